This design comes from an exercise in tuning for small area, a short achievable clock period and few clock cycles per item on the open sky130 flow, not from production work.
Where RTL was checked, it was by simulation tests only, not by an equivalence proof against the original.
Runs are listed by start time; runs that overlapped did not see each other's results, and the first one shown may already differ from the original design.
The series may have gaps, and a smaller design here may also do less where the tests do not look.
Only the layout flow was run in runs 1 to 3; the RTL was not checked for function there.
Power is estimated from default activity; no workload was simulated.

## design/flow/config.mk

```make
export PLATFORM = sky130hd
export DESIGN_NAME = iz_carrier_unit
export DESIGN_NICKNAME = iz_carrier_unit
export VERILOG_FILES = /design/flow/design.v
export SDC_FILE = /design/flow/constraint.sdc
export NUM_CORES = 4
export LEC_CHECK = 0
export CAP_MARGIN = 20
export CORE_MARGIN = 2
export CORE_UTILIZATION = 25
export PLACE_DENSITY = 0.35
export SLEW_MARGIN = 20
```

## design/flow/constraint.sdc

```tcl
create_clock -name core_clock -period 40.0 [get_ports {clk}]
set_input_delay 8.0000 -clock core_clock [delete_from_list [all_inputs] [get_ports {clk}]]
set_output_delay 8.0000 -clock core_clock [all_outputs]
set_load 0.01 [all_outputs]
```

## design/flow/design.v

```verilog
module iz_carrier_decode (
    input  wire [255:0] c,
    output wire [63:0]  bin_lo,
    output wire [63:0]  bin_mid,
    output wire [63:0]  bin_hi,
    output wire [23:0]  count,
    output wire [5:0]   anchor,
    output wire         nan,
    output wire         pinf,
    output wire         ninf,
    output wire         anyother,
    output wire         cov,
    output wire         bad
);
    localparam [23:0] L        = 24'h800000;    
    localparam [39:0] SLICE_MAX = 40'hFF_FFFF_FFFF;
    wire [63:0] r_lo   = c[63:0];
    wire [63:0] r_mid  = c[127:64];
    wire [63:0] r_hi   = c[191:128];
    wire [23:0] r_cnt  = c[215:192];
    wire [5:0]  r_anc  = c[221:216];
    wire        r_nan  = c[222];
    wire        r_pinf = c[223];
    wire        r_ninf = c[224];
    wire        r_any  = c[225];
    wire        r_cov  = c[226];
    wire [28:0] r_rsv  = c[255:227];
    wire bins_nz  = (r_lo != 64'd0) || (r_mid != 64'd0) || (r_hi != 64'd0);
    wire flags_nz = r_nan || r_pinf || r_ninf || r_any || r_cov;
    wire [63:0] limit = r_cnt * SLICE_MAX;
    wire [63:0] mag_lo  = r_lo[63]  ? (~r_lo  + 64'd1) : r_lo;
    wire [63:0] mag_mid = r_mid[63] ? (~r_mid + 64'd1) : r_mid;
    wire [63:0] mag_hi  = r_hi[63]  ? (~r_hi  + 64'd1) : r_hi;
    wire mag_bad = (mag_lo > limit) || (mag_mid > limit) || (mag_hi > limit);
    wire cov_bad = r_cov && ((r_cnt != L) || bins_nz || (r_anc != 6'd0) ||
                             r_nan || r_pinf || r_ninf || r_any);
    wire empty_bad = (r_cnt == 24'd0) && (bins_nz || flags_nz || (r_anc != 6'd0));
    wire low_bad = ((r_anc < 6'd2) && (r_lo != 64'd0)) ||
                   ((r_anc < 6'd1) && (r_mid != 64'd0));
    assign bad = (r_rsv != 29'd0) || (r_anc > 6'd52) || (r_cnt > L) ||
                 cov_bad || empty_bad || low_bad || mag_bad;
    assign bin_lo   = bad ? 64'd0 : r_lo;
    assign bin_mid  = bad ? 64'd0 : r_mid;
    assign bin_hi   = bad ? 64'd0 : r_hi;
    assign count    = bad ? L     : r_cnt;
    assign anchor   = bad ? 6'd0  : r_anc;
    assign nan      = bad ? 1'b0  : r_nan;
    assign pinf     = bad ? 1'b0  : r_pinf;
    assign ninf     = bad ? 1'b0  : r_ninf;
    assign anyother = bad ? 1'b0  : r_any;
    assign cov      = bad ? 1'b1  : r_cov;
endmodule
module iz_carrier_unit (
    input  wire         clk,
    input  wire         rst,
    input  wire         in_valid,
    output wire         in_ready,
    input  wire [1:0]   in_op,
    input  wire [255:0] in_a,
    input  wire [255:0] in_b,
    output reg          out_valid,
    input  wire         out_ready,
    output reg  [255:0] out_data,
    output reg  [2:0]   out_exc
);
    localparam [23:0] L = 24'h800000;
    localparam [255:0] OVF_CARRIER = {29'd0, 1'b1, 4'd0, 6'd0, 24'h800000, 192'd0};
    localparam [63:0] QNAN = 64'h7FF8_0000_0000_0000;
    localparam [63:0] PINF = 64'h7FF0_0000_0000_0000;
    localparam [63:0] NINF = 64'hFFF0_0000_0000_0000;
    wire [63:0] a_lo, a_mid, a_hi, b_lo, b_mid, b_hi;
    wire [23:0] a_cnt, b_cnt;
    wire [5:0]  a_anc, b_anc;
    wire        a_nan, a_pinf, a_ninf, a_any, a_cov, a_bad;
    wire        b_nan, b_pinf, b_ninf, b_any, b_cov, b_bad;
    iz_carrier_decode u_dec_a (
        .c(in_a), .bin_lo(a_lo), .bin_mid(a_mid), .bin_hi(a_hi),
        .count(a_cnt), .anchor(a_anc), .nan(a_nan), .pinf(a_pinf),
        .ninf(a_ninf), .anyother(a_any), .cov(a_cov), .bad(a_bad)
    );
    iz_carrier_decode u_dec_b (
        .c(in_b), .bin_lo(b_lo), .bin_mid(b_mid), .bin_hi(b_hi),
        .count(b_cnt), .anchor(b_anc), .nan(b_nan), .pinf(b_pinf),
        .ninf(b_ninf), .anyother(b_any), .cov(b_cov), .bad(b_bad)
    );
    wire [63:0] x     = in_b[63:0];
    wire        xs    = x[63];
    wire [10:0] xe    = x[62:52];
    wire [51:0] xf    = x[51:0];
    wire        x_nan  = (xe == 11'h7FF) && (xf != 52'd0);
    wire        x_inf  = (xe == 11'h7FF) && (xf == 52'd0);
    wire        x_zero = (xe == 11'd0) && (xf == 52'd0);
    wire        x_sub  = (xe == 11'd0) && (xf != 52'd0);
    wire        x_fin  = !x_nan && !x_inf && !x_zero;
    wire [52:0] xm     = x_sub ? {1'b0, xf} : {1'b1, xf};
    wire [11:0] xq = x_sub ? 12'd6 : ({1'b0, xe} + 12'd5);
    reg [5:0] sub_msb;
    integer i;
    always @* begin
        sub_msb = 6'd0;
        for (i = 0; i < 52; i = i + 1)
            if (xf[i]) sub_msb = i[5:0];
    end
    wire [11:0] xlead = x_sub ? (12'd6 + {6'd0, sub_msb}) : ({1'b0, xe} + 12'd57);
    wire [11:0] xbin_w = xlead / 12'd40;
    wire [5:0]  xbin = xbin_w[5:0];
    wire [24:0] d_cnt_sum = {1'b0, a_cnt} + 25'd1;
    wire        d_ovf = a_cov || (d_cnt_sum > {1'b0, L});
    wire [5:0]  d_anc = (x_fin && (xbin > a_anc)) ? xbin : a_anc;
    wire [5:0]  d_sh  = d_anc - a_anc;
    reg [63:0] d_lo0, d_mid0, d_hi0;
    always @* begin
        case (d_sh)
            6'd0:    begin d_lo0 = a_lo;  d_mid0 = a_mid; d_hi0 = a_hi;  end
            6'd1:    begin d_lo0 = a_mid; d_mid0 = a_hi;  d_hi0 = 64'd0; end
            6'd2:    begin d_lo0 = a_hi;  d_mid0 = 64'd0; d_hi0 = 64'd0; end
            default: begin d_lo0 = 64'd0; d_mid0 = 64'd0; d_hi0 = 64'd0; end
        endcase
    end
    wire signed [13:0] d_wb = $signed({8'd0, d_anc}) * 14'sd40 - 14'sd80;
    wire signed [13:0] d_r  = $signed({2'b00, xq}) - d_wb;
    wire [13:0]        d_rn = -d_r;
    wire [172:0] d_up  = {120'd0, xm} << d_r[7:0];
    wire [52:0]  d_dn  = xm >> d_rn[11:0];
    wire [119:0] d_win = d_r[13] ? {67'd0, d_dn} : d_up[119:0];
    wire [39:0] s_lo  = (d_anc >= 6'd2) ? d_win[39:0]  : 40'd0;
    wire [39:0] s_mid = (d_anc >= 6'd1) ? d_win[79:40] : 40'd0;
    wire [39:0] s_hi  = d_win[119:80];
    wire [63:0] ss_lo  = xs ? -{24'd0, s_lo}  : {24'd0, s_lo};
    wire [63:0] ss_mid = xs ? -{24'd0, s_mid} : {24'd0, s_mid};
    wire [63:0] ss_hi  = xs ? -{24'd0, s_hi}  : {24'd0, s_hi};
    wire [63:0] d_lo  = x_fin ? (d_lo0  + ss_lo)  : a_lo;
    wire [63:0] d_mid = x_fin ? (d_mid0 + ss_mid) : a_mid;
    wire [63:0] d_hi  = x_fin ? (d_hi0  + ss_hi)  : a_hi;
    wire d_nan  = a_nan  || x_nan;
    wire d_pinf = a_pinf || (x_inf && !xs);
    wire d_ninf = a_ninf || (x_inf && xs);
    wire d_any  = a_any  || !(x_zero && xs);
    wire [255:0] dep_res = d_ovf ? OVF_CARRIER :
        {29'd0, 1'b0, d_any, d_ninf, d_pinf, d_nan, d_anc, d_cnt_sum[23:0],
         d_hi, d_mid, d_lo};
    wire [24:0] m_cnt_sum = {1'b0, a_cnt} + {1'b0, b_cnt};
    wire        m_ovf = a_cov || b_cov || (m_cnt_sum > {1'b0, L});
    wire [5:0] m_anc  = (b_anc > a_anc) ? b_anc : a_anc;
    wire [5:0] m_sh_a = m_anc - a_anc;
    wire [5:0] m_sh_b = m_anc - b_anc;
    reg [63:0] ma_lo, ma_mid, ma_hi, mb_lo, mb_mid, mb_hi;
    always @* begin
        case (m_sh_a)
            6'd0:    begin ma_lo = a_lo;  ma_mid = a_mid; ma_hi = a_hi;  end
            6'd1:    begin ma_lo = a_mid; ma_mid = a_hi;  ma_hi = 64'd0; end
            6'd2:    begin ma_lo = a_hi;  ma_mid = 64'd0; ma_hi = 64'd0; end
            default: begin ma_lo = 64'd0; ma_mid = 64'd0; ma_hi = 64'd0; end
        endcase
        case (m_sh_b)
            6'd0:    begin mb_lo = b_lo;  mb_mid = b_mid; mb_hi = b_hi;  end
            6'd1:    begin mb_lo = b_mid; mb_mid = b_hi;  mb_hi = 64'd0; end
            6'd2:    begin mb_lo = b_hi;  mb_mid = 64'd0; mb_hi = 64'd0; end
            default: begin mb_lo = 64'd0; mb_mid = 64'd0; mb_hi = 64'd0; end
        endcase
    end
    wire [255:0] mrg_res = m_ovf ? OVF_CARRIER :
        {29'd0, 1'b0, a_any || b_any, a_ninf || b_ninf, a_pinf || b_pinf,
         a_nan || b_nan, m_anc, m_cnt_sum[23:0],
         ma_hi + mb_hi, ma_mid + mb_mid, ma_lo + mb_lo};
    wire [145:0] q_v = {{82{a_lo[63]}}, a_lo} +
                       {{42{a_mid[63]}}, a_mid, 40'd0} +
                       {{2{a_hi[63]}}, a_hi, 80'd0};
    wire         q_neg = q_v[145];
    wire [145:0] q_mag = q_neg ? -q_v : q_v;
    wire         q_zero = (q_v == 146'd0);
    reg [7:0] q_lz;
    integer k;
    always @* begin
        q_lz = 8'd0;
        for (k = 0; k < 146; k = k + 1)
            if (q_mag[k]) q_lz = 8'd145 - k[7:0];
    end
    wire [145:0] q_n = q_mag << q_lz;
    wire signed [13:0] q_be = $signed({6'd0, 8'd145}) - $signed({6'd0, q_lz}) +
                              $signed({8'd0, a_anc}) * 14'sd40 - 14'sd137;
    wire        q_sub = (q_be < 14'sd1);
    wire [13:0] q_k   = 14'sd1 - q_be;
    wire [6:0]  q_kc  = (q_k > 14'd70) ? 7'd70 : q_k[6:0];
    wire [209:0] q_s  = q_sub ? ({q_n, 64'd0} >> q_kc) : {q_n, 64'd0};
    wire [52:0] q_mant   = q_s[209:157];
    wire        q_guard  = q_s[156];
    wire        q_sticky = (q_s[155:0] != 156'd0);
    wire        q_inc    = q_guard && (q_sticky || q_mant[0]);
    wire [10:0] q_ef   = q_sub ? 11'd0 : q_be[10:0];
    wire        q_big  = !q_sub && (q_be > 14'sd2046);
    wire [62:0] q_pack = {q_ef, q_mant[51:0]} + {62'd0, q_inc};
    wire        q_ovf  = q_big || (q_pack[62:52] == 11'h7FF);
    reg [63:0] q_res;
    reg [2:0]  q_exc;
    always @* begin
        q_exc = 3'b000;
        if (a_cov) begin
            q_res = QNAN;
            q_exc[0] = 1'b1;
        end else if (a_nan || (a_pinf && a_ninf)) begin
            q_res = QNAN;
            q_exc[1] = a_pinf && a_ninf && !a_nan;
        end else if (a_pinf) begin
            q_res = PINF;
        end else if (a_ninf) begin
            q_res = NINF;
        end else if (q_zero) begin
            q_res = ((a_cnt != 24'd0) && !a_any) ? 64'h8000_0000_0000_0000 : 64'd0;
        end else if (q_ovf) begin
            q_res = q_neg ? NINF : PINF;
            q_exc[2] = 1'b1;
        end else begin
            q_res = {q_neg, q_pack};
        end
    end
    reg [255:0] res;
    reg [2:0]   exc;
    always @* begin
        case (in_op)
            2'd0:    begin res = dep_res; exc = {2'b00, d_ovf}; end
            2'd1:    begin res = mrg_res; exc = {2'b00, m_ovf}; end
            default: begin res = {192'd0, q_res}; exc = q_exc; end
        endcase
    end
    assign in_ready = !out_valid || out_ready;
    always @(posedge clk) begin
        if (rst)
            out_valid <= 1'b0;
        else if (in_ready)
            out_valid <= in_valid;
    end
    always @(posedge clk) begin
        if (in_valid && in_ready) begin
            out_data <= res;
            out_exc  <= exc;
        end
    end
endmodule
```

## design/flow/run.sh

```bash
#!/bin/bash
# synth_recipe.tcl (not shown) runs the flow's synth.tcl, then flattens the netlist and writes it again
# the make line also repeats each setting of config.mk as NAME=value (left out here)
make -C /OpenROAD-flow-scripts/flow DESIGN_CONFIG=/design/flow/config.mk WORK_HOME=/design/flow/orfs CLKGATE_MAP_FILE= SYNTH_SCRIPT=/design/flow/synth_recipe.tcl finish
```

==> results of run 1 <==
[metrics by stage]
step | TNS (ps) | setup slack [ps] | hold WS (ps)
global route | -16.37 | -16.37 | 580.0
detailed placement | 0 | 1492 | 535.4
global placement | 0 | 1287 | 525.9
CTS | 0 | 2033 | 547.3
finish | 0 | 1205 | 546.8
floorplan | 0 | 2547 | 593.0
[registers in the layout (all words and copies together) (netlist names)]
name and flops:
out_data 227, out_valid 1, out_exc 3
[layout make-up]
cell class,instances,area (um^2),area share
clock inverter,17,220.2,0.001338
sequential,231,6927,0.04209
inverter,1230,4629,0.02813
antenna,88,220.2,0.001338
timing repair buffer,2821,23730,0.1442
clock buffer,34,723.2,0.004394
tap,7181,8985,0.05459
multi-input combinational,16490,119100,0.7239
[final timing paths]
check             endpoint  slack (ps)  startpoint  depth (start not counted)
max            out_data[1]        1200   in_a[200]                        103
max reg2reg  out_data[152]       36810   out_valid                          4
min              out_valid         550   out_valid                          2
min reg2reg      out_valid         550   out_valid                          2
[placed cells by master (no fill, tap or decap), types with 129 or more instances in the layout]
cell type / instances
xnor2_1: 915
ha_1: 1373
nor2b_1: 139
fa_1: 464
a21oi_1: 1352
a211oi_1: 204
and2_1: 264
o21bai_1: 129
or2_2: 130
o22ai_1: 296
nor3_1: 538
mux2_2: 211
nand4_1: 263
nand2_1: 1691
o211ai_1: 222
and3_1: 173
o31ai_1: 201
mux2i_1: 573
clkdlybuf4s50_1: 735
nand3_1: 542
xor2_1: 318
inv_1: 1221
buf_4: 2007
nand2b_1: 236
edfxtp_1: 230
a31oi_1: 236
nor2_1: 1855
o21ai_0: 1167
o21a_1: 148
a22oi_1: 170
a21o_1: 285
nor4_1: 171
or3_1: 201
[worst min-delay path, stage by stage (launching register included)]
cell      delay, ps
dfxtp_1         310
nand2b_1        120
a21oi_1          80
[layer usage]
| layer | global-route usage | share of wire | vias to the layer above | wire [um] |
|---|---|---|---|---|
| li1 | - | - | 73810 | - |
| met5 | 0 | 0.00027 | - | 278 |
| met4 | 0.2318 | 0.076 | 44 | 79110 |
| met1 | 0.4731 | 0.42 | 83050 | 434500 |
| met2 | 0.5589 | 0.43 | 8773 | 444100 |
| met3 | 0.06193 | 0.079 | 1879 | 82590 |
[kinds of logic (layout without fill, tap and decap cells)]
logic type | after synthesis | count (layout) | synth area share
compound gates | 5859 | 5859 | 0.2915
other cells | 2 | 118 | 0.00005576
mux | 808 | 808 | 0.06357
flops | 231 | 231 | 0.05143
buf+inv | 2424 | 4102 | 0.07208
fa+ha+maj | 1855 | 1855 | 0.1982
simple gates | 6663 | 6663 | 0.2393
xor+xnor | 1275 | 1275 | 0.08375
==> run_results.csv, run 1 <==
group,metric,value,unit
status,status,"complete, no violations",
synthesis,ys_ff_latch,231,
routing,via_count,167600,
synthesis,avgSynthCellArea,7.045,um^2
synthesis,synthTopCellsByCount,"nor2_1, nand2_1, ha_1",
placed_design,dp.cells,27950,
clocking,cts_num_sinks,231,
critical_path,crit_buf_inv,19,
sta,slew_headroom,0.09159,
floorplan,die_area,544600,um^2
clocking,cts.clk_slew.worst_paths,60,ps
floorplan,pin_count,779,
synthesis,synth_area,134700,um^2
critical_path,end_kind,"flip-flop",
placed_design,post_dp_cell_area,163300,um^2
min_path,min_path_type,"flip-flop to flip-flop",
routing,wirelength,1041000,um
sta,fin_crit,38800,ps
finish,fin_cells,28090,
floorplan,die_w,738.0,um
routing,vias_per_cell,5.965,
sta,min_period_over_period,0.9699,
clocking,clk_path_buf_depth,3,
synthesis,ys_types,139,
placed_design,dpl.hpwl,884800,um
placed_design,io_buffer_count,749,
clocking,cts_tree,"done",
critical_path,path_class,"input pin to flip-flop",
routing,dr.pass1.iters,12,
sta,setup_viol,0,
floorplan,core_area,536500,um^2
sta,fmax,25.78,MHz
finish,nNetsFinal,23170,
critical_path,cpMaxStageDelayCell,"fa_1",
grt,grt.overflow.total,0,
floorplan,fp.dieH,738.0,um
critical_path,slowest_delay,870,ps
sta,skew,64.54,ps
synthesis,ys.flop_type,"edfxtp_1",
sta,timing_hold_violations_final,0,
critical_path,cp_max_fo,57,
grt,grt_antenna_before_repair,166,
finish,fillers,59420,
finish,finish.utilization,0.3068,
synthesis,synth_edf_count,230,
clocking,clk_latency,750,ps
synthesis,async_flop_share,0,
synthesis,netlist.area_leader.share,0.1279,
finish,layout-drive-gt1-share,0.1358,
grt,grt_pass1_vias,158400,
synthesis,yosysWarnings,1,
clocking,postCtsSetupBuffers,0,
floorplan,initial_core_util,0.2510,
synthesis,yosysTopAreaCell,"ha_1",
placed_design,place_congestion,1.050,
routing,dr.first_iter.drc_count,21410,
sta,tightestPinTransition,1363,ps
routing,drt_drc_violations_left,0,
critical_path,cp.arrival,39360,ps
sta,finalMaxSlewViolations,0,
clocking,holdBufCountCts,0,
synthesis,ys_seq_area_frac,0.05143,
clocking,htreeDepth,1,
synthesis,syn_inst,19120,
flow_run,max_cap_violations,0,
floorplan,rows,269,
clocking,cts.repair.resized,0,
clocking,cts-root-buf,"clkbuf_16",
clocking,cts-buffers-inserted,28,
grt,grt_pass1_wl,1386000,um
finish,areaGrowthSynthToFinish,22.20,%
synthesis,yosysMostFrequentCell,"nor2_1",
grt,grt_max_degree,124,
finish,final_area,164600,um^2
synthesis,ys_top_cells_by_area,"ha_1, fa_1, xnor2_1, nor2_1, edfxtp_1",
routing,routedWlPerCell,37.04,um
critical_path,crit_family,"compound AO/OA/AOI/OAI gates",
critical_path,crit_required,40560,ps
routing,ant_nets,0,
grt,track_usage,0.3646,
critical_path,cp_common_cell,"buf_4",
critical_path,startpoint_type,"input pin",
Power of run 1 is left out: the tool's default activity adds up to more than one toggle a clock period on the data nets, which glitch-free logic cannot reach.
==> run 2, diff against run 1 <==
==> design/flow/design.v (replaced) <==
module iz_carrier_decode (
    input  wire [255:0] c,
    output wire         cov
);
    wire [63:0] r_lo  = c[63:0];
    wire [63:0] r_mid = c[127:64];
    wire [63:0] r_hi  = c[191:128];
    wire [23:0] r_cnt = c[215:192];
    wire [5:0]  r_anc = c[221:216];
    wire lo_nz  = |r_lo;
    wire mid_nz = |r_mid;
    wire hi_nz  = |r_hi;
    wire cnt_z  = ~|r_cnt;
    wire [23:0] cm1;
    iz_add #(.W(24)) u_cm1 (.a(r_cnt), .b(24'hFFFFFF), .ci(1'b0), .s(cm1), .co());
    wire bad_lo, bad_mid, bad_hi;
    iz_bin_check u_lo  (.x(r_lo),  .cm1(cm1), .bad(bad_lo));
    iz_bin_check u_mid (.x(r_mid), .cm1(cm1), .bad(bad_mid));
    iz_bin_check u_hi  (.x(r_hi),  .cm1(cm1), .bad(bad_hi));
    wire anc_big = r_anc[5] & r_anc[4] & (r_anc[3] | (r_anc[2] & (r_anc[1] | r_anc[0])));
    wire cnt_big = r_cnt[23] & (|r_cnt[22:0]);
    wire empty_bad = cnt_z & ((|c[225:222]) | (|r_anc) | lo_nz | mid_nz | hi_nz);
    wire low_bad = ((r_anc[5:1] == 5'd0) & lo_nz) | ((r_anc == 6'd0) & mid_nz);
    assign cov = c[226] | (|c[255:227]) | anc_big | cnt_big | empty_bad |
                 low_bad | bad_lo | bad_mid | bad_hi;
endmodule
module iz_bin_check (
    input  wire [63:0] x,
    input  wire [23:0] cm1,
    output wire        bad
);
    wire        s = x[63];
    wire [63:0] y = x ^ {64{s}};
    wire gt1, eq1, gt0, eq0;
    iz_cmp #(.W(24)) u_c1 (.a(y[63:40]), .b(cm1),  .gt(gt1), .eq(eq1));
    iz_cmp #(.W(24)) u_c0 (.a(y[23:0]),  .b(~cm1), .gt(gt0), .eq(eq0));
    assign bad = gt1 | (eq1 & (&y[39:24]) & (gt0 | (s & eq0)));
endmodule
module iz_cmp #(
    parameter W = 8
) (
    input  wire [W-1:0] a,
    input  wire [W-1:0] b,
    output wire         gt,
    output wire         eq
);
    localparam N = 1 << $clog2(W);
    reg [N-1:0] g, e;
    integer i, l;
    always @* begin
        g = {N{1'b0}};
        e = {N{1'b1}};
        for (i = 0; i < W; i = i + 1) begin
            g[i] = a[i] & ~b[i];
            e[i] = ~(a[i] ^ b[i]);
        end
        for (l = 1; l < N; l = l * 2)
            for (i = 0; i + l < N; i = i + 2 * l) begin
                g[i] = g[i + l] | (e[i + l] & g[i]);
                e[i] = e[i + l] & e[i];
            end
    end
    assign gt = g[0];
    assign eq = e[0];
endmodule
module iz_add #(
    parameter W = 8
) (
    input  wire [W-1:0] a,
    input  wire [W-1:0] b,
    input  wire         ci,
    output wire [W-1:0] s,
    output wire         co
);
    reg [W-1:0] p, g, p0;
    integer i, j;
    always @* begin
        p0 = a ^ b;
        p = p0;
        g = a & b;
        g[0] = g[0] | (p[0] & ci);
        for (i = 1; (1 << i) <= W; i = i + 1)
            for (j = (1 << i) - 1; j < W; j = j + (1 << i)) begin
                g[j] = g[j] | (p[j] & g[j - (1 << (i - 1))]);
                p[j] = p[j] & p[j - (1 << (i - 1))];
            end
        for (i = $clog2(W); i > 0; i = i - 1)
            for (j = (1 << i) + (1 << (i - 1)) - 1; j < W; j = j + (1 << i)) begin
                g[j] = g[j] | (p[j] & g[j - (1 << (i - 1))]);
                p[j] = p[j] & p[j - (1 << (i - 1))];
            end
    end
    assign s  = p0 ^ {g[W-2:0], ci};
    assign co = g[W-1];
endmodule
module iz_lead #(
    parameter W  = 145,
    parameter PW = 8
) (
    input  wire [W-1:0]  x,
    output wire [PW-1:0] pp
);
    localparam L = $clog2(W);
    localparam N = 1 << L;
    wire [N-1:0] xp = {{(N-W){1'b0}}, x};
    genvar k, i;
    generate
        for (k = 0; k <= L; k = k + 1) begin : lv
            wire [(N >> k)-1:0] v;
            wire [((N >> k) * (k + 1))-1:0] p;
            for (i = 0; i < (N >> k); i = i + 1) begin : nd
                if (k == 0) begin : leaf
                    assign v[i] = xp[i];
                    assign p[i] = 1'b0;
                end else begin : node
                    wire vh = lv[k-1].v[2*i+1];
                    wire vl = lv[k-1].v[2*i];
                    wire [k-1:0] ph = lv[k-1].p[(2*i+1)*k +: k];
                    wire [k-1:0] pl = lv[k-1].p[(2*i)*k +: k];
                    assign v[i] = vh | vl;
                    assign p[i*(k+1) +: (k+1)] = vh ? {1'b1, ph} : {1'b0, pl};
                end
            end
        end
    endgenerate
    wire [L:0] top_p = lv[L].p[L:0];
    assign pp = {{(PW-L){1'b0}}, top_p[L:1]};
endmodule
module iz_carrier_unit (
    input  wire         clk,
    input  wire         rst,
    input  wire         in_valid,
    output wire         in_ready,
    input  wire [1:0]   in_op,
    input  wire [255:0] in_a,
    input  wire [255:0] in_b,
    output reg          out_valid,
    input  wire         out_ready,
    output wire [255:0] out_data,
    output wire [2:0]   out_exc
);
    localparam [23:0] L = 24'h800000;
    localparam [63:0] QNAN = 64'h7FF8_0000_0000_0000;
    localparam [63:0] PINF = 64'h7FF0_0000_0000_0000;
    localparam [63:0] NINF = 64'hFFF0_0000_0000_0000;
    wire op_dep = (in_op == 2'd0);
    wire op_mrg = (in_op == 2'd1);
    wire op_q   = in_op[1];
    wire [63:0] a_lo  = in_a[63:0];
    wire [63:0] a_mid = in_a[127:64];
    wire [63:0] a_hi  = in_a[191:128];
    wire [23:0] a_cnt = in_a[215:192];
    wire [5:0]  a_anc = in_a[221:216];
    wire        a_nan = in_a[222], a_pinf = in_a[223], a_ninf = in_a[224], a_any = in_a[225];
    wire [63:0] b_lo  = in_b[63:0];
    wire [63:0] b_mid = in_b[127:64];
    wire [63:0] b_hi  = in_b[191:128];
    wire [23:0] b_cnt = in_b[215:192];
    wire [5:0]  b_anc = in_b[221:216];
    wire cov_a, cov_b;
    iz_carrier_decode u_dec_a (.c(in_a), .cov(cov_a));
    iz_carrier_decode u_dec_b (.c(in_b), .cov(cov_b));
    wire [63:0] x  = in_b[63:0];
    wire        xs = x[63];
    wire [10:0] xe = x[62:52];
    wire [51:0] xf = x[51:0];
    wire e_max  = &xe;
    wire e_zero = ~|xe;
    wire f_zero = ~|xf;
    wire x_nan  = e_max & ~f_zero;
    wire x_inf  = e_max & f_zero;
    wire x_zero = e_zero & f_zero;
    wire x_fnz  = ~e_max & ~x_zero;           
    wire [11:0] xg = {1'b0, xe} + 12'd57;
    wire [8:0]  xn = xg[11:3];
    reg  [5:0]  xb_n;
    reg  [2:0]  xr_n;
    integer k5;
    always @* begin
        xb_n = 6'd52;
        for (k5 = 52; k5 >= 1; k5 = k5 - 1)
            if (xn < 5 * k5) xb_n = k5 - 1;
    end
    wire [2:0] xb5 = {xb_n[0], 2'b00} + xb_n[2:0];    
    always @* xr_n = xn[2:0] - xb5;
    wire        sub_hi = |xf[51:34];
    wire [5:0]  xb = e_zero ? {5'd0, sub_hi} : xb_n;
    wire [2:0]  xr = e_zero ? (sub_hi ? 3'd2 : 3'd7) : xr_n;
    wire [2:0]  x3 = e_zero ? 3'd2 : xg[2:0];
    wire        fill = op_dep & x_fnz & xs;
    wire [52:0] xm   = {~e_zero, xf} ^ {53{xs}};
    reg [59:0] va;
    always @* begin
        case (x3)
            3'd0: va = {{7{fill}}, xm};
            3'd1: va = {{6{fill}}, xm, {1{fill}}};
            3'd2: va = {{5{fill}}, xm, {2{fill}}};
            3'd3: va = {{4{fill}}, xm, {3{fill}}};
            3'd4: va = {{3{fill}}, xm, {4{fill}}};
            3'd5: va = {{2{fill}}, xm, {5{fill}}};
            3'd6: va = {{1{fill}}, xm, {6{fill}}};
            default: va = {xm, {7{fill}}};
        endcase
    end
    reg [91:0] vw;
    always @* begin
        case (xr)
            3'd0: vw = {{32{fill}}, va};
            3'd1: vw = {{24{fill}}, va, {8{fill}}};
            3'd2: vw = {{16{fill}}, va, {16{fill}}};
            3'd3: vw = {{8{fill}}, va, {24{fill}}};
            3'd4: vw = {va, {32{fill}}};
            default: vw = {va[35:0], {56{fill}}};
        endcase
    end
    wire [119:0] wx = {vw, {28{fill}}};
    wire [39:0] wx_hi  = wx[119:80];
    wire [39:0] wx_mid = (xb == 6'd0) ? {40{fill}} : wx[79:40];
    wire [39:0] wx_lo  = (xb[5:1] == 5'd0) ? {40{fill}} : wx[39:0];
    wire       y_valid = op_mrg | (op_dep & x_fnz);
    wire [5:0] y_anc   = op_mrg ? b_anc : xb;
    wire       a_ge    = (a_anc >= y_anc);
    wire [5:0] d_ay    = a_anc - y_anc;
    wire [5:0] d_ya    = y_anc - a_anc;
    wire [1:0] dc_ay   = (d_ay > 6'd2) ? 2'd3 : d_ay[1:0];
    wire [1:0] dc_ya   = (d_ya > 6'd2) ? 2'd3 : d_ya[1:0];
    wire       y_up    = y_valid & ~a_ge;
    wire [5:0] m_anc   = y_up ? y_anc : a_anc;
    wire [1:0] sh_a    = y_up ? dc_ya : 2'd0;
    wire [1:0] sh_y    = ~y_valid ? 2'd3 : (a_ge ? dc_ay : 2'd0);
    wire [63:0] yr_lo  = op_dep ? {{24{fill}}, wx_lo}  : b_lo;
    wire [63:0] yr_mid = op_dep ? {{24{fill}}, wx_mid} : b_mid;
    wire [63:0] yr_hi  = op_dep ? {{24{fill}}, wx_hi}  : b_hi;
    wire [63:0] yfill  = {64{fill}};
    wire [63:0] al_hi  = (sh_a == 2'd0) ? a_hi : 64'd0;
    wire [63:0] al_mid = (sh_a == 2'd0) ? a_mid : (sh_a == 2'd1) ? a_hi : 64'd0;
    wire [63:0] al_lo  = (sh_a == 2'd0) ? a_lo : (sh_a == 2'd1) ? a_mid :
                         (sh_a == 2'd2) ? a_hi : 64'd0;
    wire [63:0] yl_hi  = (sh_y == 2'd0) ? yr_hi : yfill;
    wire [63:0] yl_mid = (sh_y == 2'd0) ? yr_mid : (sh_y == 2'd1) ? yr_hi : yfill;
    wire [63:0] yl_lo  = (sh_y == 2'd0) ? yr_lo : (sh_y == 2'd1) ? yr_mid :
                         (sh_y == 2'd2) ? yr_hi : yfill;
    wire [63:0] s_lo, s_mid, s_hi;
    wire [63:0] y_mid = yl_mid | ({64{op_q}} & {{40{a_lo[63]}}, a_lo[63:40]});
    wire        c40;
    wire [24:0] mh1;
    iz_add #(.W(40)) u_c40 (.a(a_mid[39:0]), .b({{16{a_lo[63]}}, a_lo[63:40]}),
                            .ci(1'b0), .s(), .co(c40));
    iz_add #(.W(25)) u_mh1 (.a({a_mid[63], a_mid[63:40]}), .b({25{a_lo[63]}}),
                            .ci(1'b0), .s(mh1), .co());
    wire [63:0] y_hi  = yl_hi  | ({64{op_q}} & {{39{mh1[24]}}, mh1});
    iz_add #(.W(64)) u_add_lo  (.a(al_lo),  .b(yl_lo), .ci(fill), .s(s_lo),  .co());
    iz_add #(.W(64)) u_add_mid (.a(al_mid), .b(y_mid), .ci(fill), .s(s_mid), .co());
    iz_add #(.W(64)) u_add_hi  (.a(al_hi),  .b(y_hi),  .ci(fill | (op_q & c40)), .s(s_hi), .co());
    wire [23:0] cnt_s;
    wire        cnt_c;
    iz_add #(.W(24)) u_add_cnt (.a(a_cnt), .b(op_mrg ? b_cnt : 24'd1), .ci(1'b0),
                                .s(cnt_s), .co(cnt_c));
    wire ovf = cov_a | (op_mrg & cov_b) | cnt_c | (cnt_s[23] & (|cnt_s[22:0]));
    wire f_nan  = a_nan  | (op_mrg ? in_b[222] : (op_dep & x_nan));
    wire f_pinf = a_pinf | (op_mrg ? in_b[223] : (op_dep & x_inf & ~xs));
    wire f_ninf = a_ninf | (op_mrg ? in_b[224] : (op_dep & x_inf & xs));
    wire f_any  = a_any  | (op_mrg ? in_b[225] : (op_dep & ~(x_zero & xs)));
    wire kill  = ~op_q & ovf;             
    wire clear = op_q | ovf;              
    wire [226:0] r_d = {
        kill,
        {f_any, f_ninf, f_pinf, f_nan} & {4{~clear}},
        m_anc & {6{~kill}},
        kill ? L : (cnt_s & {24{~op_q}}),
        {s_hi, s_mid, s_lo} & {192{~kill}}
    };
    wire q_nan = cov_a | a_nan | (a_pinf & a_ninf);
    wire [6:0] f_d = {
        op_q,
        op_q ? cov_a : ovf,                                
        op_q & ~cov_a & a_pinf & a_ninf & ~a_nan,          
        q_nan,
        a_pinf | a_ninf,
        a_ninf,
        (a_cnt != 24'd0) & ~a_any                          
    };
    reg [226:0] r;
    reg         r_q, r_e0, r_e1, r_qnan, r_qinf, r_qneg, r_zneg;
    assign in_ready = !out_valid || out_ready;
    wire take = in_valid && in_ready;
    always @(posedge clk) begin
        if (rst)
            out_valid <= 1'b0;
        else if (in_ready)
            out_valid <= in_valid;
    end
    always @(posedge clk) begin
        if (take) begin
            r <= r_d;
            {r_q, r_e0, r_e1, r_qnan, r_qinf, r_qneg, r_zneg} <= f_d;
        end
    end
    wire [143:0] t    = {r[191:128], r[103:64], r[39:0]};
    wire [5:0]   anc  = r[221:216];
    wire         sgn  = t[143];
    wire [143:0] tn   = t ^ {144{sgn}};       
    wire         t_zero = ~|t;
    wire [7:0] pp;                            
    iz_lead #(.W(145), .PW(8)) u_lead (.x({tn, 1'b1}), .pp(pp));
    reg [7:0] c_anc;
    always @* begin
        case (anc)
            6'd0: c_anc = 8'd139;
            6'd1: c_anc = 8'd99;
            6'd2: c_anc = 8'd59;
            6'd3: c_anc = 8'd19;
            default: c_anc = 8'd0;
        endcase
    end
    wire       nrm = (pp >= c_anc);
    wire [7:0] sft = nrm ? pp : c_anc;
    wire [197:0] xs0 = {t, 54'd0};
    wire [180:0] xs7 = sft[7] ? {{111{1'b0}}, xs0[197:128]} : xs0[180:0];
    wire [116:0] xs6 = sft[6] ? xs7[180:64] : xs7[116:0];
    wire [84:0]  xs5 = sft[5] ? xs6[116:32] : xs6[84:0];
    wire [68:0]  xs4 = sft[4] ? xs5[84:16]  : xs5[68:0];
    wire [60:0]  xs3 = sft[3] ? xs4[68:8]   : xs4[60:0];
    wire [56:0]  xs2 = sft[2] ? xs3[60:4]   : xs3[56:0];
    wire [54:0]  xs1 = sft[1] ? xs2[56:2]   : xs2[54:0];
    wire [53:0]  xs_ = sft[0] ? xs1[54:1]   : xs1[53:0];
    wire st = (sft[7] & (|xs0[127:54])) | (sft[6] & (|xs7[63:0])) |
              (sft[5] & (|xs6[31:0])) | (sft[4] & (|xs5[15:0])) |
              (sft[3] & (|xs4[7:0])) | (sft[2] & (|xs3[3:0])) |
              (sft[1] & (|xs2[1:0])) | (sft[0] & xs1[0]);
    wire [53:0] mg = xs_ ^ {54{sgn}};         
    wire [52:0] m  = mg[53:1];
    wire        g  = mg[0];
    wire        cy  = sgn & ~st;
    wire        inc = cy ? (g | m[0]) : (g & (st | m[0]));
    wire [11:0] e40 = {anc, 5'd0} + {3'd0, anc, 3'd0};
    wire [11:0] epre = nrm ? ({4'd0, pp} + e40 - 12'd139) : 12'd0;
    wire [11:0] ehid = epre + {11'd0, m[52]};
    wire [63:0] pk;
    iz_add #(.W(64)) u_round (.a({ehid, m[51:0]}), .b(64'd0), .ci(inc), .s(pk), .co());
    wire q_ovf = pk[63] | (&pk[62:52]);
    reg [63:0] q_res;
    always @* begin
        if (r_qnan)
            q_res = QNAN;
        else if (r_qinf)
            q_res = r_qneg ? NINF : PINF;
        else if (t_zero)
            q_res = r_zneg ? 64'h8000_0000_0000_0000 : 64'd0;
        else if (q_ovf)
            q_res = sgn ? NINF : PINF;
        else
            q_res = {sgn, pk[62:0]};
    end
    wire q_oexc = ~r_qnan & ~r_qinf & ~t_zero & q_ovf;
    assign out_data = {29'd0,
                       r[226:222],
                       r[221:216] & {6{~r_q}},
                       r[215:192],
                       r[191:64] & {128{~r_q}},
                       r_q ? q_res : r[63:0]};
    assign out_exc = {r_q & q_oexc, r_e1, r_e0};
endmodule
==> run 2 against run 1 <==
Still clean. Flip-flop and latch count is 4 higher. Cell count is 57% lower. Register-to-register slack worse by 1100 ps. Non-clock buffer count is 1720 lower. Wire length is 51% lower. Critical path depth is 55 lower. Sequential share of layout area is 5.2 points higher. First-iteration DRC count is 53% lower. Final area is 55% lower. Via count is 54% lower. Critical path type is now flip-flop to primary output. Largest cell class unchanged.
==> run_results.csv, run 2 <==
group,metric,value,unit
critical_path,path_class,"flip-flop to primary output",
finish,nNetsFinal,10060,
clocking,cts.repair.resized,0,
placed_design,io_buffer_count,749,
synthesis,ys.flop_type,"edfxtp_1",
critical_path,crit_family,"simple AND/OR/NAND/NOR gates",
critical_path,cp_common_cell,"buf_4",
synthesis,yosysTopAreaCell,"ha_1",
sta,slew_headroom,0.1246,
floorplan,core_area,245900,um^2
synthesis,netlist.area_leader.share,0.1334,
grt,grt_max_degree,145,
clocking,postCtsSetupBuffers,0,
routing,vias_per_cell,6.363,
power_and_ir_drop,share_comb_of_total_power,0.769,
critical_path,slowest_delay,920,ps
sta,grt_setup_unrepaired,"false",
routing,routedWlPerCell,42.07,um
synthesis,ys_top_cells_by_area,"ha_1, edfxtp_1, xor2_1, a21oi_1, fa_1",
critical_path,crit_required,32000,ps
power_and_ir_drop,seq_power_share,0.143,
sta,setup_ws,15760,ps
critical_path,crit_cells,48,
clocking,clk_path_buf_depth,3,
routing,dr.pass1.iters,10,
sta,skew,67.19,ps
sta,timing.hold.ws,525.1,ps
power_and_ir_drop,leakagePower,30.34,nW
synthesis,syn_inst,8271,
min_path,whs_path_depth,2,
finish,largest_reg_flops,227,
placed_design,dp_slack,15460,ps
power_and_ir_drop,pwr_density_cell,41.55,nW/um^2
status,status,"complete, no violations",
sta,fin_setup_tns,0,ps
finish,layout-drive-gt1-share,0.06844,
placed_design,place_congestion,1.055,
clocking,cts-root-buf,"clkbuf_16",
clocking,clk_latency,660,ps
synthesis,avgSynthCellArea,7.473,um^2
critical_path,startpoint_type,"flip-flop",
synthesis,yosysWarnings,6,
synthesis,synth_area,61810,um^2
min_path,min_path_type,"flip-flop to flip-flop",
grt,track_usage,0.3848,
sta,finalMaxSlewViolations,0,
floorplan,die_area,251200,um^2
sta,timing_hold_violations_final,0,
critical_path,cp.arrival,16240,ps
floorplan,die_w,501.2,um
critical_path,crit_buf_inv,9,
synthesis,ys_types,125,
synthesis,synth_edf_count,234,
finish,areaGrowthSynthToFinish,20.55,%
synthesis,yosysMostFrequentCell,"nor2_1",
power_and_ir_drop,p_sw,1.844,mW
critical_path,end_kind,"primary output",
synthesis,synthTopCellsByCount,"nor2_1, ha_1, nand2_1",
finish,fin_cells,12030,
synthesis,ys_ff_latch,235,
power_and_ir_drop,peakVddDrop,0.03017,mV
floorplan,initial_core_util,0.2513,
routing,dr.first_iter.drc_count,10020,
sta,tightestPinTransition,1304,ps
critical_path,cpMaxStageDelayCell,"or3_1",
clocking,cts-buffers-inserted,30,
clocking,holdBufCountCts,0,
clocking,cts.clk_slew.worst_paths,60,ps
clocking,cts_tree,"done",
floorplan,rows,182,
placed_design,dp.cells,11940,
sta,min_period_over_period,0.6059,
finish,final_common_cell,"clkdlybuf4s50_1",
synthesis,ys_seq_area_frac,0.1140,
finish,layout_common_cells,"clkdlybuf4s50_1, nor2_1, ha_1",
floorplan,pin_count,779,
power_and_ir_drop,switching_share,0.5956,
critical_path,cp_max_fo,80,
power_and_ir_drop,power.internal,1.252,mW
sta,setup_viol,0,
grt,grt_pass1_vias,71930,
clocking,cts_num_sinks,235,
routing,wirelength,506000,um
routing,drt_drc_violations_left,0,
power_and_ir_drop,pwr-share-clk,0.088,
flow_run,max_cap_violations,0,
synthesis,async_flop_share,0,
floorplan,fp.dieH,501.2,um
clocking,htreeDepth,1,
sta,fmax,41.26,MHz
routing,ant_nets,0,
grt,grt_antenna_before_repair,69,
sta,fin_crit,24240,ps
placed_design,dpl.hpwl,410500,um
routing,via_count,76530,
critical_path,reg2reg_depth,5,
finish,top_register,"r",
grt,grt_pass1_wl,667700,um
grt,grt.overflow.total,0,
run 2: changes by cell type after synthesis, moves of 400 or more:
cell | before | now
nand2_1 | 1701 | 551
ha_1 | 1377 | 659
mux2i_1 | 574 | 110
xnor2_1 | 940 | 196
a21oi_1 | 1358 | 536
o21ai_0 | 1175 | 445
clkbuf_1 | 843 | 443
nor2_1 | 1868 | 674
inv_1 | 1222 | 441
run 2: final timing paths:
| kind | startpoint | end | slack [ps] |
|---|---|---|---|
| min | out_valid | out_valid | 530 |
| max | r[191] | out_data[27] | 15760 |
| min reg2reg | out_valid | out_valid | 530 |
| max reg2reg | out_valid | r[154] | 35760 |
run 2: power by group through the flow:
| stage | clock network (mW) | registers, mW | logic [mW] |
|---|---|---|---|
| finish | 0.272 | 0.444 | 2.38 |
| detailed placement | 0 | 0.437 | 2.29 |
| floorplan | 0 | 0.360 | 1.25 |
| global placement | 0 | 0.440 | 2.31 |
| CTS | 0.279 | 0.433 | 2.30 |
| global route | 0.284 | 0.435 | 2.48 |
run 2: layer usage:
layer | vias up | wire length, um | GRT usage
met5 | - | 275 | 0
met4 | 46 | 42660 | 0.2611
met3 | 1314 | 46220 | 0.09363
met2 | 4973 | 218100 | 0.5939
met1 | 37880 | 198700 | 0.4715
li1 | 32310 | - | -
run 2: tightest hold or removal path: cells and delay by family, from the launching register on:
| family | cells | cell delay [ps] |
|---|---|---|
| and+or+nand+nor | 1 | 100 |
| DFF | 1 | 310 |
| AOI/OAI and AO/OA | 1 | 70 |
run 2: cell families after synthesis:
logic type / Yosys count / share of synthesized area
compound gates: 2849 / 0.3243
xor+xnor: 559 / 0.07943
buf+inv: 1121 / 0.07492
simple gates: 2571 / 0.2068
mux: 146 / 0.02520
fa+ha+maj: 789 / 0.1753
flops: 235 / 0.1140
other cells: 1 / 0.00006067
run 2: final cells by class:
class	instances	area [um^2]
inverter	447	1683
fill	26650	171400
multi-input combinational	6943	50620
tap	3220	4029
clock buffer	34	787.0
clock inverter	21	150.1
antenna	26	65.06
timing repair buffer	1101	10130
sequential	235	7047
run 2: stage by stage:
stage                     power, mW  cell area (um^2)  utilization
after floorplan               1.609             61910            -
after global placement        2.753             73400       0.2984
after detailed placement      2.732             73460       0.2987
after CTS                     3.016             74400       0.3025
after global routing          3.202             74450       0.3027
final                         3.096             74510       0.3030
==> run 3, diff against run 2 <==
--- a/design/flow/config.mk
+++ b/design/flow/config.mk
@@ -7,2 +7,3 @@
 export LEC_CHECK = 0
+export ABC_AREA = 1
 export CAP_MARGIN = 20
==> run 3 against run 2 <==
Die area about the same. Area after synthesis about the same. Via count down 1.3%. Sequential power down 3%. Highest routed layer unchanged. Cell count up 14%. Global-route usage down 3.8 points. Utilization down 0.62 points.
==> run_results.csv, run 3 <==
group,metric,value,unit
critical_path,startpoint_type,"flip-flop",
grt,grt.overflow.total,0,
synthesis,netlist.area_leader.share,0.1482,
synthesis,yosysMostFrequentCell,"nand2_1",
synthesis,avgSynthCellArea,6.181,um^2
flow_run,max_cap_violations,0,
clocking,cts_tree,"done",
sta,fin_setup_tns,0,ps
floorplan,initial_core_util,0.2512,
routing,via_count,75560,
clocking,cts.repair.resized,0,
sta,setup_viol,0,
power_and_ir_drop,pwr_density_cell,40.85,nW/um^2
sta,setup_ws,15640,ps
routing,routedWlPerCell,33.20,um
power_and_ir_drop,p_sw,1.818,mW
grt,track_usage,0.3472,
sta,finalMaxSlewViolations,0,
synthesis,ys.flop_type,"edfxtp_1",
synthesis,ys_ff_latch,235,
sta,timing_hold_violations_final,0,
critical_path,slowest_delay,710,ps
power_and_ir_drop,pwr-share-clk,0.093,
finish,multi_input_area,47330,um^2
finish,nNetsFinal,11720,
floorplan,pin_count,779,
critical_path,cpMaxStageDelayCell,"inv_2",
floorplan,core_area,245900,um^2
critical_path,end_kind,"primary output",
clocking,cts.clk_slew.worst_paths,90,ps
synthesis,yosysWarnings,6,
synthesis,synthTopCellsByCount,"nand2_1, inv_1, nor2_1",
power_and_ir_drop,seq_power_share,0.145,
placed_design,io_buffer_count,749,
synthesis,synth_edf_count,234,
finish,largest_reg_flops,227,
sta,slew_headroom,0.1124,
grt,grt_pass1_vias,71930,
critical_path,path_class,"flip-flop to primary output",
clocking,postCtsSetupBuffers,0,
routing,wl_met3,31980,um
critical_path,cp.arrival,16360,ps
clocking,cts-buffers-inserted,30,
clocking,holdBufCountCts,0,
sta,min_period_over_period,0.6089,
finish,top_register,"r",
routing,dr.first_iter.drc_count,8323,
floorplan,rows,182,
placed_design,place_congestion,1.053,
sta,skew,61.92,ps
synthesis,yosysTopAreaCell,"nand2_1",
clocking,htreeDepth,1,
finish,areaGrowthSynthToFinish,18.13,%
grt,grt_max_degree,129,
critical_path,cp_common_cell,"nand2_1",
routing,drt_drc_violations_left,0,
finish,layout_common_cells,"nand2_1, inv_1, nor2_1",
clocking,clk_latency,670,ps
grt,grt_pass1_wl,609200,um
synthesis,ys_top_cells_by_area,"nand2_1, ha_1, edfxtp_1, inv_1, nand3_1",
floorplan,die_area,251100,um^2
critical_path,crit_required,32000,ps
routing,wirelength,454200,um
power_and_ir_drop,power.internal,1.163,mW
min_path,min_path_type,"flip-flop to flip-flop",
placed_design,dp_slack,15710,ps
finish,fillers,27700,
sta,fmax,41.05,MHz
finish,final_common_cell,"nand2_1",
sta,grt_setup_unrepaired,"false",
synthesis,ys_seq_area_frac,0.1141,
synthesis,ys_types,89,
routing,ant_nets,0,
routing,vias_per_cell,5.524,
floorplan,fp.dieH,501.1,um
synthesis,syn_inst,9995,
routing,wl_met1,186400,um
routing,dr.pass1.iters,7,
critical_path,cp_max_fo,128,
routing,route.met2.wl,199900,um
finish,seqCellArea,7047,um^2
power_and_ir_drop,peakVddDrop,0.03068,mV
routing,highest_layer,"met5",
clocking,cts_num_sinks,235,
status,status,"complete, no violations",
clocking,cts-root-buf,"clkbuf_16",
floorplan,die_w,501.1,um
grt,grt_antenna_before_repair,25,
power_and_ir_drop,share_comb_of_total_power,0.762,
sta,fin_crit,24360,ps
sta,tightestPinTransition,1318,ps
clocking,clk_path_buf_depth,3,
power_and_ir_drop,leakagePower,33.84,nW
synthesis,synth_area,61780,um^2
synthesis,async_flop_share,0,
finish,layout-drive-gt1-share,0.03831,
placed_design,dpl.hpwl,382500,um
power_and_ir_drop,switching_share,0.6098,
==> run 3: cell types whose count changed after synthesis, moves of 112 or more <==
cell      delta
nand2_1   +1888
a21o_1     -207
clkbuf_1   -128
nand3_1    +590
nor2b_1    -188
and2_1     -112
inv_1      +767
nor2_1     +318
o21ai_0    +112
==> run 3: final timing paths <==
check                 start      endpoint  slack, ps  depth (start not counted)
setup reg to reg  out_valid         r[98]      36750                          4
hold reg to reg   out_valid     out_valid        550                          2
setup / recovery     r[191]  out_data[43]      15640                         58
hold / removal    out_valid     out_valid        550                          2
==> run 3: kinds of logic (layout without fill, tap and decap cells) <==
kind of cell | after synthesis | count (layout) | synth area share
adders and majority gates | 788 | 788 | 0.1753
muxes | 2 | 2 | 0.0003241
AOI/OAI and AO/OA | 1852 | 1852 | 0.1834
buffers and inverters | 1820 | 2237 | 0.1258
DFF | 235 | 235 | 0.1141
other | 1 | 47 | 0.00006070
and+or+nand+nor | 4839 | 4839 | 0.3360
xor gates and xnor gates | 458 | 458 | 0.06505
==> run 3: final cells by class <==
type / count / share of cell area
antenna: 18 / 0.0006172
clock buffer: 31 / 0.01063
clock inverter: 25 / 0.002606
multi-input combinational: 7968 / 0.6485
sequential: 235 / 0.09655
inverter: 1250 / 0.06455
tap: 3220 / 0.05520
timing repair buffer: 931 / 0.1214
==> run 3: critical path: cells and delay by family (launching register included) <==
kind	cells	cell delay, ps
xor+xnor	3	510
simple gates	29	5650
compound gates	11	3580
mux	1	210
fa+ha+maj	4	850
buf+inv	10	4090
flops	1	410
==> run 3: metrics by stage <==
| stage | std cells | power, mW | hold WS, ps | utilization | area [um^2] |
|---|---|---|---|---|---|
| floorplan | 10020 | 1.686 | 577.0 | - | 61890 |
| global placement | 13600 | 2.654 | 524.1 | 0.2925 | 71950 |
| detailed placement | 13600 | 2.647 | 535.1 | 0.2926 | 71960 |
| CTS | 13660 | 2.939 | 553.3 | 0.2965 | 72930 |
| global route | 13670 | 3.177 | 588.4 | 0.2967 | 72960 |
| finish | 13680 | 2.981 | 553.8 | 0.2968 | 72980 |
==> run 3: routing by layer <==
layer / global-route usage / up-vias
met5: 0 / -
met4: 0.2214 / 14
met3: 0.05404 / 893
met2: 0.5520 / 3772
met1: 0.4362 / 36310
li1: - / 34570
==> run 3: power groups by stage <==
stage	sequential (mW)	combinational (mW)	clock, mW
CTS	0.428	2.22	0.286
detailed placement	0.433	2.21	0
floorplan	0.373	1.31	0
global route	0.430	2.45	0.294
global placement	0.433	2.22	0
finish	0.432	2.27	0.279
==> run 4, diff against run 3 <==
--- a/design/flow/design.v
+++ b/design/flow/design.v
@@ -46,3 +46,3 @@
 );
-    localparam N = 1 << $clog2(W);
+    localparam N = (W <= 8) ? 8 : (W <= 16) ? 16 : (W <= 32) ? 32 : (W <= 64) ? 64 : (W <= 128) ? 128 : 256;
     reg [N-1:0] g, e;
@@ -86,3 +86,3 @@
             end
-        for (i = $clog2(W); i > 0; i = i - 1)
+        for (i = 8; i > 0; i = i - 1)
             for (j = (1 << i) + (1 << (i - 1)) - 1; j < W; j = j + (1 << i)) begin
@@ -102,3 +102,3 @@
 );
-    localparam L = $clog2(W);
+    localparam L = (W <= 8) ? 3 : (W <= 16) ? 4 : (W <= 32) ? 5 : (W <= 64) ? 6 : (W <= 128) ? 7 : 8;
     localparam N = 1 << L;
@@ -177,10 +177,16 @@
     reg  [2:0]  xr_n;
-    integer k5;
+    wire [4:0] xuv = {1'b0, xn[7:4]} + {1'b0, xn[3:0]} + {xn[8], 4'd0};
+    reg  [2:0] xq1;
     always @* begin
-        xb_n = 6'd52;
-        for (k5 = 52; k5 >= 1; k5 = k5 - 1)
-            if (xn < 5 * k5) xb_n = k5 - 1;
+        case (xuv)
+            5'd0, 5'd1, 5'd2, 5'd3, 5'd4:      begin xq1 = 3'd0; xr_n = xuv[2:0];         end
+            5'd5, 5'd6, 5'd7, 5'd8, 5'd9:      begin xq1 = 3'd1; xr_n = xuv[2:0] - 3'd5;  end
+            5'd10, 5'd11, 5'd12, 5'd13, 5'd14: begin xq1 = 3'd2; xr_n = xuv[2:0] - 3'd2;  end
+            5'd15, 5'd16, 5'd17, 5'd18, 5'd19: begin xq1 = 3'd3; xr_n = xuv[2:0] - 3'd7;  end
+            5'd20, 5'd21, 5'd22, 5'd23, 5'd24: begin xq1 = 3'd4; xr_n = xuv[2:0] - 3'd4;  end
+            5'd25, 5'd26, 5'd27, 5'd28, 5'd29: begin xq1 = 3'd5; xr_n = xuv[2:0] - 3'd1;  end
+            default:                           begin xq1 = 3'd6; xr_n = xuv[2:0] - 3'd6;  end
+        endcase
     end
-    wire [2:0] xb5 = {xb_n[0], 2'b00} + xb_n[2:0];    
-    always @* xr_n = xn[2:0] - xb5;
+    always @* xb_n = {xn[8:4], 1'b0} + {1'b0, xn[8:4]} + {3'd0, xq1};
     wire        sub_hi = |xf[51:34];
@@ -221,7 +227,15 @@
     wire [5:0] y_anc   = op_mrg ? b_anc : xb;
-    wire       a_ge    = (a_anc >= y_anc);
-    wire [5:0] d_ay    = a_anc - y_anc;
-    wire [5:0] d_ya    = y_anc - a_anc;
-    wire [1:0] dc_ay   = (d_ay > 6'd2) ? 2'd3 : d_ay[1:0];
-    wire [1:0] dc_ya   = (d_ya > 6'd2) ? 2'd3 : d_ya[1:0];
+    wire signed [12:0] xd = $signed({2'b00, xe}) - $signed({1'b0, a_anc, 5'd0}) -
+                            $signed({4'b0000, a_anc, 3'd0});
+    wire [3:0] dn_le = {xd < -13'sd137, xd < -13'sd97, xd < -13'sd57, xd < -13'sd17};
+    wire [1:0] dn_ge = {xd >= 13'sd63, xd >= 13'sd23};
+    wire signed [6:0] bd = $signed({1'b0, y_anc}) - $signed({1'b0, a_anc});
+    wire [3:0] db_le = {bd <= -7'sd3, bd <= -7'sd2, bd <= -7'sd1, bd <= 7'sd0};
+    wire [1:0] db_ge = {bd >= 7'sd3, bd >= 7'sd2};
+    wire       use_xd  = op_dep & ~e_zero;
+    wire [3:0] le      = use_xd ? dn_le : db_le;
+    wire [1:0] ge      = use_xd ? dn_ge : db_ge;
+    wire       a_ge    = le[0];
+    wire [1:0] dc_ay   = le[3] ? 2'd3 : le[2] ? 2'd2 : le[1] ? 2'd1 : 2'd0;
+    wire [1:0] dc_ya   = ge[1] ? 2'd3 : ge[0] ? 2'd2 : 2'd1;
     wire       y_up    = y_valid & ~a_ge;
@@ -303,16 +317,9 @@
     wire         t_zero = ~|t;
-    wire [7:0] pp;                            
-    iz_lead #(.W(145), .PW(8)) u_lead (.x({tn, 1'b1}), .pp(pp));
-    reg [7:0] c_anc;
-    always @* begin
-        case (anc)
-            6'd0: c_anc = 8'd139;
-            6'd1: c_anc = 8'd99;
-            6'd2: c_anc = 8'd59;
-            6'd3: c_anc = 8'd19;
-            default: c_anc = 8'd0;
-        endcase
-    end
-    wire       nrm = (pp >= c_anc);
-    wire [7:0] sft = nrm ? pp : c_anc;
+    wire [144:0] lz_in = {tn, 1'b1} |
+                         ({145{anc == 6'd0}} & (145'd1 << 139)) |
+                         ({145{anc == 6'd1}} & (145'd1 << 99)) |
+                         ({145{anc == 6'd2}} & (145'd1 << 59)) |
+                         ({145{anc == 6'd3}} & (145'd1 << 19));
+    wire [7:0] sft;
+    iz_lead #(.W(145), .PW(8)) u_lead (.x(lz_in), .pp(sft));
     wire [197:0] xs0 = {t, 54'd0};
@@ -335,4 +342,4 @@
     wire        inc = cy ? (g | m[0]) : (g & (st | m[0]));
-    wire [11:0] e40 = {anc, 5'd0} + {3'd0, anc, 3'd0};
-    wire [11:0] epre = nrm ? ({4'd0, pp} + e40 - 12'd139) : 12'd0;
+    wire [11:0] e40 = {anc, 5'd0} + {3'd0, anc, 3'd0} - 12'd139;
+    wire [11:0] epre = {4'd0, sft} + e40;
     wire [11:0] ehid = epre + {11'd0, m[52]};
==> design/flow/flow/run.sh (new file) <==
#!/bin/bash
# Layout flow: the standard ORFS flow, run with a setup-slack margin so
# that ORFS's timing repair works towards a shorter achieved period than the
# 40 ns clock asks for. Clock, constraints and every other step are the
# standard ones. The make output goes to flow_make.log in this folder.
set -euo pipefail
MARGIN=${MARGIN:-22}
bash standard.sh SETUP_SLACK_MARGIN=$MARGIN finish > flow_make.log 2>&1
==> design/flow/standard.sh (new file) <==
#!/bin/bash
# synth_recipe.tcl (not shown) runs the flow's synth.tcl, then flattens the netlist and writes it again
# the make line also repeats each setting of config.mk as NAME=value (left out here)
make -C /OpenROAD-flow-scripts/flow DESIGN_CONFIG=/design/flow/config.mk WORK_HOME=/design/flow/orfs CLKGATE_MAP_FILE= SYNTH_SCRIPT=/design/flow/synth_recipe.tcl "${@:-finish}"
--- a/design/flow/config.mk
+++ b/design/flow/config.mk
@@ -10,4 +10,4 @@
 export CORE_MARGIN = 2
-export CORE_UTILIZATION = 25
-export PLACE_DENSITY = 0.35
+export CORE_UTILIZATION = 50
+export PLACE_DENSITY = 0.65
 export SLEW_MARGIN = 20
removed: design/flow/run.sh
==> run 4 against run 3 <==
Area after synthesis decreased by 1.9%. Combinational power rose by 51%. Die area shrank 51%. Sequential share of layout area down 0.14 points. Critical path depth increased by 8. Count of clock-buffer cells in the layout increased by 4. Hold slack better by 19 ps. Register-to-register slack better by 730 ps. Synthesized cell count shrank 3.0%. Worst setup slack improved by 6200 ps. Final area increased by 1.5%. Via count is 9.0% higher.
==> run_results.csv, run 4 <==
group,metric,value,unit
status,status,"complete, no violations",
floorplan,core_area,120100,um^2
routing,routedWlPerCell,33.00,um
synthesis,yosysTopAreaCell,"nand2_1",
placed_design,place_congestion,1.226,
clocking,cts-root-buf,"clkbuf_16",
grt,track_usage,0.5977,
routing,wirelength,395700,um
sta,slew_headroom,0.05658,
placed_design,dpl.hpwl,303100,um
sta,min_period_over_period,0.4548,
critical_path,crit_start,"in_b[53]",
sta,fin_setup_tns,0,ps
finish,nNetsFinal,11650,
synthesis,avgSynthCellArea,6.248,um^2
synthesis,synthTopCellsByCount,"nand2_1, inv_1, nor2_1",
sta,timing.hold.ws,572.9,ps
power_and_ir_drop,peakVddDrop,0.04695,mV
finish,areaGrowthSynthToFinish,22.20,%
critical_path,r2r_setup_slack,37480,ps
power_and_ir_drop,finalPower,4.185,mW
critical_path,r2r_end,"r[226]",
routing,via_count,82380,
critical_path,crit_required,40360,ps
synthesis,ys.flop_type,"edfxtp_1",
critical_path,slowest_delay,1160,ps
min_path,whs_path_depth,2,
placed_design,io_buffer_count,749,
finish,layout_common_cells,"nand2_1, inv_1, nor2_1",
sta,timing_hold_violations_final,0,
grt,grt_pass1_wl,540300,um
flow_run,max_cap_violations,0,
routing,ant_nets,0,
power_and_ir_drop,pwr_density_cell,56.51,nW/um^2
grt,grt.overflow.total,0,
floorplan,initial_core_util,0.5045,
min_path,min_to,"out_valid",
floorplan,die_area,124000,um^2
clocking,cts.clk_slew.worst_paths,60,ps
routing,vias_per_cell,6.870,
finish,finish.utilization,0.6165,
grt,grt_pass1_vias,75010,
power_and_ir_drop,leakagePower,35.48,nW
routing,dr.first_iter.drc_count,16410,
min_path,min_path_type,"flip-flop to flip-flop",
finish,final_common_cell,"nand2_1",
finish,top_register,"r",
clocking,htreeDepth,1,
placed_design,dp.cells,11720,
min_path,hold_start,"out_valid",
critical_path,cpMaxStageDelayCell,"o22ai_1",
synthesis,netlist.area_leader.share,0.1419,
sta,skew,43.60,ps
critical_path,cp.arrival,18550,ps
sta,finalMaxSlewViolations,0,
sta,setup_viol,0,
clocking,clk_path_buf_depth,3,
synthesis,synth_area,60600,um^2
clocking,cts-buffers-inserted,28,
synthesis,ys_top_cells_by_area,"nand2_1, ha_1, edfxtp_1, inv_1, nor2_1",
finish,layout-drive-gt1-share,0.07845,
sta,fmax,54.97,MHz
finish,largest_reg_flops,227,
critical_path,regToRegStartpoint,"out_valid",
critical_path,path_class,"input pin to flip-flop",
critical_path,end_kind,"flip-flop",
clocking,holdBufCountCts,0,
sta,tightestPinTransition,1415,ps
floorplan,pin_count,779,
critical_path,reg2reg_depth,3,
routing,drt_drc_violations_left,0,
finish,fin_cells,11990,
critical_path,startpoint_type,"input pin",
synthesis,synth_edf_count,234,
clocking,cts_num_sinks,235,
grt,grt_max_degree,175,
floorplan,rows,127,
floorplan,die_w,352.2,um
finish,fillers,11150,
synthesis,ys_seq_area_frac,0.1163,
synthesis,async_flop_share,0,
floorplan,fp.dieH,352.2,um
clocking,cts_tree,"done",
synthesis,syn_inst,9700,
critical_path,cp_common_cell,"nand2_1",
synthesis,ys_types,79,
synthesis,yosysWarnings,6,
clocking,clk_latency,650,ps
routing,dr.pass1.iters,15,
grt,grt_antenna_before_repair,34,
critical_path,cp_max_fo,30,
synthesis,yosysMostFrequentCell,"nand2_1",
sta,grt_setup_unrepaired,"true",
synthesis,ys_ff_latch,235,
sta,fin_crit,18190,ps
run 4: cell count changes after synthesis, sizes merged, moves of 24 or more:
cell	delta
a21oi	+32
a221oi	+81
a22oi	+99
buf	+25
clkbuf	-62
inv	-62
nand2	-146
nand3	-72
nand4	-93
o2111ai	-37
o22ai	-47
xor2	+24
run 4: timing repair:
action,CTS,global route
endpoints found under the setup margin,248,151
gates cloned,24,12
pin swaps,79,136
resized for setup,279,239
setup buffers,77,78
run 4: how the worst max path moves through the flow:
stage                   to  slack, ps
floorplan           r[127]      21940
global placement     r[63]      17660
detailed placement   r[63]      17500
CTS                  r[63]      21990
global route         r[63]      21490
finish               r[63]      21810
run 4: cells by family after synthesis:
kind of cell	after synthesis	share of synthesized area
buffers and inverters	1712	0.1163
xor gates and xnor gates	499	0.07236
DFF	235	0.1163
AOI/OAI and AO/OA	1912	0.1919
and+or+nand+nor	4537	0.3209
muxes	2	0.0003303
other	1	0.00006188
adders and majority gates	802	0.1818
run 4: layout make-up:
type / count / area (um^2) / area share
repair buffers: 1094 / 11200 / 0.1512
repair inverters: 6 / 47.55 / 0.0006420
inverters: 1179 / 4572 / 0.06173
multi-input cells: 7787 / 48210 / 0.6509
clock inverters: 15 / 148.9 / 0.002010
diodes: 28 / 70.07 / 0.0009461
flip-flops and latches: 235 / 7047 / 0.09515
clock buffers: 35 / 757.0 / 0.01022
well taps: 1612 / 2017 / 0.02723
run 4: critical path: cells and delay by family:
kind	cells	cell delay, ps
XOR/XNOR	3	570
buffers and inverters	16	2260
AO/OA/AOI/OAI	11	2770
AND/OR/NAND/NOR	28	2690
adder cells (fa/ha/maj)	8	2210
run 4: routing by layer:
metal | wire length [um] | GRT usage | vias up
met3 | 65180 | 0.2882 | 2847
li1 | - | - | 34140
met5 | 478 | 0.02154 | -
met2 | 149500 | 0.8265 | 8145
met1 | 123700 | 0.6375 | 37210
met4 | 56820 | 0.6341 | 30
run 4: stage by stage:
step | worst slack (ps) | cell area (um^2)
2_1_floorplan | 21940 | 60960
3_3_place_gp | 17660 | 69150
3_5_place_dp | 17500 | 69170
4_1_cts | 21990 | 72170
5_1_grt | 21490 | 74010
6_report | 21810 | 74060
run 4: where the power goes:
group / internal [mW] / switching, mW
Clock: 0.142 / 0.119
Combinational: 1.12 / 2.30
Sequential: 0.367 / 0.132
Testbench counts for the RTL of run 4, summed over its fixed seeds: cycles 12,008, items 12,000.
==> run 5, diff against run 4 <==
==> design/flow/flow/run.sh (replaced) <==
#!/bin/bash
# Layout flow: the standard ORFS flow (standard.sh), with three changes to
# how the layout is made:
#  - synthesis maps the logic with the ABC script in flow/abc_area.script
#    (an area-oriented mapping in place of ORFS's abc_area.script); the rest
#    of synthesis is the standard one, so registers keep their names and cells;
#  - ORFS's timing repair works to a setup-slack margin, so that it aims at a
#    shorter achieved period than the 40 ns clock asks for;
#  - the buffer that the standard flow puts on every port is buf_1.
# Clock, constraints and every other step are the standard ones. Each make
# run's output goes to a log file in this folder.
set -euo pipefail
MARGIN=${MARGIN:-22}
rm -rf synth_scripts
cp -r "$FLOW_HOME/scripts" synth_scripts
cp flow/abc_area.script synth_scripts/abc_area.script
bash standard.sh SCRIPTS_DIR="$PWD/synth_scripts" synth > flow_synth.log 2>&1
bash standard.sh SETUP_SLACK_MARGIN=$MARGIN \
    "BUFFER_PORTS_ARGS=-buffer_cell sky130_fd_sc_hd__buf_1" finish > flow_make.log 2>&1
==> design/flow/flow/abc_area.script (new file) <==
strash
&get -n
&fraig -x
&put
scorr
dc2
strash
&get -n
&dch -f
&nf
&put
topo
stime -c
==> run 5 against run 4 <==
The run now fails in global routing. Synthesized cell count shrank 29%. Area after synthesis shrank 12%.
==> run_results.csv, run 5 <==
group,metric,value,unit
status,status,"stopped before the end",
status,lastStage,"global routing",
status,firstError,"[ERROR GRT-0232] Routing congestion too high. Check the congestion heatmap in the GUI.",
floorplan,initial_core_util,0.5020,
synthesis,yosysMostFrequentCell,"a21oi_1",
synthesis,muxShareOfSynthArea,0.05452,
synthesis,yosysTopAreaCell,"ha_1",
synthesis,netlist.area_leader.share,0.1567,
synthesis,synth_edf_count,234,
floorplan,pin_count,779,
synthesis,synth_comb_area_leader,"compound AO/OA/AOI/OAI gates",
grt,grt.overflow.total,1,
clocking,cts_num_sinks,235,
synthesis,avgSynthCellArea,7.749,um^2
synthesis,synth-adder-area-share,0.2056,
clocking,clk_path_buf_depth,3,
synthesis,synth_area,53590,um^2
synthesis,syn_inst,6916,
synthesis,synthXorXnorAreaFrac,0.09855,
synthesis,synthSimpleGateAreaFrac,0.2118,
placed_design,dp.cells,9237,
grt,grt_max_degree,175,
clocking,cts-root-buf,"clkbuf_16",
placed_design,io_buffer_count,749,
clocking,cts-buffers-inserted,27,
synthesis,ys.flop_type,"edfxtp_1",
synthesis,ys_seq_area_frac,0.1315,
synthesis,ys_top_cells_by_area,"ha_1, edfxtp_1, a21oi_1, xor2_1, mux2i_1",
floorplan,fp.dieH,331.4,um
synthesis,async_flop_share,0,
floorplan,die_w,331.4,um
floorplan,rows,120,
synthesis,ys_types,75,
synthesis,synth-compound-area-share,0.2600,
placed_design,place_congestion,1.152,
synthesis,yosysWarnings,6,
placed_design,dpl.hpwl,261500,um
synthesis,synthTopCellsByCount,"a21oi_1, ha_1, nor2_1",
synthesis,ys_ff_latch,235,
clocking,htreeDepth,1,
grt,track_usage,0.6989,
clocking,holdBufCountCts,0,
[run 5: changes by cell type after synthesis, sizes merged, moves of 201 or more]
cell / previous run / this run
nand2: 2310 / 588
inv: 1173 / 0
nand3: 731 / 168
clkinv: 6 / 422
nor2: 1005 / 654
mux2i: 2 / 284
clkbuf: 271 / 0
o21ai: 648 / 439
buf: 262 / 60
nor2b: 0 / 201
[run 5: routing by layer]
metal	GRT usage	GRT overflow
met5	0.1698	0
met4	0.7843	0
met3	0.4865	0
met2	0.9023	1
met1	0.6778	0
[run 5: worst min-delay path by stage]
stage / start / to / slack (ps) / cells after the start
detailed placement: out_valid / out_valid / 540 / 2
global placement: out_valid / out_valid / 500 / 2
floorplan: out_valid / out_valid / 590 / 2
CTS: out_valid / out_valid / 570 / 2
[run 5: cell families after synthesis]
kind of cell | Yosys count
AOI/OAI and AO/OA | 2152
xor gates and xnor gates | 603
DFF | 235
muxes | 291
adders and majority gates | 802
other | 1
buffers and inverters | 482
and+or+nand+nor | 2350
[run 5: repair_timing]
item / 4_1_cts
setup buffers: 250
gates resized for setup: 591
endpoints found under the setup margin: 247
pin swaps: 257
cloned: 43
[run 5: per-stage QoR]
stage / setup slack [ps] / hold slack [ps] / instance area (um^2)
CTS: 16420 / 570.0 / 67020
detailed placement: 12780 / 536.4 / 60390
floorplan: 8143 / 594.2 / 54580
global placement: 13190 / 496.8 / 60380
==> run 6, diff against run 5 <==
--- a/design/flow/design.v
+++ b/design/flow/design.v
@@ -193,4 +193,15 @@
     wire [5:0]  xb = e_zero ? {5'd0, sub_hi} : xb_n;
-    wire [2:0]  xr = e_zero ? (sub_hi ? 3'd2 : 3'd7) : xr_n;
-    wire [2:0]  x3 = e_zero ? 3'd2 : xg[2:0];
+    wire [5:0]  xm5s = {2'b00, xe[10:7]} + {2'b00, xe[6:3]} + 6'd2 + {5'd0, &xe[2:0]};
+    reg  [2:0]  xr_f;
+    always @* begin
+        case (xm5s)
+            6'd0, 6'd5, 6'd10, 6'd15, 6'd20, 6'd25, 6'd30: xr_f = 3'd0;
+            6'd1, 6'd6, 6'd11, 6'd16, 6'd21, 6'd26, 6'd31: xr_f = 3'd1;
+            6'd2, 6'd7, 6'd12, 6'd17, 6'd22, 6'd27, 6'd32: xr_f = 3'd2;
+            6'd3, 6'd8, 6'd13, 6'd18, 6'd23, 6'd28, 6'd33: xr_f = 3'd3;
+            default: xr_f = 3'd4;
+        endcase
+    end
+    wire [2:0]  xr = e_zero ? (sub_hi ? 3'd2 : 3'd7) : xr_f;
+    wire [2:0]  x3 = e_zero ? 3'd2 : (xe[2:0] + 3'd1);
     wire        fill = op_dep & x_fnz & xs;
@@ -223,4 +234,6 @@
     wire [39:0] wx_hi  = wx[119:80];
-    wire [39:0] wx_mid = (xb == 6'd0) ? {40{fill}} : wx[79:40];
-    wire [39:0] wx_lo  = (xb[5:1] == 5'd0) ? {40{fill}} : wx[39:0];
+    wire        xb_is0 = e_zero & ~sub_hi;
+    wire        xb_le1 = e_zero | (xe < 11'd23);
+    wire [39:0] wx_mid = xb_is0 ? {40{fill}} : wx[79:40];
+    wire [39:0] wx_lo  = xb_le1 ? {40{fill}} : wx[39:0];
     wire       y_valid = op_mrg | (op_dep & x_fnz);
@@ -231,3 +244,4 @@
     wire [1:0] dn_ge = {xd >= 13'sd63, xd >= 13'sd23};
-    wire signed [6:0] bd = $signed({1'b0, y_anc}) - $signed({1'b0, a_anc});
+    wire [5:0] yb_anc  = op_mrg ? b_anc : {5'd0, sub_hi};
+    wire signed [6:0] bd = $signed({1'b0, yb_anc}) - $signed({1'b0, a_anc});
     wire [3:0] db_le = {bd <= -7'sd3, bd <= -7'sd2, bd <= -7'sd1, bd <= 7'sd0};
==> design/flow/flow/run.sh (replaced) <==
#!/bin/bash
# Layout flow: the standard ORFS flow, with two changes to how the layout
# is made: ORFS's timing repair works to a setup-slack margin, so that it aims
# at a shorter achieved period than the 40 ns clock asks for, and the buffer
# that the standard flow puts on every port is the small buf_1. Clock,
# constraints and every other step are the standard ones. The make output goes
# to flow_make.log in this folder.
set -euo pipefail
MARGIN=${MARGIN:-22}
bash standard.sh SETUP_SLACK_MARGIN=$MARGIN \
    "BUFFER_PORTS_ARGS=-buffer_cell sky130_fd_sc_hd__buf_1" finish > flow_make.log 2>&1
--- a/design/flow/config.mk
+++ b/design/flow/config.mk
@@ -10,4 +10,4 @@
 export CORE_MARGIN = 2
-export CORE_UTILIZATION = 50
-export PLACE_DENSITY = 0.65
+export CORE_UTILIZATION = 40
+export PLACE_DENSITY = 0.55
 export SLEW_MARGIN = 20
removed: design/flow/flow/abc_area.script
==> run 6 against run 5 <==
Now clean on timing, DRC and antenna. Area after synthesis is 11% higher. Synthesized cell count is 37% higher.
==> run_results.csv, run 6 <==
group,metric,value,unit
floorplan,pin_count,779,
synthesis,synth-adder-area-share,0.1882,
sta,min_period_over_period,0.4461,
routing,dr.first_iter.drc_count,10920,
power_and_ir_drop,pwr_density_cell,36.28,nW/um^2
sta,fin_setup_tns,0,ps
critical_path,regToRegStartpoint,"out_valid",
sta,skew,23.14,ps
grt,grt_pass1_wl,546000,um
synthesis,syn_inst,9468,
grt,grt_antenna_before_repair,24,
synthesis,ys_ff_latch,235,
synthesis,synth-compound-area-share,0.1925,
routing,ant_nets,0,
critical_path,end_kind,"flip-flop",
finish,final_area,65540,um^2
synthesis,synth_comb_area_leader,"simple AND/OR/NAND/NOR gates",
flow_run,max_cap_violations,0,
finish,layout_common_cells,"nand2_1, inv_1, nor2_1",
critical_path,crit_required,40370,ps
critical_path,startpoint_type,"input pin",
placed_design,dpl.hpwl,331200,um
finish,largest_reg_flops,227,
clocking,cts-root-buf,"clkbuf_16",
routing,vias_per_cell,6.435,
synthesis,synthXorXnorAreaFrac,0.07001,
finish,layout-drive-gt1-share,0.04216,
synthesis,netlist.area_leader.share,0.1429,
synthesis,yosysWarnings,6,
finish,fillers,15850,
sta,timing_hold_violations_final,0,
sta,fin_crit,17850,ps
synthesis,synthSimpleGateAreaFrac,0.3134,
sta,finalMaxSlewViolations,0,
min_path,min_path_type,"flip-flop to flip-flop",
floorplan,fp.dieH,390.1,um
synthesis,synth_edf_count,234,
routing,routedWlPerCell,33.86,um
min_path,whs_path_depth,2,
synthesis,synthTopCellsByCount,"nand2_1, inv_1, nor2_1",
critical_path,cp.arrival,18220,ps
placed_design,io_buffer_count,749,
clocking,holdBufCountCts,0,
synthesis,ys_seq_area_frac,0.1182,
synthesis,muxShareOfSynthArea,0.0001678,
routing,dr.pass1.iters,8,
synthesis,ys_top_cells_by_area,"ha_1, nand2_1, edfxtp_1, inv_1, nand3_1",
critical_path,reg2reg_depth,4,
floorplan,rows,141,
routing,wirelength,403600,um
finish,top_register,"r",
critical_path,crit_buf_inv,8,
placed_design,post_dp_cell_area,63870,um^2
grt,grt_max_degree,180,
clocking,cts-buffers-inserted,27,
power_and_ir_drop,leakagePower,31.20,nW
floorplan,die_w,390.1,um
synthesis,avgSynthCellArea,6.299,um^2
critical_path,slowest_delay,900,ps
min_path,hold_start,"out_valid",
grt,grt_pass1_vias,70150,
clocking,cts_tree,"done",
floorplan,core_area,147800,um^2
sta,slew_headroom,0.1098,
critical_path,path_class,"input pin to flip-flop",
power_and_ir_drop,peakVddDrop,0.03403,mV
synthesis,yosysMostFrequentCell,"nand2_1",
min_path,min_to,"out_valid",
floorplan,die_area,152200,um^2
status,status,"complete, no violations",
synthesis,ys.flop_type,"edfxtp_1",
critical_path,cpMaxStageDelayCell,"o31ai_1",
sta,fmax,56.04,MHz
grt,grt.overflow.total,0,
synthesis,yosysTopAreaCell,"ha_1",
sta,setup_viol,0,
routing,drt_drc_violations_left,0,
clocking,htreeDepth,1,
synthesis,synth_area,59640,um^2
critical_path,crit_family,"simple AND/OR/NAND/NOR gates",
critical_path,r2r_end,"r[111]",
finish,nNetsFinal,11280,
finish,final_common_cell,"nand2_1",
sta,tightestPinTransition,1321,ps
critical_path,r2r_setup_slack,36840,ps
placed_design,place_congestion,1.163,
critical_path,crit_start,"in_b[60]",
floorplan,initial_core_util,0.4034,
critical_path,cp_max_fo,40,
finish,areaGrowthSynthToFinish,9.905,%
clocking,cts_num_sinks,235,
clocking,cts.clk_slew.worst_paths,70,ps
routing,via_count,76690,
synthesis,async_flop_share,0,
clocking,clk_path_buf_depth,3,
synthesis,ys_types,75,
clocking,clk_latency,630,ps
grt,track_usage,0.5082,
critical_path,cp_common_cell,"nand2_1",
sta,grt_setup_unrepaired,"true",
-- run 6: cell types whose count changed after synthesis, moves of 110 or more --
cell	delta
and2_0	-110
a21oi_1	-219
nand3_1	+648
a22o_1	-112
nor2b_1	-201
nand2_1	+1347
clkbuf_1	+298
nor2_1	+347
o21ai_0	+128
mux2i_1	-283
clkinv_1	-414
inv_1	+1167
-- run 6: final cells by class --
type | instances | area [um^2] | share of cell area
Clock buffer | 28 | 679.4 | 0.01037
Inverter | 1201 | 4548 | 0.06939
Timing Repair Buffer | 928 | 4408 | 0.06725
Clock inverter | 20 | 220.2 | 0.003360
Multi-Input combinational cell | 7549 | 46160 | 0.7042
Sequential cell | 235 | 7047 | 0.1075
Timing Repair inverter | 1 | 5.005 | 0.00007636
Tap cell | 1930 | 2415 | 0.03684
Antenna cell | 26 | 65.06 | 0.0009927
-- run 6: cell families (layout without fill, tap and decap cells) --
kind of cell,count (synthesis),in the layout
simple gates,4314,4318
compound gates,1909,1910
buf+inv,1717,2178
fa+ha+maj,816,816
xor+xnor,475,475
flops,235,235
other cells,1,55
mux,1,1
-- run 6: power by group --
part	total (mW)	switching [mW]	internal, mW
clock	0.264	0.119	0.145
sequential	0.401	0.0808	0.321
combinational	1.71	1.22	0.494
total	2.38	1.42	0.959
-- run 6: worst max path at each step --
stage,cells after the start,to
floorplan,2,in_ready
global placement,55,r[191]
detailed placement,52,r[191]
CTS,57,r[63]
global route,40,out_data[45]
finish,48,r[63]
-- run 6: worst reg2reg max path, stage by stage (launching register included) --
cell,delay [ps]
dfxtp_1,350
a21oi_4,140
buf_4,660
buf_4,770
buf_4,790
-- run 6: routing by layer --
metal  share of wire  vias up  track usage  wire length [um]
met2            0.41     5747       0.7553            167000
met5         0.00033        -            0               132
li1                -    33250            -                 -
met3            0.11     1654       0.1203             42510
met4            0.13       20       0.5204             52030
met1            0.35    36020       0.5845            141900
-- run 6: timing repair --
| action | CTS | global route |
|---|---|---|
| setup endpoints to repair | 196 | 147 |
| pin swaps | 2 | 5 |
| setup buffers | 5 | 12 |
| gates resized for setup | 53 | 75 |
| hold endpoints to repair | 0 | 0 |
| gates cloned | 4 | 3 |
-- run 6: metrics by stage --
step	total power, mW	hold slack (ps)	setup WS (ps)	utilization	cells
after floorplan	1.347	589.9	23850	-	9496
after global placement	1.981	519.3	19370	0.4319	11810
after detailed placement	1.999	530.2	19330	0.4320	11820
after CTS	2.272	541.6	22020	0.4399	11870
after global routing	2.479	571.4	21990	0.4430	11900
final	2.378	542.1	22150	0.4433	11920
Testbench counts for the RTL of run 6, summed over its fixed seeds: cycles 12,008, items 12,000.
==> run 7, diff against run 6 <==
--- a/design/flow/flow/run.sh
+++ b/design/flow/flow/run.sh
@@ -8,3 +8,3 @@
 set -euo pipefail
-MARGIN=${MARGIN:-22}
+MARGIN=${MARGIN:-23.5}
 bash standard.sh SETUP_SLACK_MARGIN=$MARGIN \
==> run 7 against run 6 <==
Clock power barely moved. Hold slack got worse by 3.0 ps. Area after synthesis did not move. Combinational power rose by 9.9%. Register-to-register slack got worse by 20 ps. Sequential power rose by 1%. First-iteration DRC count rose by 13%. Cell count rose by 2.0%. Highest routed layer unchanged. Still clean on timing, DRC and antenna. Fmax rose by 7.3%. Power rose by 7.4%.
==> run_results.csv, run 7 <==
group,metric,value,unit
status,status,"complete, no violations",
critical_path,crit_family,"simple AND/OR/NAND/NOR gates",
routing,route.met2.wl,176200,um
critical_path,cpMaxStageDelayCell,"edfxtp_1",
synthesis,ys_ff_latch,235,
finish,areaGrowthSynthToFinish,18.38,%
sta,setup_ws,23370,ps
sta,grt_setup_unrepaired,"false",
floorplan,die_w,390.1,um
finish,layout_common_cells,"nand2_1, inv_1, nor2_1",
critical_path,crit_buf_inv,9,
floorplan,rows,141,
floorplan,die_area,152200,um^2
clocking,cts.clk_slew.worst_paths,70,ps
grt,grt_max_degree,180,
critical_path,cp_max_fo,7,
synthesis,yosysMostFrequentCell,"nand2_1",
sta,fin_setup_tns,0,ps
floorplan,pin_count,779,
sta,timing_hold_violations_final,0,
sta,setup_viol,0,
placed_design,dpl.hpwl,331200,um
routing,routedWlPerCell,35.21,um
placed_design,place_congestion,1.163,
routing,highest_layer,"met5",
synthesis,synth_area,59640,um^2
clocking,holdBufCountCts,0,
synthesis,async_flop_share,0,
power_and_ir_drop,seq_power_share,0.159,
synthesis,ys.flop_type,"edfxtp_1",
synthesis,ys_top_cells_by_area,"ha_1, nand2_1, edfxtp_1, inv_1, nand3_1",
finish,multi_input_area,47870,um^2
power_and_ir_drop,leakagePower,33.35,nW
routing,drt_drc_violations_left,0,
synthesis,synthTopCellsByCount,"nand2_1, inv_1, nor2_1",
grt,grt.overflow.total,0,
floorplan,fp.dieH,390.1,um
critical_path,cp.arrival,8640,ps
synthesis,syn_inst,9468,
synthesis,synth_edf_count,234,
clocking,htreeDepth,1,
sta,fin_crit,16640,ps
placed_design,dp_slack,19330,ps
finish,nNetsFinal,11510,
finish,fillers,15360,
synthesis,yosysTopAreaCell,"ha_1",
grt,grt_pass1_vias,71410,
critical_path,startpoint_type,"flip-flop",
sta,min_period_over_period,0.4159,
clocking,cts-root-buf,"clkbuf_16",
routing,wl_met1,144400,um
placed_design,io_buffer_count,749,
sta,fmax,60.11,MHz
routing,wirelength,428000,um
clocking,cts_tree,"done",
sta,tightestPinTransition,1267,ps
critical_path,path_class,"flip-flop to primary output",
clocking,cts-buffers-inserted,27,
finish,seqCellArea,7047,um^2
grt,track_usage,0.5207,
finish,layout-drive-gt1-share,0.09425,
routing,dr.first_iter.drc_count,12360,
routing,ant_nets,0,
finish,largest_reg_flops,227,
sta,slew_headroom,0.1463,
critical_path,crit_required,32000,ps
synthesis,avgSynthCellArea,6.299,um^2
critical_path,cp_common_cell,"o21ai_2",
finish,final_common_cell,"nand2_1",
power_and_ir_drop,finalPower,2.553,mW
synthesis,ys_types,75,
synthesis,ys_seq_area_frac,0.1182,
routing,vias_per_cell,6.549,
power_and_ir_drop,peakVddDrop,0.03413,mV
grt,grt_antenna_before_repair,34,
power_and_ir_drop,p_sw,1.509,mW
min_path,min_path_type,"flip-flop to flip-flop",
grt,grt_pass1_wl,558700,um
power_and_ir_drop,pwr-share-clk,0.104,
sta,skew,36.68,ps
synthesis,yosysWarnings,6,
clocking,cts_num_sinks,235,
routing,dr.pass1.iters,9,
floorplan,initial_core_util,0.4034,
power_and_ir_drop,pwr_density_cell,36.17,nW/um^2
routing,wl_met3,51230,um
flow_run,max_cap_violations,0,
clocking,clk_latency,640,ps
power_and_ir_drop,share_comb_of_total_power,0.737,
synthesis,netlist.area_leader.share,0.1429,
critical_path,slowest_delay,900,ps
routing,via_count,79610,
sta,finalMaxSlewViolations,0,
power_and_ir_drop,switching_share,0.5912,
critical_path,end_kind,"primary output",
floorplan,core_area,147800,um^2
clocking,clk_path_buf_depth,3,
power_and_ir_drop,power.internal,1.044,mW
finish,top_register,"r",
## run 7: logic make-up after synthesis
kind of cell / after synthesis / synth area share
DFF: 235 / 0.1182
buffers and inverters: 1717 / 0.1175
AOI/OAI and AO/OA: 1909 / 0.1925
other: 1 / 0.00006288
adders and majority gates: 816 / 0.1882
xor gates and xnor gates: 475 / 0.07001
muxes: 1 / 0.0001679
and+or+nand+nor: 4314 / 0.3134
## run 7: repair_timing
| item | CTS | global route |
|---|---|---|
| pin swaps | 42 | 97 |
| cloned | 25 | 41 |
| resized for setup | 304 | 426 |
| setup endpoints to repair | 247 | 158 |
| setup buffers | 70 | 125 |
## run 7: power by group through the flow
stage	logic (mW)	clock network (mW)	registers, mW
after floorplan	0.998	0	0.349
after global placement	1.58	0	0.398
after detailed placement	1.60	0	0.398
after CTS	1.67	0.264	0.393
after global routing	1.97	0.271	0.398
final	1.88	0.266	0.406
## run 7: cell type report
cell class,count,area share
antenna,29,0.001028
tap,1930,0.03421
multi-input combinational,7557,0.6781
clock buffer,28,0.009624
inverter,1201,0.06549
clock inverter,20,0.003119
timing repair inverter,2,0.0001950
sequential,235,0.09982
timing repair buffer,1153,0.1084
## run 7: through the flow
| step | util | cell area, um^2 | std cells | hold slack (ps) |
|---|---|---|---|---|
| 2_1_floorplan | - | 59740 | 9496 | 589.9 |
| 3_3_place_gp | 0.4319 | 63850 | 11810 | 519.3 |
| 3_5_place_dp | 0.4320 | 63870 | 11820 | 530.2 |
| 4_1_cts | 0.4539 | 67110 | 11960 | 541.6 |
| 5_1_grt | 0.4771 | 70530 | 12130 | 571.5 |
| 6_report | 0.4775 | 70600 | 12160 | 539.1 |
## run 7: per-layer routing
layer | track usage | vias to the layer above
met5 | 0 | -
met4 | 0.5325 | 30
met3 | 0.1462 | 2015
met2 | 0.7731 | 6581
met1 | 0.5856 | 37180
li1 | - | 33800
## run 7: final timing paths
| kind | startpoint | to | slack (ps) | cells past startpoint |
|---|---|---|---|---|
| worst min-delay path | out_valid | out_valid | 540 | 2 |
| worst min register to register | out_valid | out_valid | 540 | 2 |
| worst max-delay path | r[167] | out_data[45] | 23370 | 44 |
| worst max register to register | out_valid | r[104] | 36820 | 4 |
## run 7: worst reg2reg max path, delay by kind of cell, from the launching register on
kind            cells  cell delay [ps]
buf+inv             3             2250
flops               1              350
compound gates      1              140
==> run 8, diff against run 7 <==
--- a/design/flow/design.v
+++ b/design/flow/design.v
@@ -358,6 +358,11 @@
     wire [11:0] epre = {4'd0, sft} + e40;
-    wire [11:0] ehid = epre + {11'd0, m[52]};
-    wire [63:0] pk;
-    iz_add #(.W(64)) u_round (.a({ehid, m[51:0]}), .b(64'd0), .ci(inc), .s(pk), .co());
-    wire q_ovf = pk[63] | (&pk[62:52]);
+    wire [51:0] mf;
+    wire        mc;
+    iz_add #(.W(52)) u_round (.a(m[51:0]), .b(52'd0), .ci(inc), .s(mf), .co(mc));
+    wire [11:0] epre1 = epre + 12'd1;
+    wire [11:0] epre2 = epre + 12'd2;
+    wire [11:0] efin  = (m[52] & mc) ? epre2 : (m[52] | mc) ? epre1 : epre;
+    wire [63:0] pk    = {efin, mf};
+    wire q_ovf = (epre >= 12'd2047) | ((epre == 12'd2046) & (m[52] | mc)) |
+                 ((epre == 12'd2045) & m[52] & mc);
     reg [63:0] q_res;
--- a/design/flow/flow/run.sh
+++ b/design/flow/flow/run.sh
@@ -8,3 +8,3 @@
 set -euo pipefail
-MARGIN=${MARGIN:-23.5}
+MARGIN=${MARGIN:-22.5}
 bash standard.sh SETUP_SLACK_MARGIN=$MARGIN \
==> run 8 against run 7 <==
Clock power down 4%. Combinational power down 6%. Global-route usage down 0.74 points. Die area up 1.1%. Hold slack better by 20 ps. Critical path type is now input pin to flip-flop. Largest cell class unchanged.
==> run_results.csv, run 8 <==
group,metric,value,unit
synthesis,synth_area,60320,um^2
grt,grt-busiest-layer,"met2",
grt,grt.overflow.total,0,
grt,track_usage,0.5133,
clocking,clk_latency,610,ps
critical_path,cpMaxStageDelayCell,"o21ai_0",
clocking,cts-root-buf,"clkbuf_16",
power_and_ir_drop,p_sw,1.417,mW
critical_path,crit_required,40320,ps
sta,fmax,57.59,MHz
power_and_ir_drop,switching_share,0.5896,
routing,ant_nets,0,
clocking,cts_num_sinks,235,
placed_design,io_buffer_count,749,
critical_path,crit_buf_inv,9,
sta,finalMaxSlewViolations,0,
critical_path,startpoint_type,"input pin",
routing,wirelength,412000,um
placed_design,dp_slack,18990,ps
grt,grtUsageMet1,0.5613,
sta,min_period_over_period,0.4341,
floorplan,rows,142,
critical_path,slowest_delay,1000,ps
routing,dr.pass1.iters,10,
clocking,cts_tree,"done",
synthesis,synth_edf_count,234,
placed_design,place_congestion,1.177,
synthesis,syn_inst,9491,
critical_path,end_kind,"flip-flop",
grt,grt_pass1_vias,71920,
finish,largest_reg_flops,227,
sta,timing.hold.ws,558.8,ps
synthesis,yosysTopAreaCell,"ha_1",
finish,layout-drive-gt1-share,0.05574,
critical_path,crit_family,"compound AO/OA/AOI/OAI gates",
synthesis,synthTopCellsByCount,"nand2_1, inv_1, nor2_1",
sta,grt_setup_unrepaired,"true",
critical_path,cp_max_fo,45,
power_and_ir_drop,share_comb_of_total_power,0.730,
floorplan,initial_core_util,0.4027,
min_path,min_path_type,"flip-flop to flip-flop",
grt,grt_pass1_wl,556100,um
synthesis,ys_ff_latch,235,
routing,routedWlPerCell,34.10,um
clocking,holdBufCountCts,0,
finish,top_register,"r",
clocking,cts.clk_slew.worst_paths,80,ps
synthesis,netlist.area_leader.share,0.1406,
floorplan,pin_count,779,
floorplan,die_w,392.3,um
power_and_ir_drop,leakagePower,31.08,nW
synthesis,avgSynthCellArea,6.356,um^2
power_and_ir_drop,seq_power_share,0.163,
sta,fin_crit,17360,ps
floorplan,die_area,153900,um^2
synthesis,ys_types,81,
critical_path,cp.arrival,17680,ps
synthesis,yosysMostFrequentCell,"nand2_1",
finish,finish.utilization,0.4467,
sta,slew_headroom,0.08240,
synthesis,yosysWarnings,7,
finish,layout_common_cells,"nand2_1, inv_1, nor2_1",
clocking,clk_path_buf_depth,3,
clocking,htreeDepth,1,
routing,dr.first_iter.drc_count,12030,
power_and_ir_drop,peakVddDrop,0.03323,mV
routing,drt_drc_violations_left,0,
sta,setup_viol,0,
finish,final_common_cell,"nand2_1",
status,status,"complete, no violations",
synthesis,ys_top_cells_by_area,"ha_1, edfxtp_1, nand2_1, nand3_1, inv_1",
synthesis,ys.flop_type,"edfxtp_1",
floorplan,core_area,149800,um^2
routing,vias_per_cell,6.490,
grt,use_met2,0.7574,
finish,nNetsFinal,11340,
sta,skew,49.79,ps
synthesis,async_flop_share,0,
sta,fin_setup_tns,0,ps
sta,tightestPinTransition,1362,ps
clocking,cts-buffers-inserted,27,
critical_path,path_class,"input pin to flip-flop",
flow_run,max_cap_violations,0,
power_and_ir_drop,pwr_density_cell,35.93,nW/um^2
power_and_ir_drop,pwr-share-clk,0.106,
synthesis,ys_seq_area_frac,0.1168,
sta,timing_hold_violations_final,0,
floorplan,fp.dieH,392.3,um
placed_design,dpl.hpwl,333000,um
routing,via_count,78420,
finish,areaGrowthSynthToFinish,10.90,%
grt,grt_max_degree,144,
power_and_ir_drop,finalPower,2.403,mW
grt,grt_antenna_before_repair,59,
power_and_ir_drop,power.internal,986.4,uW
critical_path,cp_common_cell,"nand2_1",
sta,setup_ws,22640,ps
grt,gr-usage-met3,0.1876,
run 8: cell type report:
| type | count | area (um^2) |
|---|---|---|
| timing repair inverter | 4 | 20.02 |
| multi-input combinational | 7558 | 46930 |
| tap | 2016 | 2522 |
| timing repair buffer | 983 | 4822 |
| clock inverter | 17 | 185.2 |
| sequential | 235 | 7047 |
| clock buffer | 33 | 698.2 |
| antenna | 37 | 92.59 |
| inverter | 1199 | 4583 |
| fill | 16010 | 82880 |
run 8: worst reg2reg max path, delay by kind of cell, from the launching register on:
kind | cells | cell delay [ps]
AOI/OAI and AO/OA | 1 | 600
buffers and inverters | 2 | 1690
DFF | 1 | 350
run 8: path summary, 6_finish.rpt:
check	depth (start not counted)	slack [ps]	from	end
max	43	22640	in_b[52]	r[191]
min	2	560	out_valid	out_valid
max reg2reg	3	36870	out_valid	r[136]
min reg2reg	2	560	out_valid	out_valid
run 8: per-layer routing:
layer	up-vias	wire [um]
met3	1931	51440
met4	34	50540
met2	6027	169800
met1	36760	140000
met5	-	247
li1	33670	-
run 8: power by group through the flow:
stage / combinational, mW / clock (mW) / sequential (mW)
after floorplan: 1.02 / 0 / 0.348
after detailed placement: 1.61 / 0 / 0.390
after global routing: 1.86 / 0.265 / 0.388
after global placement: 1.60 / 0 / 0.390
final: 1.76 / 0.256 / 0.393
after CTS: 1.63 / 0.257 / 0.385
run 8: timing repair:
| item | 4_1_cts | 5_1_grt |
|---|---|---|
| gates resized for setup | 73 | 120 |
| cloned | 2 | 7 |
| setup endpoints to repair | 196 | 102 |
| pin swaps | 7 | 15 |
| setup buffers | 14 | 28 |
run 8: cell families (layout without fill, tap and decap cells):
family,count (synthesis),in the layout,share of synthesized area
multiplexers,1,1,0.0001659
buffers and inverters,1729,2236,0.1183
AND/OR/NAND/NOR,4302,4305,0.3135
adder cells (fa/ha/maj),813,813,0.1854
XOR/XNOR,477,477,0.06926
flip-flops,235,235,0.1168
AO/OA/AOI/OAI,1933,1933,0.1965
other,1,66,0.00006217
run 8: metrics by stage:
step                      cell area (um^2)  cells
after detailed placement             64740  11940
after global placement               64730  11940
after CTS                            66000  12010
after global routing                 66820  12050
after floorplan                      60430   9519
final                                66900  12080
Testbench counts for the RTL of run 8, summed over its fixed seeds: cycles 12,008, items 12,000.
==> run 9, diff against run 8 <==
--- a/design/flow/flow/run.sh
+++ b/design/flow/flow/run.sh
@@ -8,3 +8,3 @@
 set -euo pipefail
-MARGIN=${MARGIN:-22.5}
+MARGIN=${MARGIN:-23.5}
 bash standard.sh SETUP_SLACK_MARGIN=$MARGIN \
==> run 9 against run 8 <==
Area after synthesis stayed put. Non-clock buffer count rose by 94. Count of clock-buffer cells in the layout decreased by 2. Flip-flop and latch count unchanged. Clock power increased by 5%. Critical path type unchanged. Largest cell class unchanged. Largest power group unchanged. Highest routed layer unchanged.
==> run_results.csv, run 9 <==
group,metric,value,unit
synthesis,ys_top_cells_by_area,"ha_1, edfxtp_1, nand2_1, nand3_1, inv_1",
sta,skew,50.11,ps
synthesis,syn_inst,9491,
placed_design,dpl.hpwl,337300,um
critical_path,r2r_setup_slack,37050,ps
min_path,hold_start,"out_valid",
synthesis,yosysWarnings,7,
finish,final_common_cell,"nand2_1",
min_path,min_path_type,"flip-flop to flip-flop",
critical_path,regToRegStartpoint,"out_valid",
critical_path,end_kind,"flip-flop",
synthesis,synth_edf_count,234,
clocking,clk_latency,640,ps
min_path,whs_path_depth,2,
sta,timing_hold_violations_final,0,
sta,min_period_over_period,0.4105,
sta,fmax,60.90,MHz
clocking,htreeDepth,1,
power_and_ir_drop,leakagePower,32.05,nW
routing,dr.pass1.iters,9,
grt,track_usage,0.5240,
finish,seqCellArea,7047,um^2
critical_path,crit_required,40300,ps
grt,grt_pass1_wl,565900,um
synthesis,avgSynthCellArea,6.356,um^2
clocking,cts_tree,"done",
placed_design,io_buffer_count,749,
finish,nNetsFinal,11430,
finish,fillers,15880,
placed_design,place_congestion,1.186,
clocking,cts.clk_slew.worst_paths,60,ps
critical_path,r2r_end,"r[138]",
routing,via_count,79160,
synthesis,synthTopCellsByCount,"nand2_1, inv_1, nor2_1",
clocking,cts-root-buf,"clkbuf_16",
power_and_ir_drop,pwr_density_cell,37.01,nW/um^2
sta,grt_setup_unrepaired,"true",
synthesis,yosysTopAreaCell,"ha_1",
sta,finalMaxSlewViolations,0,
synthesis,synth_area,60320,um^2
clocking,holdBufCountCts,0,
finish,areaGrowthSynthToFinish,15.04,%
critical_path,cp.arrival,16720,ps
routing,vias_per_cell,6.503,
finish,top_register,"r",
routing,dr.first_iter.drc_count,11800,
sta,fin_crit,16420,ps
floorplan,die_area,153900,um^2
critical_path,cp_max_fo,66,
finish,fin_cells,12170,
grt,grt_max_degree,198,
status,status,"complete, no violations",
finish,multi_input_area,47860,um^2
routing,wirelength,422800,um
clocking,cts_num_sinks,235,
critical_path,cpMaxStageDelayCell,"buf_4",
grt,grt_antenna_before_repair,50,
critical_path,startpoint_type,"input pin",
routing,routedWlPerCell,34.73,um
finish,layout_common_cells,"nand2_1, inv_1, nor2_1",
floorplan,die_w,392.3,um
clocking,cts-buffers-inserted,28,
sta,fin_setup_tns,0,ps
synthesis,ys_seq_area_frac,0.1168,
synthesis,ys_types,81,
sta,setup_viol,0,
synthesis,async_flop_share,0,
finish,largest_reg_flops,227,
routing,drt_drc_violations_left,0,
floorplan,core_area,149800,um^2
critical_path,path_class,"input pin to flip-flop",
clocking,clk_path_buf_depth,3,
flow_run,max_cap_violations,0,
synthesis,yosysMostFrequentCell,"nand2_1",
min_path,min_to,"out_valid",
critical_path,slowest_delay,680,ps
placed_design,dp.cells,11940,
grt,grt_pass1_vias,72460,
finish,layout-drive-gt1-share,0.08053,
floorplan,pin_count,779,
routing,ant_nets,0,
critical_path,reg2reg_depth,3,
grt,grt.overflow.total,0,
synthesis,ys.flop_type,"edfxtp_1",
sta,slew_headroom,0.08634,
power_and_ir_drop,peakVddDrop,0.02967,mV
power_and_ir_drop,finalPower,2.569,mW
synthesis,ys_ff_latch,235,
floorplan,rows,142,
critical_path,cp_common_cell,"nand2_1",
synthesis,netlist.area_leader.share,0.1406,
floorplan,initial_core_util,0.4027,
floorplan,fp.dieH,392.3,um
sta,tightestPinTransition,1366,ps
run 9: cell count changes in the layout (fill, tap and decap cells not counted), moves of 9 or more:
cell,previous run,this run
nand2_1,1724,1711
a21oi_2,14,30
a21oi_1,426,409
o21ai_0,499,460
buf_12,8,29
o21ai_1,93,118
a221oi_1,47,38
nor2_1,1025,1011
a221oi_2,0,9
clkbuf_16,28,38
inv_1,1150,1134
o21ai_2,11,22
buf_4,198,247
run 9: layer usage:
| layer | share of wire | track usage | vias to the layer above |
|---|---|---|---|
| li1 | - | - | 33880 |
| met1 | 0.34 | 0.5823 | 37180 |
| met2 | 0.40 | 0.7617 | 6136 |
| met3 | 0.13 | 0.1790 | 1931 |
| met4 | 0.13 | 0.5343 | 36 |
| met5 | 0.0012 | 0.01116 | - |
run 9: area by class of cell:
cell class | instances | share of cell area
tap | 2016 | 0.03635
timing repair inverter | 3 | 0.0003065
clock buffer | 31 | 0.01057
sequential | 235 | 0.1015
antenna | 36 | 0.001298
multi-input combinational | 7559 | 0.6897
timing repair buffer | 1077 | 0.09011
clock inverter | 17 | 0.002668
inverter | 1199 | 0.06747
run 9: cells by family (layout without fill, tap and decap cells):
kind of cell,count (synthesis),count (layout),share of synthesized area
compound gates,1933,1933,0.1965
simple gates,4302,4306,0.3135
mux,1,1,0.0001659
other cells,1,65,0.00006217
flops,235,235,0.1168
buf+inv,1729,2327,0.1183
fa+ha+maj,813,813,0.1854
xor+xnor,477,477,0.06926
run 9: report_power, final:
| group | internal (mW) | switching (mW) |
|---|---|---|
| Sequential | 0.319 | 0.0741 |
| Combinational | 0.592 | 1.31 |
| Clock | 0.151 | 0.117 |
| Total | 1.06 | 1.51 |
run 9: worst max-delay path: cells and delay by family:
kind	cells	cell delay, ps
compound gates	19	4090
fa+ha+maj	2	620
simple gates	16	2760
xor+xnor	1	130
buf+inv	4	970
run 9: what timing repair did:
item / in CTS / in global routing
setup endpoints to repair: 215 / 128
setup buffers: 54 / 64
pin swaps: 42 / 69
resized for setup: 295 / 254
gates cloned: 14 / 11
run 9: worst max path at each step:
stage | startpoint | to | slack [ps] | cells after the start
3_3_place_gp | in_op[1] | r[127] | 19600 | 56
6_report | in_b[37] | r[63] | 23580 | 42
4_1_cts | in_b[52] | r[127] | 23480 | 53
3_5_place_dp | in_op[1] | r[127] | 19380 | 56
5_1_grt | in_b[52] | r[63] | 23430 | 48
2_1_floorplan | in_b[52] | r[127] | 23540 | 49
run 9: per-stage QoR:
| stage | area [um^2] | setup slack [ps] | hold slack, ps | util |
|---|---|---|---|---|
| floorplan | 60430 | 23540 | 589.9 | - |
| global placement | 64750 | 19600 | 511.3 | 0.4323 |
| detailed placement | 64780 | 19380 | 567.3 | 0.4325 |
| CTS | 67490 | 23480 | 574.3 | 0.4506 |
| global route | 69330 | 23430 | 599.6 | 0.4629 |
| finish | 69400 | 23580 | 578.4 | 0.4633 |
==> run 10, diff against run 9 <==
--- a/design/flow/config.mk
+++ b/design/flow/config.mk
@@ -10,4 +10,4 @@
 export CORE_MARGIN = 2
-export CORE_UTILIZATION = 40
-export PLACE_DENSITY = 0.55
+export CORE_UTILIZATION = 45
+export PLACE_DENSITY = 0.6
 export SLEW_MARGIN = 20
==> run 10 against run 9 <==
Critical path depth grew 11. Combinational power hardly changed. Worst setup slack lost 80 ps. Global-route usage rose by 4.1 points. Final area is 0.64% lower. Register-to-register slack got worse by 1000 ps. Largest cell class unchanged.
==> run_results.csv, run 10 <==
group,metric,value,unit
sta,fin_crit,16500,ps
grt,grt_pass1_vias,72320,
sta,fin_setup_tns,0,ps
grt,grt_pass1_wl,550800,um
routing,via_count,81030,
floorplan,fp.dieH,370.1,um
routing,vias_per_cell,6.794,
critical_path,slowest_delay,450,ps
placed_design,dpl.hpwl,318200,um
sta,setup_ws,23500,ps
power_and_ir_drop,pwr-share-clk,0.106,
power_and_ir_drop,finalPower,2.545,mW
synthesis,synth_edf_count,234,
critical_path,startpoint_type,"input pin",
routing,wirelength,409400,um
finish,layout-drive-gt1-share,0.07734,
power_and_ir_drop,leakagePower,32.03,nW
finish,multi_input_area,47720,um^2
critical_path,r2r_setup_slack,36030,ps
placed_design,dp_slack,19450,ps
sta,slew_headroom,0.08580,
clocking,htreeDepth,1,
synthesis,synth_area,60320,um^2
finish,seqCellArea,7047,um^2
floorplan,core_area,133300,um^2
critical_path,cpMaxStageDelayCell,"buf_4",
routing,dr.first_iter.drc_count,14190,
sta,fmax,60.61,MHz
routing,dr.pass1.iters,22,
status,status,"complete, no violations",
routing,routedWlPerCell,34.32,um
finish,top_register,"r",
synthesis,synthTopCellsByCount,"nand2_1, inv_1, nor2_1",
finish,final_common_cell,"nand2_1",
critical_path,cp_common_cell,"nand2_1",
floorplan,die_w,370.1,um
placed_design,place_congestion,1.245,
synthesis,yosysMostFrequentCell,"nand2_1",
synthesis,ys_seq_area_frac,0.1168,
flow_run,max_cap_violations,0,
critical_path,crit_required,40340,ps
power_and_ir_drop,power.internal,1.060,mW
floorplan,pin_count,779,
clocking,cts-root-buf,"clkbuf_16",
finish,layout_common_cells,"nand2_1, inv_1, nor2_1",
floorplan,rows,134,
sta,grt_setup_unrepaired,"true",
power_and_ir_drop,peakVddDrop,0.02924,mV
sta,finalMaxSlewViolations,0,
power_and_ir_drop,pwr_density_cell,36.91,nW/um^2
critical_path,cp.arrival,16830,ps
sta,tightestPinTransition,1362,ps
routing,drt_drc_violations_left,0,
grt,grt.overflow.total,0,
critical_path,cp_max_fo,60,
synthesis,netlist.area_leader.share,0.1406,
floorplan,initial_core_util,0.4526,
synthesis,async_flop_share,0,
critical_path,end_kind,"flip-flop",
power_and_ir_drop,share_comb_of_total_power,0.740,
clocking,cts-buffers-inserted,29,
sta,timing_hold_violations_final,0,
grt,grt_max_degree,100,
synthesis,yosysTopAreaCell,"ha_1",
synthesis,yosysWarnings,7,
power_and_ir_drop,switching_share,0.5833,
finish,largest_reg_flops,227,
grt,grt_antenna_before_repair,36,
clocking,cts.clk_slew.worst_paths,60,ps
clocking,cts_tree,"done",
synthesis,ys.flop_type,"edfxtp_1",
synthesis,ys_ff_latch,235,
clocking,clk_latency,640,ps
clocking,cts_num_sinks,235,
power_and_ir_drop,p_sw,1.484,mW
finish,fillers,13760,
clocking,clk_path_buf_depth,3,
finish,areaGrowthSynthToFinish,14.31,%
routing,ant_nets,0,
synthesis,ys_top_cells_by_area,"ha_1, edfxtp_1, nand2_1, nand3_1, inv_1",
floorplan,die_area,137000,um^2
sta,min_period_over_period,0.4125,
grt,track_usage,0.5650,
min_path,min_path_type,"flip-flop to flip-flop",
critical_path,path_class,"input pin to flip-flop",
synthesis,avgSynthCellArea,6.356,um^2
finish,nNetsFinal,11430,
sta,setup_viol,0,
power_and_ir_drop,seq_power_share,0.153,
synthesis,ys_types,81,
synthesis,syn_inst,9491,
placed_design,io_buffer_count,749,
sta,skew,27.61,ps
clocking,holdBufCountCts,0,
-- run 10: cell counts after synthesis --
No cell type changed its count.
-- run 10: routing by layer --
metal,GRT usage,part of all wire,vias to the layer above
li1,-,-,33890
met1,0.6078,0.33,37190
met2,0.8001,0.39,7348
met3,0.2574,0.15,2577
met4,0.5710,0.13,24
met5,0.01084,0.00059,-
-- run 10: logic make-up after synthesis --
logic type	synth area share
AO/OA/AOI/OAI	0.1965
buffers and inverters	0.1183
adder cells (fa/ha/maj)	0.1854
XOR/XNOR	0.06926
flip-flops	0.1168
multiplexers	0.0001659
other	0.00006217
AND/OR/NAND/NOR	0.3135
-- run 10: layout make-up --
| class | count | share of cell area |
|---|---|---|
| Timing Repair Buffer | 1073 | 0.09133 |
| Clock buffer | 38 | 0.01101 |
| Inverter | 1199 | 0.06758 |
| Timing Repair inverter | 3 | 0.0002178 |
| Multi-Input combinational cell | 7561 | 0.6920 |
| Sequential cell | 235 | 0.1022 |
| Antenna cell | 36 | 0.001307 |
| Clock inverter | 15 | 0.002250 |
| Tap cell | 1768 | 0.03208 |
-- run 10: power by group through the flow --
stage,combinational (mW),clock [mW],sequential (mW)
2_1_floorplan,1.02,0,0.348
6_report,1.88,0.270,0.390
4_1_cts,1.65,0.267,0.380
5_1_grt,1.96,0.274,0.386
3_3_place_gp,1.56,0,0.384
3_5_place_dp,1.58,0,0.385
-- run 10: final timing paths --
kind / cells after the start / to / startpoint
max: 53 / r[127] / in_b[52]
min: 2 / out_valid / out_valid
max reg2reg: 5 / r[92] / out_valid
min reg2reg: 2 / out_valid / out_valid
-- run 10: what timing repair did --
action / 4_1_cts / 5_1_grt
pin swaps: 27 / 79
cloned: 14 / 19
resized for setup: 209 / 281
setup buffers: 51 / 83
endpoints found under the setup margin: 229 / 134
-- run 10: metrics by stage --
step / util / hold slack [ps] / cell area, um^2 / cells
global placement: 0.4822 / 512.4 / 64270 / 11670
detailed placement: 0.4822 / 538.5 / 64270 / 11670
global route: 0.5167 / 573.0 / 68880 / 11900
floorplan: - / 589.9 / 60430 / 9519
CTS: 0.5004 / 546.9 / 66700 / 11790
finish: 0.5173 / 555.1 / 68950 / 11930
-- run 10: critical path, delay by kind of cell --
kind	cells	cell delay (ps)
buf+inv	14	2690
xor+xnor	2	370
compound gates	14	2660
fa+ha+maj	3	1100
simple gates	20	1940

## port drivers added, routing unchanged
Ports are ideal in the flow. The routed layouts listed here were re-timed in OpenROAD. Step 1 sets driving cells, clkbuf_16 on the clock port and buf_2 on the other inputs (assumed; they add their load-dependent delay and slew). Step 2 times the ports against the registers' clock, not the clock port: input delays grow and output delays shrink by t, the midpoint of the rising clock arrivals with the driver on. Three values: ideal ports, drivers, drivers and shift; two values: the first two.
run	t, ns	slack for setup (ns)	latest minus earliest clock arrival (ns)	slew at the worst register clock pin (ns)	worst slew at a driven data input, ns
run 1	0.804	1.205 / 1.240 / 0.436	0.071 / 0.072	0.11 / 0.11	0.45
run 2	0.730	15.764 / 15.666 / 15.454	0.071 / 0.071	0.07 / 0.07	0.15
run 3	0.734	15.642 / 15.554 / 15.549	0.066 / 0.067	0.09 / 0.09	0.15
run 4	0.710	21.808 / 21.828 / 21.118	0.045 / 0.045	0.07 / 0.07	0.17
run 6	0.704	22.154 / 22.101 / 21.522	0.033 / 0.033	0.08 / 0.08	0.15
run 7	0.699	23.365 / 23.287 / 22.861	0.043 / 0.044	0.09 / 0.09	0.17
run 8	0.655	22.636 / 22.688 / 22.032	0.053 / 0.053	0.08 / 0.08	0.28
run 9	0.694	23.580 / 23.558 / 22.950	0.060 / 0.059	0.10 / 0.10	0.20
run 10	0.706	23.501 / 23.561 / 22.857	0.045 / 0.045	0.11 / 0.11	0.10
After both steps every run listed still meets setup and hold. For run 1, which loses most, drivers alone change the setup slack by +0.035 ns; drivers and shift together by -0.769 ns.
